This design comes from an exercise in tuning for a short achievable clock period and few clock cycles on the open sky130 flow, not from production work.
Function was checked by simulation only, so behaviour that the tests miss may differ from the original.
Runs are listed by start time; runs that overlapped did not see each other's results, and the first one shown may already differ from the original design.
The series may have gaps, and a smaller design here may also do less where the tests do not look.
Power figures rest on the tool's default switching activity, not on a simulated workload.

$ cat flow/run.sh
#!/bin/bash
# synth_recipe.tcl (not shown) runs the flow's synth.tcl, then flattens the netlist and writes it again
# the make line also repeats each setting of config.mk as NAME=value (left out here)
make -C /OpenROAD-flow-scripts/flow DESIGN_CONFIG=/design/flow/config.mk WORK_HOME=/design/flow/orfs CLKGATE_MAP_FILE= SYNTH_SCRIPT=/design/flow/synth_recipe.tcl finish
$ cat flow/config.mk
export PLATFORM = sky130hd
export DESIGN_NAME = bilron_engine
export DESIGN_NICKNAME = bilron_engine
export VERILOG_FILES = /design/flow/design.v
export SDC_FILE = /design/flow/constraint.sdc
export NUM_CORES = 4
export LEC_CHECK = 0
export CAP_MARGIN = 20
export CORE_MARGIN = 2
export CORE_UTILIZATION = 40
export SLEW_MARGIN = 20
$ cat flow/constraint.sdc
create_clock -name core_clock -period 14.0 [get_ports {clk}]
set_input_delay 2.8000 -clock core_clock [delete_from_list [all_inputs] [get_ports {clk}]]
set_output_delay 2.8000 -clock core_clock [all_outputs]
set_load 0.01 [all_outputs]
$ cat flow/design.v
module bilron_alu (
    input  wire [5:0]  func,
    input  wire [4:0]  sh,
    input  wire [31:0] wb,
    input  wire [31:0] wa,
    input  wire [63:0] prod,
    output reg  [31:0] res,
    output reg         v,
    output reg         c
);
    wire [32:0] add_full = {1'b0, wb} + {1'b0, wa};
    wire [32:0] sub_full = {1'b0, wb} - {1'b0, wa};
    wire [31:0] sub_res  = sub_full[31:0];
    wire        sub_c    = sub_full[32];
    wire        add_v    = ~(wb[31] ^ wa[31]) & (wb[31] ^ add_full[31]);
    wire        sub_v    = (wb[31] ^ wa[31]) & (wb[31] ^ sub_res[31]);
    wire [31:0] sat_val  = wb[31] ? 32'h8000_0000 : 32'h7FFF_FFFF;
    wire        mul_v    = (prod[63:32] != {32{prod[31]}});
    wire [31:0] neg_res  = 32'd0 - wa;
    wire [63:0] shl_full = {32'd0, wa} << sh;
    wire [63:0] shr_full = {wa, 32'd0} >> sh;
    wire [63:0] asr_full = $signed({wa, 32'd0}) >>> sh;
    always @(*) begin
        res = wa;
        v   = 1'b0;
        c   = 1'b0;
        case (func)
            6'h01: begin res = add_full[31:0]; v = add_v; c = add_full[32]; end
            6'h02: begin res = sub_res; v = sub_v; c = sub_c; end
            6'h03: begin res = add_v ? sat_val : add_full[31:0]; v = add_v; c = add_full[32]; end
            6'h04: begin res = sub_v ? sat_val : sub_res; v = sub_v; c = sub_c; end
            6'h05: begin res = prod[31:0]; v = mul_v; c = 1'b0; end
            6'h06: res = wb & wa;
            6'h07: res = wb | wa;
            6'h08: res = wb ^ wa;
            6'h09: res = ~wa;
            6'h0A: begin res = neg_res; v = (wa == 32'h8000_0000); c = (wa != 32'd0); end
            6'h0B: begin res = shl_full[31:0]; c = (sh != 5'd0) & shl_full[32]; end
            6'h0C: begin res = shr_full[63:32]; c = (sh != 5'd0) & shr_full[31]; end
            6'h0D: begin res = asr_full[63:32]; c = (sh != 5'd0) & asr_full[31]; end
            default: ;
        endcase
    end
endmodule
module bilron_engine (
    input  wire        clk,
    input  wire        rst,
    input  wire        start,
    output wire        ready,
    output wire        done,
    output reg  [7:0]  trap_code,
    output reg  [7:0]  trap_param,
    output reg  [15:0] trap_pc,
    output reg  [31:0] trap_insn,
    input  wire [16:0] cfg_ninsn,
    input  wire [16:0] cfg_size_i,
    input  wire [16:0] cfg_size_q,
    input  wire [13:0] cfg_size_m,
    input  wire [20:0] cfg_size_d,
    input  wire [12:0] cfg_ntim,
    input  wire [12:0] cfg_ncnt,
    output wire        i_en,
    output wire [15:0] i_addr,
    input  wire [31:0] i_rdata,
    output reg         d_en,
    output reg         d_we,
    output reg  [3:0]  d_be,
    output reg  [2:0]  d_area,
    output reg  [17:0] d_addr,
    output reg  [31:0] d_wdata,
    input  wire [31:0] d_rdata
);
    localparam [7:0] T_NONE = 8'h00, T_ILLEGAL = 8'h01, T_RSVD = 8'h02, T_AREA = 8'h03,
                     T_ALIGN = 8'h04, T_READONLY = 8'h05, T_BSTK_OVF = 8'h06,
                     T_BSTK_UNF = 8'h07, T_CSTK = 8'h08, T_UNBAL = 8'h09,
                     T_PC_RANGE = 8'h0A, T_SOFT = 8'h10;
    reg        act;             
    reg        done_r;
    assign ready = !act && !done_r;
    assign done  = done_r;
    wire   go    = ready && start;
    reg        la;
    reg [31:0] wa, wb;
    reg [31:0] x0, x1, x2, x3;
    reg        fv, fc;
    reg [2:0]  bs [0:15];       
    reg [4:0]  bs_depth;
    reg [16:0] cs [0:7];        
    reg [3:0]  cs_depth;
    reg [16:0]        c_ninsn;
    reg signed [25:0] cl_l  [0:7];    
    reg signed [25:0] cl_w1 [0:7];    
    reg signed [25:0] cl_w2 [0:7];
    reg signed [25:0] cl_w4 [0:7];
    reg  [16:0] fa;             
    reg  [16:0] fa1;            
    wire [31:0] q = i_rdata;
    wire [5:0]  q_op   = q[31:26];
    wire [2:0]  q_area = q[25:23];
    wire        q_ix   = q[22];
    wire [1:0]  q_xn   = q[21:20];
    wire [1:0]  q_size = q[19:18];
    wire        q_fmt_l = (q_op >= 6'h01) && (q_op <= 6'h0C);
    wire        q_fmt_w = (q_op >= 6'h10) && (q_op <= 6'h13);
    function [7:0] pre_trap(input [31:0] w);
        reg [5:0] op;
        reg fl, fw, fi, fb, ill, rsv, ro;
        reg [5:0] fn;
        begin
            op  = w[31:26];
            fn  = w[25:20];
            fl  = (op >= 6'h01) && (op <= 6'h0C);
            fw  = (op >= 6'h10) && (op <= 6'h13);
            fi  = (op >= 6'h18) && (op <= 6'h1D);
            fb  = (op >= 6'h28) && (op <= 6'h2F);
            ill = 1'b0;
            rsv = 1'b0;
            if (fl || fw) begin
                ill = (w[25:23] > 3'd5);
                rsv = !w[22] && (w[21:20] != 2'd0);
            end else if (fi) begin
                ill = (op == 6'h1B) && (w[25:22] > 4'd9);
                rsv = (w[19:16] != 4'd0) || ((w[25:22] != 4'd0) && (op != 6'h1B)) ||
                      ((w[21:20] != 2'd0) && !(op == 6'h1C || op == 6'h1D));
            end else if (op == 6'h20) begin
                ill = (fn > 6'h0F);
                rsv = (w[15:5] != 11'd0) || (w[19:16] != 4'd0) ||
                      ((w[4:0] != 5'd0) && !(fn == 6'h0B || fn == 6'h0C || fn == 6'h0D));
            end else if (op == 6'h21) begin
                ill = (fn > 6'h0A);
                rsv = (w[15:5] != 11'd0) || (w[19:16] != 4'd0) || (w[4:0] != 5'd0);
            end else if (op == 6'h22) begin
                ill = (fn != 6'h00) || (w[19:16] > 4'd9);
                rsv = (w[15:5] != 11'd0) || (w[4:0] != 5'd0);
            end else if (op == 6'h23) begin
                ill = (fn > 6'h02);
                rsv = (w[15:5] != 11'd0) || (w[19:18] != 2'd0) || (w[4:0] != 5'd0);
            end else if (fb) begin
                rsv = (w[25:22] != 4'd0) || ((w[21:20] != 2'd0) && (op != 6'h2D)) ||
                      ((w[19:0] != 20'd0) && (op == 6'h2C || op == 6'h2E)) ||
                      ((op == 6'h2F) && (w[19:8] != 12'd0));
            end else begin
                ill = 1'b1;
            end
            ro = ((fl && op >= 6'h09) || (op == 6'h12) || (op == 6'h13)) &&
                 (w[25:23] == 3'd0 || w[25:23] == 3'd4 || w[25:23] == 3'd5);
            pre_trap = ill ? T_ILLEGAL : rsv ? T_RSVD : ro ? T_READONLY : T_NONE;
        end
    endfunction
    reg [31:0] d_xv;
    always @(*) begin
        case (q_xn)
            2'd0: d_xv = x0;
            2'd1: d_xv = x1;
            2'd2: d_xv = x2;
            default: d_xv = x3;
        endcase
    end
    wire [31:0] d_off = q_fmt_l ? {12'd0, q[19:0]} : {14'd0, q[17:0]};
    wire [31:0] d_ea  = (q_ix ? d_xv : 32'd0) + d_off;
    wire [21:0] d_tgt = {5'd0, fa} + 22'd1 + {{2{q[19]}}, q[19:0]};
    reg signed [25:0] d_lim;
    always @(*) begin
        if (q_fmt_l)              d_lim = cl_l[q_area];
        else if (q_size == 2'd0)  d_lim = cl_w1[q_area];
        else if (q_size == 2'd2)  d_lim = cl_w4[q_area];
        else                      d_lim = cl_w2[q_area];
    end
    reg               ev;         
    reg [31:0]        ir;
    reg [16:0]        epc, epc1;
    reg [31:0]        e_ea;
    reg signed [25:0] e_lim;
    reg               e_stale;    
    reg [21:0]        e_tgt;
    reg [7:0]         e_pre;
    reg               e_past;     
    wire [5:0]  op     = ir[31:26];
    wire [2:0]  f_area = ir[25:23];
    wire        f_ix   = ir[22];
    wire [1:0]  f_xn   = ir[21:20];
    wire [1:0]  f_size = ir[19:18];
    wire [3:0]  f_cond = ir[25:22];
    wire [15:0] f_imm  = ir[15:0];
    wire [5:0]  f_func = ir[25:20];
    wire [3:0]  f_sel  = ir[19:16];
    wire [4:0]  f_sh   = ir[4:0];
    wire [19:0] f_disp = ir[19:0];
    wire [31:0] imm_s  = {{16{f_imm[15]}}, f_imm};
    wire op_st   = (op == 6'h09), op_stn  = (op == 6'h0A);
    wire op_set  = (op == 6'h0B), op_rst  = (op == 6'h0C);
    wire op_ldw  = (op == 6'h10), op_ldwb = (op == 6'h11);
    wire op_stw  = (op == 6'h12), op_stwb = (op == 6'h13);
    wire op_ldi  = (op == 6'h18), op_lui  = (op == 6'h19);
    wire op_addi = (op == 6'h1A), op_cmpi = (op == 6'h1B);
    wire op_xli  = (op == 6'h1C), op_xaddi = (op == 6'h1D);
    wire op_alu  = (op == 6'h20), op_logic = (op == 6'h21);
    wire op_cmp  = (op == 6'h22), op_xop  = (op == 6'h23);
    wire op_jmp  = (op == 6'h28), op_jc   = (op == 6'h29);
    wire op_jcn  = (op == 6'h2A), op_call = (op == 6'h2B);
    wire op_ret  = (op == 6'h2C), op_loop = (op == 6'h2D);
    wire op_end  = (op == 6'h2E), op_trap = (op == 6'h2F);
    wire fmt_l = (op >= 6'h01) && (op <= 6'h0C);
    wire fmt_w = (op >= 6'h10) && (op <= 6'h13);
    wire fmt_b = (op >= 6'h28) && (op <= 6'h2F);
    wire bit_read   = fmt_l && (op <= 6'h08);
    wire bit_store  = fmt_l && (op >= 6'h09);
    wire word_store = op_stw | op_stwb;
    wire op_mul     = op_alu && (f_func == 6'h05);
    reg [31:0] xv;              
    always @(*) begin
        case (f_xn)
            2'd0: xv = x0;
            2'd1: xv = x1;
            2'd2: xv = x2;
            default: xv = x3;
        endcase
    end
    reg [31:0] xsel;            
    always @(*) begin
        case (f_sel[1:0])
            2'd0: xsel = x0;
            2'd1: xsel = x1;
            2'd2: xsel = x2;
            default: xsel = x3;
        endcase
    end
    wire       e_wx_xn  = ev && (op_xli || op_xaddi || op_loop);
    wire       e_wx_sel = ev && op_xop;
    wire       d_stale  = (q_fmt_l || q_fmt_w) && q_ix &&
                          ((e_wx_xn && f_xn == q_xn) || (e_wx_sel && f_sel[1:0] == q_xn));
    wire        area_inst = (f_area == 3'd4) || (f_area == 3'd5);
    wire        acc_area  = (fmt_l || fmt_w) &&
                            ((e_ea[31:25] != 7'd0) || ($signed({1'b0, e_ea[24:0]}) >= e_lim));
    reg acc_align;
    always @(*) begin
        acc_align = 1'b0;
        if (fmt_w) begin
            if (area_inst)             acc_align = (f_size != 2'd2) || (e_ea[1:0] != 2'd0);
            else if (f_size == 2'd2)   acc_align = (e_ea[1:0] != 2'd0);
            else if (f_size != 2'd0)   acc_align = e_ea[0];
        end
    end
    wire [17:0] e_daddr = fmt_l ? e_ea[22:5] : e_ea[19:2];
    wire [2:0]  e_darea = (fmt_w && area_inst) ? {2'b11, f_area[0]} : f_area;
    reg        pl_la;           
    reg [2:0]  pl_lop;
    reg [4:0]  pl_bit;
    reg        pl_wa, pl_wb;    
    reg [1:0]  pl_size;
    reg [1:0]  pl_lo;
    reg        pl_bst;          
    reg [1:0]  pl_bop;
    reg [2:0]  pl_area;
    reg [17:0] pl_addr;
    reg        buf_v;           
    reg [2:0]  buf_area;
    reg [17:0] buf_addr;
    reg [3:0]  buf_be;
    reg [31:0] buf_wdata;
    wire rd_bit = d_rdata[pl_bit];
    reg  la_cur;                
    always @(*) begin
        la_cur = la;
        if (pl_la) begin
            case (pl_lop)
                3'd0: la_cur = rd_bit;
                3'd1: la_cur = !rd_bit;
                3'd2: la_cur = la & rd_bit;
                3'd3: la_cur = la & !rd_bit;
                3'd4: la_cur = la | rd_bit;
                3'd5: la_cur = la | !rd_bit;
                3'd6: la_cur = la ^ rd_bit;
                default: la_cur = la ^ !rd_bit;
            endcase
        end
    end
    wire [7:0]  ld_b = pl_lo[1] ? (pl_lo[0] ? d_rdata[31:24] : d_rdata[23:16])
                                : (pl_lo[0] ? d_rdata[15:8]  : d_rdata[7:0]);
    wire [15:0] ld_h = pl_lo[1] ? d_rdata[31:16] : d_rdata[15:0];
    reg  [31:0] ld_val;
    always @(*) begin
        case (pl_size)
            2'd0: ld_val = {24'd0, ld_b};
            2'd1: ld_val = {16'd0, ld_h};
            2'd2: ld_val = d_rdata;
            default: ld_val = {{16{ld_h[15]}}, ld_h};
        endcase
    end
    wire       bst_val = (pl_bop == 2'd0) ? la : (pl_bop == 2'd1) ? !la : (pl_bop == 2'd2);
    reg [31:0] bst_word;
    always @(*) begin
        bst_word = d_rdata;
        bst_word[pl_bit] = bst_val;
    end
    wire uses_wa = op_ldw || op_stw || op_ldi || op_lui || op_addi || op_cmpi ||
                   (op_alu && f_func != 6'h00) || op_cmp || op_xop ||
                   (op_logic && (f_func == 6'h07 || f_func == 6'h08));
    wire uses_wb = op_ldw || op_ldwb || op_stwb || op_ldi ||
                   (op_alu && f_func != 6'h00) || op_cmp ||
                   (op_xop && f_func == 6'h01) || (op_logic && f_func == 6'h08);
    wire mem_any = bit_read || bit_store || fmt_w;            
    wire mem_acc = bit_read || op_st || op_stn || ((op_set || op_rst) && la) || fmt_w;
    reg  mul_ph;                
    wire s_data  = (pl_wa && uses_wa) || (pl_wb && uses_wb);
    wire s_la    = pl_la && (op_jc || op_jcn || op_set || op_rst);
    wire s_mul   = op_mul && !mul_ph;
    wire s_mem   = (bit_store && (pl_bst || buf_v)) ||
                   (mem_any && ((buf_v && buf_area == e_darea && buf_addr == e_daddr) ||
                                (pl_bst && pl_area == e_darea && pl_addr == e_daddr)));
    wire stall   = ev && (e_stale || s_data || s_la || s_mul || s_mem);
    wire fire    = ev && !stall;
    wire        tgt_ok   = !e_tgt[21] && (e_tgt[16:0] < c_ninsn) && (e_tgt[20:17] == 4'd0);
    wire [31:0] xv_dec   = xv - 32'd1;
    wire        br_taken = op_jmp || op_call || (op_jc && la) || (op_jcn && !la) ||
                           (op_loop && (xv != 32'd1));
    wire        redirect = fire && (br_taken || op_ret);
    wire [16:0] cs_top   = cs[cs_depth[2:0] - 3'd1];
    wire is_push = op_logic && (f_func >= 6'h03) && (f_func <= 6'h05);
    wire is_pop  = op_logic && (f_func == 6'h06);
    wire mem_trap = e_past || (e_pre != T_NONE) || acc_area || acc_align;
    reg [7:0] exec_trap;
    always @(*) begin
        if (e_past)                                         exec_trap = T_PC_RANGE;
        else if (e_pre != T_NONE)                           exec_trap = e_pre;
        else if (acc_area)                                  exec_trap = T_AREA;
        else if (acc_align)                                 exec_trap = T_ALIGN;
        else if (is_push && bs_depth == 5'd16)              exec_trap = T_BSTK_OVF;
        else if (is_pop && bs_depth == 5'd0)                exec_trap = T_BSTK_UNF;
        else if ((op_call && cs_depth == 4'd8) ||
                 (op_ret && cs_depth == 4'd0))              exec_trap = T_CSTK;
        else if (op_end && (bs_depth != 5'd0 || cs_depth != 4'd0))
                                                            exec_trap = T_UNBAL;
        else if (fmt_b && br_taken && !tgt_ok)              exec_trap = T_PC_RANGE;
        else if (op_trap)                                   exec_trap = T_SOFT;
        else                                                exec_trap = T_NONE;
    end
    wire ok     = fire && (exec_trap == T_NONE);
    wire finish = fire && ((exec_trap != T_NONE) || op_end);
    function cond_eval(input [3:0] code, input [31:0] a, input [31:0] b);
        reg eq, ltu, lts;
        begin
            eq  = (a == b);
            ltu = (a < b);
            lts = ($signed(a) < $signed(b));
            case (code)
                4'd0: cond_eval = eq;
                4'd1: cond_eval = !eq;
                4'd2: cond_eval = lts;
                4'd3: cond_eval = lts || eq;
                4'd4: cond_eval = !lts && !eq;
                4'd5: cond_eval = !lts;
                4'd6: cond_eval = ltu;
                4'd7: cond_eval = ltu || eq;
                4'd8: cond_eval = !ltu && !eq;
                default: cond_eval = !ltu;
            endcase
        end
    endfunction
    wire cnd_r = cond_eval(f_sel, wb, wa);
    wire cnd_i = cond_eval(f_cond, wa, imm_s);
    reg signed [40:0] mp0, mp1, mp2;
    reg signed [39:0] mp3;
    wire [63:0] prod = {{23{mp0[40]}}, mp0} + {{15{mp1[40]}}, mp1, 8'd0} +
                       {{7{mp2[40]}}, mp2, 16'd0} + {mp3, 24'd0};
    wire [31:0] alu_res;
    wire        alu_v, alu_c;
    bilron_alu u_alu (
        .func (f_func),
        .sh   (f_sh),
        .wb   (wb),
        .wa   (wa),
        .prod (prod),
        .res  (alu_res),
        .v    (alu_v),
        .c    (alu_c)
    );
    wire [32:0] addi_full = {1'b0, wa} + {1'b0, imm_s};
    wire        addi_v    = ~(wa[31] ^ imm_s[31]) & (wa[31] ^ addi_full[31]);
    wire [2:0] bs_top = bs[bs_depth[3:0] - 4'd1];
    reg        pop_la;
    always @(*) begin
        case (bs_top[1:0])
            2'd0:    pop_la = bs_top[2] & la_cur;
            2'd1:    pop_la = bs_top[2] | la_cur;
            default: pop_la = bs_top[2] ^ la_cur;
        endcase
    end
    wire        e_want = fire && mem_acc;         
    wire        e_acc  = e_want && !mem_trap;
    wire [31:0] st_val = op_stw ? wa : wb;
    always @(*) begin
        if (e_want) begin
            d_en   = !mem_trap;
            d_we   = word_store;
            d_area = e_darea;
            d_addr = e_daddr;
            case (f_size)
                2'd0:    begin d_be = 4'b0001 << e_ea[1:0]; d_wdata = {4{st_val[7:0]}}; end
                2'd2:    begin d_be = 4'b1111;              d_wdata = st_val; end
                default: begin d_be = e_ea[1] ? 4'b1100 : 4'b0011; d_wdata = {2{st_val[15:0]}}; end
            endcase
        end else begin
            d_en    = buf_v;
            d_we    = 1'b1;
            d_area  = buf_area;
            d_addr  = buf_addr;
            d_be    = buf_be;
            d_wdata = buf_wdata;
        end
    end
    reg [16:0] nfa;
    always @(*) begin
        if (!act)          nfa = 17'd0;
        else if (redirect) nfa = op_ret ? cs_top : e_tgt[16:0];
        else if (stall)    nfa = fa;
        else               nfa = fa1;
    end
    assign i_en   = 1'b1;
    assign i_addr = nfa[15:0];
    integer k;
    always @(posedge clk) begin
        fa  <= nfa;
        fa1 <= nfa + 17'd1;
        if (go) begin
            c_ninsn <= cfg_ninsn;
            cl_l[0] <= {6'd0, cfg_size_i, 3'd0};
            cl_l[1] <= {6'd0, cfg_size_q, 3'd0};
            cl_l[2] <= {9'd0, cfg_size_m, 3'd0};
            cl_l[3] <= {2'd0, cfg_size_d, 3'd0};
            cl_l[4] <= {13'd0, cfg_ntim};
            cl_l[5] <= {13'd0, cfg_ncnt};
            cl_l[6] <= 26'd0;
            cl_l[7] <= 26'd0;
            cl_w1[0] <= {9'd0, cfg_size_i};
            cl_w1[1] <= {9'd0, cfg_size_q};
            cl_w1[2] <= {12'd0, cfg_size_m};
            cl_w1[3] <= {5'd0, cfg_size_d};
            cl_w1[4] <= {11'd0, cfg_ntim, 2'd0} - 26'd0;
            cl_w1[5] <= {11'd0, cfg_ncnt, 2'd0} - 26'd0;
            cl_w2[0] <= {9'd0, cfg_size_i} - 26'd1;
            cl_w2[1] <= {9'd0, cfg_size_q} - 26'd1;
            cl_w2[2] <= {12'd0, cfg_size_m} - 26'd1;
            cl_w2[3] <= {5'd0, cfg_size_d} - 26'd1;
            cl_w2[4] <= {11'd0, cfg_ntim, 2'd0} - 26'd1;
            cl_w2[5] <= {11'd0, cfg_ncnt, 2'd0} - 26'd1;
            cl_w4[0] <= {9'd0, cfg_size_i} - 26'd3;
            cl_w4[1] <= {9'd0, cfg_size_q} - 26'd3;
            cl_w4[2] <= {12'd0, cfg_size_m} - 26'd3;
            cl_w4[3] <= {5'd0, cfg_size_d} - 26'd3;
            cl_w4[4] <= {11'd0, cfg_ntim, 2'd0} - 26'd3;
            cl_w4[5] <= {11'd0, cfg_ncnt, 2'd0} - 26'd3;
            for (k = 6; k < 8; k = k + 1) begin
                cl_w1[k] <= 26'd0;
                cl_w2[k] <= 26'd0;
                cl_w4[k] <= 26'd0;
            end
        end
        if (!act || finish || redirect) begin
            ev <= 1'b0;
        end else if (!ev || fire) begin
            ev      <= 1'b1;
            ir      <= q;
            epc     <= fa;
            epc1    <= fa1;
            e_ea    <= d_ea;
            e_lim   <= d_lim;
            e_stale <= d_stale;
            e_tgt   <= d_tgt;
            e_pre   <= pre_trap(q);
            e_past  <= (fa >= c_ninsn);
        end else if (e_stale) begin
            e_ea    <= (f_ix ? xv : 32'd0) + (fmt_l ? {12'd0, ir[19:0]} : {14'd0, ir[17:0]});
            e_stale <= 1'b0;
        end
        if (ev && op_mul && !mul_ph && !s_data) begin
            mp0    <= $signed(wb) * $signed({1'b0, wa[7:0]});
            mp1    <= $signed(wb) * $signed({1'b0, wa[15:8]});
            mp2    <= $signed(wb) * $signed({1'b0, wa[23:16]});
            mp3    <= $signed(wb) * $signed(wa[31:24]);
            mul_ph <= 1'b1;
        end else if (fire || !ev) begin
            mul_ph <= 1'b0;
        end
        pl_la  <= e_acc && bit_read;
        pl_wa  <= e_acc && op_ldw;
        pl_wb  <= e_acc && op_ldwb;
        pl_bst <= e_acc && bit_store;
        pl_lop  <= op[2:0] - 3'd1;
        pl_bit  <= e_ea[4:0];
        pl_size <= f_size;
        pl_lo   <= e_ea[1:0];
        pl_bop  <= op[1:0] - 2'd1;
        pl_area <= e_darea;
        pl_addr <= e_daddr;
        la <= la_cur;
        if (pl_wa) wa <= ld_val;
        if (pl_wb) wb <= ld_val;
        if (pl_bst) begin
            buf_v     <= 1'b1;
            buf_area  <= pl_area;
            buf_addr  <= pl_addr;
            buf_be    <= 4'b0001 << pl_bit[4:3];
            buf_wdata <= bst_word;
        end else if (!e_want) begin
            buf_v <= 1'b0;
        end
        if (ok) begin
            if (op_ldw)
                wb <= wa;
            if (op_ldi) begin
                wb <= wa;
                wa <= imm_s;
            end
            if (op_lui)
                wa <= {f_imm, wa[15:0]};
            if (op_addi) begin
                wa <= addi_full[31:0];
                fv <= addi_v;
                fc <= addi_full[32];
            end
            if (op_cmpi)
                la <= cnd_i;
            if (op_cmp)
                la <= cnd_r;
            if (op_xli || op_xaddi) begin
                case (f_xn)
                    2'd0: x0 <= op_xli ? {16'd0, f_imm} : x0 + imm_s;
                    2'd1: x1 <= op_xli ? {16'd0, f_imm} : x1 + imm_s;
                    2'd2: x2 <= op_xli ? {16'd0, f_imm} : x2 + imm_s;
                    default: x3 <= op_xli ? {16'd0, f_imm} : x3 + imm_s;
                endcase
            end
            if (op_alu) begin
                if (f_func == 6'h0E) begin
                    wa <= wb;
                    wb <= wa;
                end else if (f_func == 6'h0F) begin
                    wb <= wa;
                end else if (f_func != 6'h00) begin
                    wa <= alu_res;
                    fv <= alu_v;
                    fc <= alu_c;
                end
            end
            if (op_logic) begin
                case (f_func)
                    6'h00: la <= !la_cur;
                    6'h01: la <= 1'b1;
                    6'h02: la <= 1'b0;
                    6'h03, 6'h04, 6'h05: begin
                        bs[bs_depth[3:0]] <= {la_cur, f_func[1:0] - 2'd3};
                        bs_depth <= bs_depth + 5'd1;
                    end
                    6'h06: begin
                        la       <= pop_la;
                        bs_depth <= bs_depth - 5'd1;
                    end
                    6'h07: la <= (wa != 32'd0);
                    6'h08: begin
                        wb <= wa;
                        wa <= {31'd0, la_cur};
                    end
                    6'h09: la <= fv;
                    default: la <= fc;
                endcase
            end
            if (op_xop) begin
                if (f_func == 6'h01) begin
                    wb <= wa;
                    wa <= xsel;
                end else begin
                    case (f_sel[1:0])
                        2'd0: x0 <= (f_func == 6'h00) ? wa : x0 + wa;
                        2'd1: x1 <= (f_func == 6'h00) ? wa : x1 + wa;
                        2'd2: x2 <= (f_func == 6'h00) ? wa : x2 + wa;
                        default: x3 <= (f_func == 6'h00) ? wa : x3 + wa;
                    endcase
                end
            end
            if (op_loop) begin
                case (f_xn)
                    2'd0: x0 <= xv_dec;
                    2'd1: x1 <= xv_dec;
                    2'd2: x2 <= xv_dec;
                    default: x3 <= xv_dec;
                endcase
            end
            if (op_call) begin
                cs[cs_depth[2:0]] <= epc1;
                cs_depth <= cs_depth + 4'd1;
            end
            if (op_ret)
                cs_depth <= cs_depth - 4'd1;
        end
        done_r <= 1'b0;
        if (finish) begin
            act    <= 1'b0;
            done_r <= 1'b1;
            if (e_past) begin
                trap_code  <= T_PC_RANGE;
                trap_param <= 8'd0;
                trap_pc    <= c_ninsn[15:0] - 16'd1;
                trap_insn  <= 32'd0;
            end else if (exec_trap != T_NONE) begin
                trap_code  <= exec_trap;
                trap_param <= (exec_trap == T_SOFT) ? f_disp[7:0] : 8'd0;
                trap_pc    <= epc[15:0];
                trap_insn  <= ir;
            end else begin
                trap_code  <= T_NONE;
                trap_param <= 8'd0;
                trap_pc    <= epc[15:0];
                trap_insn  <= 32'd0;
            end
        end
        if (go) begin
            act      <= 1'b1;
            la       <= 1'b0;
            wa       <= 32'd0;
            wb       <= 32'd0;
            x0       <= 32'd0;
            x1       <= 32'd0;
            x2       <= 32'd0;
            x3       <= 32'd0;
            fv       <= 1'b0;
            fc       <= 1'b0;
            bs_depth <= 5'd0;
            cs_depth <= 4'd0;
        end
        if (rst) begin
            act        <= 1'b0;
            done_r     <= 1'b0;
            ev         <= 1'b0;
            mul_ph     <= 1'b0;
            pl_la      <= 1'b0;
            pl_wa      <= 1'b0;
            pl_wb      <= 1'b0;
            pl_bst     <= 1'b0;
            buf_v      <= 1'b0;
            la         <= 1'b0;
            wa         <= 32'd0;
            wb         <= 32'd0;
            x0         <= 32'd0;
            x1         <= 32'd0;
            x2         <= 32'd0;
            x3         <= 32'd0;
            fv         <= 1'b0;
            fc         <= 1'b0;
            bs_depth   <= 5'd0;
            cs_depth   <= 4'd0;
            trap_code  <= 8'd0;
            trap_param <= 8'd0;
            trap_pc    <= 16'd0;
            trap_insn  <= 32'd0;
        end
    end
endmodule
==> summary.txt, run 1 <==
TIMING
--------------------------------------------------------------------------------------------------------
Max-slew headroom at the worst pin ........................................................        15.9%
Clock skew ................................................................................    0.0959 ns
Hold violation total from the final report ................................................            0
Aggregate negative setup slack ............................................................         0 ns
Measured slew at the worst slew-check pin .................................................      1.25 ns
Fraction of the cycle the final worst path needs ..........................................        70.1%
Final Worst Setup Slack ...................................................................      4.19 ns
Clock period minus worst slack ............................................................      9.81 ns
Highest achievable clock rate .............................................................      102 MHz
Final setup viols .........................................................................            0
Pins over their slew limit ................................................................            0
RSZ-0062 raised after global routing ......................................................        false

CLOCK NETWORK
--------------------------------------------------------------------------------------------------------
Clock tree from TritonCTS .................................................................         done
Clock root buffer ......................................................................... sky130_fd_sc_hd__clkbuf_16
Number of gates resized after CTS .........................................................            0
Post-CTS clock slew at the launch and capture registers of the worst setup and hold paths .      0.06 ns
Buffers from clock root to sink, at most ..................................................            4
Later-pin clock latency in the skew report ................................................      0.88 ns
Hold bufs inserted after CTS ..............................................................            0
Number of clock buffers inserted by TritonCTS .............................................          153
Htree depth ...............................................................................            4
Total clock sinks .........................................................................         1173
Setup repair bufs after CTS ...............................................................            0

ROUTE
--------------------------------------------------------------------------------------------------------
Via count of the routed design ............................................................       118000
Routed length on met1 .....................................................................    219000 um
DR top layer ..............................................................................         met5
Met3 routed wirelength ....................................................................     70800 um
Antenna Violating Nets Remaining ..........................................................            0
Count of unresolved DRC violations after routing ..........................................            0
DR vias/cell ..............................................................................         6.27
Met2 routed WL ............................................................................    224000 um
Overall routed net length .................................................................    552000 um
Post-DR wirelength/cell ...................................................................      29.4 um
Starting DRT DRC Count ....................................................................        16400
First drt pass iteration count ............................................................           14

GLOBAL ROUTING
--------------------------------------------------------------------------------------------------------
Global-route usage over all layers ........................................................        33.5%
Remaining global-route overflow ...........................................................            0
Via count of the first global-routing pass ................................................       112000
Wire length of the first global-routing pass ..............................................    791000 um
Antenna violations before repair ..........................................................           40
Maximum number of pins on one net before global-route repair ..............................          124

FLOORPLANNING
--------------------------------------------------------------------------------------------------------
DIE HEIGHT ................................................................................       566 um
Initial Util ..............................................................................        40.2%
Die extent in x ...........................................................................       566 um
Die Footprint .............................................................................    0.320 mm2
Floorplan Core Area .......................................................................    0.314 mm2
FP Rows ...................................................................................          206
I/O pins ..................................................................................          321

YOSYS
--------------------------------------------------------------------------------------------------------
Avg Synthesized Cell Area .................................................................     8.70 um2
Fraction of registers with async set/reset ................................................           0%
Synth warnings ............................................................................            6
Synth Instances ...........................................................................        14500
Synth Flop Type ........................................................................... sky130_fd_sc_hd__edfxtp_1
Number of enable flip-flop cells after synthesis ..........................................          834
Number of distinct standard cells referenced by the synthesized netlist ...................          112
Summed instance area of the synthesized netlist ...........................................    0.126 mm2
#FFs+latches synth ........................................................................         1173
Register area share after synthesis .......................................................        25.2%

MIN PATH
--------------------------------------------------------------------------------------------------------
Worst hold path startpoint ................................................................ pl_addr[7]$_DFF_P_
Worst hold path endpoint .................................................................. buf_addr[7]$_DFFE_PP_
Min-Delay Path Class ...................................................................... flop to flop
Hold Path Cell Cnt ........................................................................            0

CRITICAL PATH
--------------------------------------------------------------------------------------------------------
Max stage delay on crit path ..............................................................      0.69 ns
Critical path capture point type .......................................................... primary output
Crit start category .......................................................................         flop
Worst Path Required .......................................................................     11.20 ns
Slowest stage cell, crit path ............................................................. sky130_fd_sc_hd__clkdlybuf4s50_1
Chain of cells forming the critical path .................................................. inv_1 > ha_2 > buf_4 > a222oi_1 > a21oi_1 > nor4_1 > and4_1 > a31o_2 > and2_1 > a31oi_4 > o21ai_0 > a31oi_1 > clkdlybuf4s50_1
Number of cells on the critical path ......................................................           13
FF-to-FF Start ............................................................................ wb[14]$_SDFF_PP0_
Crit path buf inv count ...................................................................            3
FF-to-FF setup slack ......................................................................      5.98 ns
Reg-to-Reg End ............................................................................ mp1[39]$_DFFE_PP_
Arrival time reported for the critical path endpoint ......................................      7.01 ns
Cell type group with the largest total delay on the critical path ......................... compound AO/OA/AOI/OAI gates
Critical path peak fanout .................................................................           29
Path type of the worst setup path ......................................................... flop to primary output
Register-to-Register Path Depth ...........................................................           22

CELLS AND AREA
--------------------------------------------------------------------------------------------------------
Layout-stage area growth over the synthesis result ........................................        10.5%
FILL cells ................................................................................        30800
Number of nets in the layout ..............................................................        16500
Fraction of the core area covered by cells at the end of the flow .........................        44.4%
Proportion of layout cells with a drive suffix above 1 ....................................        6.73%
Most frequent standard cell in the layout excluding fill and tap cells .................... sky130_fd_sc_hd__nor2_1
Commonest cells after routing, fill and taps aside ........................................ 1693 x sky130_fd_sc_hd__nor2_1, 1377 x sky130_fd_sc_hd__inv_1, 1308 x sky130_fd_sc_hd__nand2_1, 982 x sky130_fd_sc_hd__a21oi_1, 980 x sky130_fd_sc_hd__ha_1
Final Instance Area .......................................................................    0.140 mm2

PLACED DESIGN
--------------------------------------------------------------------------------------------------------
Pre-CTS setup slack .......................................................................      5.32 ns
Dpl cell area .............................................................................    0.134 mm2
Port Buf Inserts ..........................................................................          316
Final HPWL DP .............................................................................    414000 um
Final estimated routing congestion in global placement ....................................         1.11

FLOW RUN
--------------------------------------------------------------------------------------------------------
Number of maximum-capacitance violations ..................................................            0

POWER
--------------------------------------------------------------------------------------------------------
Worst ir drop on vdd ......................................................................  0.0000986 V
Pwr dens ..................................................................................  67.2 mW/mm2
Design Power ..............................................................................      9.37 mW
Leakage ...................................................................................      57.8 nW

OUTCOME
--------------------------------------------------------------------------------------------------------
Result of the run ......................................................................... complete, no violations

## cell families after synthesis
group           synth area share (%)
simple gates                    15.6
compound gates                  18.8
buf+inv                         6.76
fa+ha+maj                       23.3
flops                           25.2
xor+xnor                        5.69
mux                             4.69
other cells                  0.00595
## worst max path at each step
| stage | endpoint | start | slack [ns] |
|---|---|---|---|
| floorplan | e_lim[0]$_DFFE_PP_ | cs_depth[0]$_SDFFE_PP0P_ | 1.70 |
| global placement | i_addr[1] | ir[20]$_DFFE_PP_ | 5.39 |
| detailed placement | i_addr[1] | ir[20]$_DFFE_PP_ | 5.32 |
| CTS | i_addr[1] | ir[20]$_DFFE_PP_ | 4.41 |
| global route | i_addr[1] | ir[20]$_DFFE_PP_ | 4.13 |
| finish | i_addr[1] | ir[20]$_DFFE_PP_ | 4.19 |
## worst reg2reg max path: stages (launching register included)
cell and delay [ns]:
sky130_fd_sc_hd__dfxtp_1 0.34, sky130_fd_sc_hd__clkinv_1 0.85, sky130_fd_sc_hd__nor2_1 0.47, sky130_fd_sc_hd__fa_1 0.50, sky130_fd_sc_hd__fa_1 0.54, sky130_fd_sc_hd__inv_1 0.05
sky130_fd_sc_hd__fa_1 0.47, sky130_fd_sc_hd__inv_1 0.05, sky130_fd_sc_hd__fa_1 0.43, sky130_fd_sc_hd__ha_1 0.36, sky130_fd_sc_hd__a21o_1 0.18, sky130_fd_sc_hd__a211oi_1 0.31
sky130_fd_sc_hd__nand3_1 0.17, sky130_fd_sc_hd__or3_1 0.33, sky130_fd_sc_hd__a211oi_1 0.44, sky130_fd_sc_hd__nor4b_1 0.21, sky130_fd_sc_hd__a211oi_1 0.53, sky130_fd_sc_hd__nand2b_1 0.27
sky130_fd_sc_hd__a2111oi_0 0.15, sky130_fd_sc_hd__o21ai_0 0.29, sky130_fd_sc_hd__nor3_1 0.12, sky130_fd_sc_hd__a2111oi_0 0.58, sky130_fd_sc_hd__xnor2_1 0.11
## registers in the layout, indices dropped and copies added, names as in the netlist, 26 cells and up
name       count
mp3           40
x2            32
x3            32
x0            32
mp2           41
wa            32
trap_insn     32
e_ea          32
bs            48
buf_wdata     32
cl_l          26
wb            32
cl_w2         87
mp0           41
x1            32
cs           136
mp1           41
cl_w4         83
cl_w1         69
ir            32
## area by class of cell
| type | count | area, um2 | area share, % |
|---|---|---|---|
| repair buffers | 667 | 5800 | 4.16 |
| clock inverters | 77 | 902 | 0.646 |
| multi-input cells | 11100 | 86300 | 61.8 |
| diodes | 25 | 62.6 | 0.0448 |
| flip-flops and latches | 1173 | 31900 | 22.8 |
| inverters | 1400 | 5260 | 3.77 |
| clock buffers | 201 | 4190 | 3.00 |
| well taps | 4160 | 5200 | 3.73 |
## synthesized netlist by cell type (293+ instances only)
cell type	instances	area (um2)
sky130_fd_sc_hd__o21ai_0	814	4070
sky130_fd_sc_hd__nor2_1	1703	6390
sky130_fd_sc_hd__fa_1	853	17100
sky130_fd_sc_hd__nor3_1	334	1670
sky130_fd_sc_hd__xnor2_1	525	4600
sky130_fd_sc_hd__clkbuf_1	673	2530
sky130_fd_sc_hd__xor2_1	293	2570
sky130_fd_sc_hd__nand2_1	1312	4920
sky130_fd_sc_hd__ha_1	984	12300
sky130_fd_sc_hd__inv_1	1381	5180
sky130_fd_sc_hd__dfxtp_1	339	6790
sky130_fd_sc_hd__edfxtp_1	834	25000
sky130_fd_sc_hd__a21oi_1	984	4920
## layer usage
layer	track usage [%]	vias to the layer above
met3	10.3	1800
met1	44.6	57300
met2	48.0	7809
li1	-	51000
met5	0.446	-
met4	19.0	26
## power by group
group	internal (mW)	switching (mW)	leakage [nW]
clock network	2.38	1.79	2.47
registers	3.85	0.108	10.5
logic	0.398	0.850	44.8
total	6.62	2.75	57.8
## through the flow
| step | instances | hold WS [ns] |
|---|---|---|
| global placement | 18500 | 0.433 |
| global route | 18800 | 0.453 |
| floorplan | 14500 | 0.346 |
| finish | 18800 | 0.448 |
| CTS | 18800 | 0.451 |
| detailed placement | 18500 | 0.437 |
Testbench counts, summed over its fixed seeds: cycles 215,697.
==> run 2, diff against run 1 <==
--- a/flow/design.v
+++ b/flow/design.v
@@ -44,2 +44,107 @@
 endmodule
+module bilron_mul_csa (
+    input  wire [31:0] a,       
+    input  wire [31:0] b,       
+    output wire [63:0] s,
+    output wire [63:0] c
+);
+    wire [63:0] ax = {{32{a[31]}}, a};
+    wire [63:0] r0 = b[0] ? (ax << 0) : 64'd0;
+    wire [63:0] r1 = b[1] ? (ax << 1) : 64'd0;
+    wire [63:0] r2 = b[2] ? (ax << 2) : 64'd0;
+    wire [63:0] r3 = b[3] ? (ax << 3) : 64'd0;
+    wire [63:0] r4 = b[4] ? (ax << 4) : 64'd0;
+    wire [63:0] r5 = b[5] ? (ax << 5) : 64'd0;
+    wire [63:0] r6 = b[6] ? (ax << 6) : 64'd0;
+    wire [63:0] r7 = b[7] ? (ax << 7) : 64'd0;
+    wire [63:0] r8 = b[8] ? (ax << 8) : 64'd0;
+    wire [63:0] r9 = b[9] ? (ax << 9) : 64'd0;
+    wire [63:0] r10 = b[10] ? (ax << 10) : 64'd0;
+    wire [63:0] r11 = b[11] ? (ax << 11) : 64'd0;
+    wire [63:0] r12 = b[12] ? (ax << 12) : 64'd0;
+    wire [63:0] r13 = b[13] ? (ax << 13) : 64'd0;
+    wire [63:0] r14 = b[14] ? (ax << 14) : 64'd0;
+    wire [63:0] r15 = b[15] ? (ax << 15) : 64'd0;
+    wire [63:0] r16 = b[16] ? (ax << 16) : 64'd0;
+    wire [63:0] r17 = b[17] ? (ax << 17) : 64'd0;
+    wire [63:0] r18 = b[18] ? (ax << 18) : 64'd0;
+    wire [63:0] r19 = b[19] ? (ax << 19) : 64'd0;
+    wire [63:0] r20 = b[20] ? (ax << 20) : 64'd0;
+    wire [63:0] r21 = b[21] ? (ax << 21) : 64'd0;
+    wire [63:0] r22 = b[22] ? (ax << 22) : 64'd0;
+    wire [63:0] r23 = b[23] ? (ax << 23) : 64'd0;
+    wire [63:0] r24 = b[24] ? (ax << 24) : 64'd0;
+    wire [63:0] r25 = b[25] ? (ax << 25) : 64'd0;
+    wire [63:0] r26 = b[26] ? (ax << 26) : 64'd0;
+    wire [63:0] r27 = b[27] ? (ax << 27) : 64'd0;
+    wire [63:0] r28 = b[28] ? (ax << 28) : 64'd0;
+    wire [63:0] r29 = b[29] ? (ax << 29) : 64'd0;
+    wire [63:0] r30 = b[30] ? (ax << 30) : 64'd0;
+    wire [63:0] r31 = b[31] ? ~(ax << 31) : 64'd0;
+    wire [63:0] r32 = {63'd0, b[31]};
+    wire [63:0] t0s = r0 ^ r1 ^ r2;
+    wire [63:0] t0c = {(r0[62:0] & r1[62:0]) | (r0[62:0] & r2[62:0]) | (r1[62:0] & r2[62:0]), 1'b0};
+    wire [63:0] t1s = r3 ^ r4 ^ r5;
+    wire [63:0] t1c = {(r3[62:0] & r4[62:0]) | (r3[62:0] & r5[62:0]) | (r4[62:0] & r5[62:0]), 1'b0};
+    wire [63:0] t2s = r6 ^ r7 ^ r8;
+    wire [63:0] t2c = {(r6[62:0] & r7[62:0]) | (r6[62:0] & r8[62:0]) | (r7[62:0] & r8[62:0]), 1'b0};
+    wire [63:0] t3s = r9 ^ r10 ^ r11;
+    wire [63:0] t3c = {(r9[62:0] & r10[62:0]) | (r9[62:0] & r11[62:0]) | (r10[62:0] & r11[62:0]), 1'b0};
+    wire [63:0] t4s = r12 ^ r13 ^ r14;
+    wire [63:0] t4c = {(r12[62:0] & r13[62:0]) | (r12[62:0] & r14[62:0]) | (r13[62:0] & r14[62:0]), 1'b0};
+    wire [63:0] t5s = r15 ^ r16 ^ r17;
+    wire [63:0] t5c = {(r15[62:0] & r16[62:0]) | (r15[62:0] & r17[62:0]) | (r16[62:0] & r17[62:0]), 1'b0};
+    wire [63:0] t6s = r18 ^ r19 ^ r20;
+    wire [63:0] t6c = {(r18[62:0] & r19[62:0]) | (r18[62:0] & r20[62:0]) | (r19[62:0] & r20[62:0]), 1'b0};
+    wire [63:0] t7s = r21 ^ r22 ^ r23;
+    wire [63:0] t7c = {(r21[62:0] & r22[62:0]) | (r21[62:0] & r23[62:0]) | (r22[62:0] & r23[62:0]), 1'b0};
+    wire [63:0] t8s = r24 ^ r25 ^ r26;
+    wire [63:0] t8c = {(r24[62:0] & r25[62:0]) | (r24[62:0] & r26[62:0]) | (r25[62:0] & r26[62:0]), 1'b0};
+    wire [63:0] t9s = r27 ^ r28 ^ r29;
+    wire [63:0] t9c = {(r27[62:0] & r28[62:0]) | (r27[62:0] & r29[62:0]) | (r28[62:0] & r29[62:0]), 1'b0};
+    wire [63:0] t10s = r30 ^ r31 ^ r32;
+    wire [63:0] t10c = {(r30[62:0] & r31[62:0]) | (r30[62:0] & r32[62:0]) | (r31[62:0] & r32[62:0]), 1'b0};
+    wire [63:0] t11s = t0s ^ t0c ^ t1s;
+    wire [63:0] t11c = {(t0s[62:0] & t0c[62:0]) | (t0s[62:0] & t1s[62:0]) | (t0c[62:0] & t1s[62:0]), 1'b0};
+    wire [63:0] t12s = t1c ^ t2s ^ t2c;
+    wire [63:0] t12c = {(t1c[62:0] & t2s[62:0]) | (t1c[62:0] & t2c[62:0]) | (t2s[62:0] & t2c[62:0]), 1'b0};
+    wire [63:0] t13s = t3s ^ t3c ^ t4s;
+    wire [63:0] t13c = {(t3s[62:0] & t3c[62:0]) | (t3s[62:0] & t4s[62:0]) | (t3c[62:0] & t4s[62:0]), 1'b0};
+    wire [63:0] t14s = t4c ^ t5s ^ t5c;
+    wire [63:0] t14c = {(t4c[62:0] & t5s[62:0]) | (t4c[62:0] & t5c[62:0]) | (t5s[62:0] & t5c[62:0]), 1'b0};
+    wire [63:0] t15s = t6s ^ t6c ^ t7s;
+    wire [63:0] t15c = {(t6s[62:0] & t6c[62:0]) | (t6s[62:0] & t7s[62:0]) | (t6c[62:0] & t7s[62:0]), 1'b0};
+    wire [63:0] t16s = t7c ^ t8s ^ t8c;
+    wire [63:0] t16c = {(t7c[62:0] & t8s[62:0]) | (t7c[62:0] & t8c[62:0]) | (t8s[62:0] & t8c[62:0]), 1'b0};
+    wire [63:0] t17s = t9s ^ t9c ^ t10s;
+    wire [63:0] t17c = {(t9s[62:0] & t9c[62:0]) | (t9s[62:0] & t10s[62:0]) | (t9c[62:0] & t10s[62:0]), 1'b0};
+    wire [63:0] t18s = t11s ^ t11c ^ t12s;
+    wire [63:0] t18c = {(t11s[62:0] & t11c[62:0]) | (t11s[62:0] & t12s[62:0]) | (t11c[62:0] & t12s[62:0]), 1'b0};
+    wire [63:0] t19s = t12c ^ t13s ^ t13c;
+    wire [63:0] t19c = {(t12c[62:0] & t13s[62:0]) | (t12c[62:0] & t13c[62:0]) | (t13s[62:0] & t13c[62:0]), 1'b0};
+    wire [63:0] t20s = t14s ^ t14c ^ t15s;
+    wire [63:0] t20c = {(t14s[62:0] & t14c[62:0]) | (t14s[62:0] & t15s[62:0]) | (t14c[62:0] & t15s[62:0]), 1'b0};
+    wire [63:0] t21s = t15c ^ t16s ^ t16c;
+    wire [63:0] t21c = {(t15c[62:0] & t16s[62:0]) | (t15c[62:0] & t16c[62:0]) | (t16s[62:0] & t16c[62:0]), 1'b0};
+    wire [63:0] t22s = t17s ^ t17c ^ t10c;
+    wire [63:0] t22c = {(t17s[62:0] & t17c[62:0]) | (t17s[62:0] & t10c[62:0]) | (t17c[62:0] & t10c[62:0]), 1'b0};
+    wire [63:0] t23s = t18s ^ t18c ^ t19s;
+    wire [63:0] t23c = {(t18s[62:0] & t18c[62:0]) | (t18s[62:0] & t19s[62:0]) | (t18c[62:0] & t19s[62:0]), 1'b0};
+    wire [63:0] t24s = t19c ^ t20s ^ t20c;
+    wire [63:0] t24c = {(t19c[62:0] & t20s[62:0]) | (t19c[62:0] & t20c[62:0]) | (t20s[62:0] & t20c[62:0]), 1'b0};
+    wire [63:0] t25s = t21s ^ t21c ^ t22s;
+    wire [63:0] t25c = {(t21s[62:0] & t21c[62:0]) | (t21s[62:0] & t22s[62:0]) | (t21c[62:0] & t22s[62:0]), 1'b0};
+    wire [63:0] t26s = t23s ^ t23c ^ t24s;
+    wire [63:0] t26c = {(t23s[62:0] & t23c[62:0]) | (t23s[62:0] & t24s[62:0]) | (t23c[62:0] & t24s[62:0]), 1'b0};
+    wire [63:0] t27s = t24c ^ t25s ^ t25c;
+    wire [63:0] t27c = {(t24c[62:0] & t25s[62:0]) | (t24c[62:0] & t25c[62:0]) | (t25s[62:0] & t25c[62:0]), 1'b0};
+    wire [63:0] t28s = t26s ^ t26c ^ t27s;
+    wire [63:0] t28c = {(t26s[62:0] & t26c[62:0]) | (t26s[62:0] & t27s[62:0]) | (t26c[62:0] & t27s[62:0]), 1'b0};
+    wire [63:0] t29s = t28s ^ t28c ^ t27c;
+    wire [63:0] t29c = {(t28s[62:0] & t28c[62:0]) | (t28s[62:0] & t27c[62:0]) | (t28c[62:0] & t27c[62:0]), 1'b0};
+    wire [63:0] t30s = t29s ^ t29c ^ t22c;
+    wire [63:0] t30c = {(t29s[62:0] & t29c[62:0]) | (t29s[62:0] & t22c[62:0]) | (t29c[62:0] & t22c[62:0]), 1'b0};
+    assign s = t30s;
+    assign c = t30c;
+endmodule
 module bilron_engine (
@@ -50,6 +155,6 @@
     output wire        done,
-    output reg  [7:0]  trap_code,
-    output reg  [7:0]  trap_param,
-    output reg  [15:0] trap_pc,
-    output reg  [31:0] trap_insn,
+    output wire [7:0]  trap_code,
+    output wire [7:0]  trap_param,
+    output wire [15:0] trap_pc,
+    output wire [31:0] trap_insn,
     input  wire [16:0] cfg_ninsn,
@@ -77,5 +182,7 @@
     reg        act;             
-    reg        done_r;
+    reg        done_r;          
+    reg [7:0]  tr_code, tr_param;
+    reg [15:0] tr_pc;
+    reg [31:0] tr_insn;
     assign ready = !act && !done_r;
-    assign done  = done_r;
     wire   go    = ready && start;
@@ -84,2 +191,4 @@
     reg [31:0] x0, x1, x2, x3;
+    reg [3:0]  xone;            
+    reg [3:0]  xov;
     reg        fv, fc;
@@ -89,2 +198,3 @@
     reg [3:0]  cs_depth;
+    reg [16:0] cs_top;          
     reg [16:0]        c_ninsn;
@@ -96,2 +206,10 @@
     reg  [16:0] fa1;            
+    reg  [16:0] fnx;            
+    reg         fpred;          
+    reg  [2:0]  fpidx;          
+    localparam NB = 8;
+    reg [NB-1:0] bt_v;
+    reg [16:0]   bt_pc  [0:NB-1];
+    reg [16:0]   bt_tgt [0:NB-1];
+    reg [2:0]    bt_ptr;
     wire [31:0] q = i_rdata;
@@ -102,2 +220,3 @@
     wire [1:0]  q_size = q[19:18];
+    wire [5:0]  q_func = q[25:20];
     wire        q_fmt_l = (q_op >= 6'h01) && (q_op <= 6'h0C);
@@ -149,14 +268,20 @@
     endfunction
-    reg [31:0] d_xv;
-    always @(*) begin
-        case (q_xn)
-            2'd0: d_xv = x0;
-            2'd1: d_xv = x1;
-            2'd2: d_xv = x2;
-            default: d_xv = x3;
-        endcase
+    wire [31:0] d_off = {12'd0, q_fmt_l ? q[19:18] : 2'b00, q[17:0]};
+    wire [31:0] d_ea0 = x0 + d_off;
+    wire [31:0] d_ea1 = x1 + d_off;
+    wire [31:0] d_ea2 = x2 + d_off;
+    wire [31:0] d_ea3 = x3 + d_off;
+    reg  [31:0] d_ea;
+    always @(*) begin
+        if (!q_ix) d_ea = d_off;
+        else begin
+            case (q_xn)
+                2'd0: d_ea = d_ea0;
+                2'd1: d_ea = d_ea1;
+                2'd2: d_ea = d_ea2;
+                default: d_ea = d_ea3;
+            endcase
+        end
     end
-    wire [31:0] d_off = q_fmt_l ? {12'd0, q[19:0]} : {14'd0, q[17:0]};
-    wire [31:0] d_ea  = (q_ix ? d_xv : 32'd0) + d_off;
-    wire [21:0] d_tgt = {5'd0, fa} + 22'd1 + {{2{q[19]}}, q[19:0]};
+    wire [21:0] d_tgt = {5'd0, fa1} + {{2{q[19]}}, q[19:0]};
     reg signed [25:0] d_lim;
@@ -168,2 +293,11 @@
     end
+    wire q_bitread = (q_op >= 6'h01) && (q_op <= 6'h08);
+    wire q_bst     = (q_op >= 6'h09) && (q_op <= 6'h0C);
+    wire q_alu_wr  = (q_op == 6'h20) && (q_func != 6'h00);
+    wire q_uses_wa = (q_op == 6'h10) || (q_op == 6'h12) || (q_op == 6'h18) || (q_op == 6'h19) ||
+                     (q_op == 6'h1A) || (q_op == 6'h1B) || q_alu_wr || (q_op == 6'h22) ||
+                     (q_op == 6'h23) || ((q_op == 6'h21) && (q_func == 6'h07 || q_func == 6'h08));
+    wire q_uses_wb = (q_op == 6'h10) || (q_op == 6'h11) || (q_op == 6'h13) || (q_op == 6'h18) ||
+                     q_alu_wr || (q_op == 6'h22) || ((q_op == 6'h23) && (q_func == 6'h01)) ||
+                     ((q_op == 6'h21) && (q_func == 6'h08));
     reg               ev;         
@@ -171,2 +305,4 @@
     reg [16:0]        epc, epc1;
+    reg               e_pred;     
+    reg [2:0]         e_pidx;
     reg [31:0]        e_ea;
@@ -176,3 +312,8 @@
     reg [7:0]         e_pre;
+    reg               e_bad;      
     reg               e_past;     
+    reg               e_bitread, e_bst, e_stst, e_setrst, e_fmtw, e_fmtl, e_inst;
+    reg               e_ldw, e_ldwb, e_wst, e_stw;
+    reg               e_uses_wa, e_uses_wb;
+    reg               e_jc, e_jcn, e_jmpcall, e_ret, e_loop, e_call, e_end, e_mul;
     wire [5:0]  op     = ir[31:26];
@@ -189,6 +330,2 @@
     wire [31:0] imm_s  = {{16{f_imm[15]}}, f_imm};
-    wire op_st   = (op == 6'h09), op_stn  = (op == 6'h0A);
-    wire op_set  = (op == 6'h0B), op_rst  = (op == 6'h0C);
-    wire op_ldw  = (op == 6'h10), op_ldwb = (op == 6'h11);
-    wire op_stw  = (op == 6'h12), op_stwb = (op == 6'h13);
     wire op_ldi  = (op == 6'h18), op_lui  = (op == 6'h19);
@@ -198,13 +335,4 @@
     wire op_cmp  = (op == 6'h22), op_xop  = (op == 6'h23);
-    wire op_jmp  = (op == 6'h28), op_jc   = (op == 6'h29);
-    wire op_jcn  = (op == 6'h2A), op_call = (op == 6'h2B);
-    wire op_ret  = (op == 6'h2C), op_loop = (op == 6'h2D);
-    wire op_end  = (op == 6'h2E), op_trap = (op == 6'h2F);
-    wire fmt_l = (op >= 6'h01) && (op <= 6'h0C);
-    wire fmt_w = (op >= 6'h10) && (op <= 6'h13);
-    wire fmt_b = (op >= 6'h28) && (op <= 6'h2F);
-    wire bit_read   = fmt_l && (op <= 6'h08);
-    wire bit_store  = fmt_l && (op >= 6'h09);
-    wire word_store = op_stw | op_stwb;
-    wire op_mul     = op_alu && (f_func == 6'h05);
+    wire op_trap = (op == 6'h2F);
+    wire fmt_b   = (op >= 6'h28) && (op <= 6'h2F);
     reg [31:0] xv;              
@@ -227,3 +355,4 @@
     end
-    wire       e_wx_xn  = ev && (op_xli || op_xaddi || op_loop);
+    wire xv_one = xone[f_xn];
+    wire       e_wx_xn  = ev && (op_xli || op_xaddi || e_loop);
     wire       e_wx_sel = ev && op_xop;
@@ -231,4 +360,3 @@
                           ((e_wx_xn && f_xn == q_xn) || (e_wx_sel && f_sel[1:0] == q_xn));
-    wire        area_inst = (f_area == 3'd4) || (f_area == 3'd5);
-    wire        acc_area  = (fmt_l || fmt_w) &&
+    wire        acc_area  = (e_fmtl || e_fmtw) &&
                             ((e_ea[31:25] != 7'd0) || ($signed({1'b0, e_ea[24:0]}) >= e_lim));
@@ -237,4 +365,4 @@
         acc_align = 1'b0;
-        if (fmt_w) begin
-            if (area_inst)             acc_align = (f_size != 2'd2) || (e_ea[1:0] != 2'd0);
+        if (e_fmtw) begin
+            if (e_inst)                acc_align = (f_size != 2'd2) || (e_ea[1:0] != 2'd0);
             else if (f_size == 2'd2)   acc_align = (e_ea[1:0] != 2'd0);
@@ -243,4 +371,4 @@
     end
-    wire [17:0] e_daddr = fmt_l ? e_ea[22:5] : e_ea[19:2];
-    wire [2:0]  e_darea = (fmt_w && area_inst) ? {2'b11, f_area[0]} : f_area;
+    wire [17:0] e_daddr = e_fmtl ? e_ea[22:5] : e_ea[19:2];
+    wire [2:0]  e_darea = (e_fmtw && e_inst) ? {2'b11, f_area[0]} : f_area;
     reg        pl_la;           
@@ -295,18 +423,13 @@
     end
-    wire uses_wa = op_ldw || op_stw || op_ldi || op_lui || op_addi || op_cmpi ||
-                   (op_alu && f_func != 6'h00) || op_cmp || op_xop ||
-                   (op_logic && (f_func == 6'h07 || f_func == 6'h08));
-    wire uses_wb = op_ldw || op_ldwb || op_stwb || op_ldi ||
-                   (op_alu && f_func != 6'h00) || op_cmp ||
-                   (op_xop && f_func == 6'h01) || (op_logic && f_func == 6'h08);
-    wire mem_any = bit_read || bit_store || fmt_w;            
-    wire mem_acc = bit_read || op_st || op_stn || ((op_set || op_rst) && la) || fmt_w;
+    wire mem_any = e_bitread || e_bst || e_fmtw;               
+    wire mem_acc = e_bitread || e_stst || (e_setrst && la) || e_fmtw;
     reg  mul_ph;                
-    wire s_data  = (pl_wa && uses_wa) || (pl_wb && uses_wb);
-    wire s_la    = pl_la && (op_jc || op_jcn || op_set || op_rst);
-    wire s_mul   = op_mul && !mul_ph;
-    wire s_mem   = (bit_store && (pl_bst || buf_v)) ||
+    wire s_data  = (pl_wa && e_uses_wa) || (pl_wb && e_uses_wb);
+    wire s_la    = pl_la && (e_jc || e_jcn || e_setrst);
+    wire s_mul   = e_mul && !mul_ph;
+    wire s_mem   = (e_bst && (pl_bst || buf_v)) ||
                    (mem_any && ((buf_v && buf_area == e_darea && buf_addr == e_daddr) ||
                                 (pl_bst && pl_area == e_darea && pl_addr == e_daddr)));
-    wire stall   = ev && (e_stale || s_data || s_la || s_mul || s_mem);
+    wire s_xone  = e_loop && !xov[f_xn];
+    wire stall   = ev && (e_stale || s_data || s_la || s_mul || s_mem || s_xone);
     wire fire    = ev && !stall;
@@ -314,9 +437,8 @@
     wire [31:0] xv_dec   = xv - 32'd1;
-    wire        br_taken = op_jmp || op_call || (op_jc && la) || (op_jcn && !la) ||
-                           (op_loop && (xv != 32'd1));
-    wire        redirect = fire && (br_taken || op_ret);
-    wire [16:0] cs_top   = cs[cs_depth[2:0] - 3'd1];
+    wire        br_taken = e_jmpcall || (e_jc && la) || (e_jcn && !la) || (e_loop && !xv_one);
+    wire        redirect = ev && !(pl_la && (e_jc || e_jcn)) && !s_xone &&
+                           (e_pred ? !br_taken : (br_taken || e_ret));
     wire is_push = op_logic && (f_func >= 6'h03) && (f_func <= 6'h05);
     wire is_pop  = op_logic && (f_func == 6'h06);
-    wire mem_trap = e_past || (e_pre != T_NONE) || acc_area || acc_align;
+    wire mem_trap = e_bad || acc_area || acc_align;
     reg [7:0] exec_trap;
@@ -327,7 +449,7 @@
         else if (acc_align)                                 exec_trap = T_ALIGN;
-        else if (is_push && bs_depth == 5'd16)              exec_trap = T_BSTK_OVF;
+        else if (is_push && bs_depth[4])                    exec_trap = T_BSTK_OVF;
         else if (is_pop && bs_depth == 5'd0)                exec_trap = T_BSTK_UNF;
-        else if ((op_call && cs_depth == 4'd8) ||
-                 (op_ret && cs_depth == 4'd0))              exec_trap = T_CSTK;
-        else if (op_end && (bs_depth != 5'd0 || cs_depth != 4'd0))
+        else if ((e_call && cs_depth[3]) ||
+                 (e_ret && cs_depth == 4'd0))               exec_trap = T_CSTK;
+        else if (e_end && (bs_depth != 5'd0 || cs_depth != 4'd0))
                                                             exec_trap = T_UNBAL;
@@ -337,4 +459,16 @@
     end
-    wire ok     = fire && (exec_trap == T_NONE);
-    wire finish = fire && ((exec_trap != T_NONE) || op_end);
+    wire okb     = fire;
+    wire ok_loop = fire;
+    wire ok_call = fire;
+    wire ok_ret  = fire;
+    wire ok_push = fire && is_push;
+    wire ok_pop  = fire && is_pop;
+    wire end_now = ev && e_end && !e_past && (e_pre == T_NONE) && (bs_depth == 5'd0) &&
+                   (cs_depth == 4'd0) && !pl_bst;
+    wire finish  = fire && ((exec_trap != T_NONE) || e_end);
+    assign done       = done_r || end_now;
+    assign trap_code  = done_r ? tr_code  : 8'd0;
+    assign trap_param = done_r ? tr_param : 8'd0;
+    assign trap_pc    = done_r ? tr_pc    : epc[15:0];
+    assign trap_insn  = done_r ? tr_insn  : 32'd0;
     function cond_eval(input [3:0] code, input [31:0] a, input [31:0] b);
@@ -361,6 +495,11 @@
     wire cnd_i = cond_eval(f_cond, wa, imm_s);
-    reg signed [40:0] mp0, mp1, mp2;
-    reg signed [39:0] mp3;
-    wire [63:0] prod = {{23{mp0[40]}}, mp0} + {{15{mp1[40]}}, mp1, 8'd0} +
-                       {{7{mp2[40]}}, mp2, 16'd0} + {mp3, 24'd0};
+    wire [63:0] mcs_s, mcs_c;
+    bilron_mul_csa u_mul (
+        .a (wb),
+        .b (wa),
+        .s (mcs_s),
+        .c (mcs_c)
+    );
+    reg  [63:0] ms, mc;
+    wire [63:0] prod = ms + mc;
     wire [31:0] alu_res;
@@ -380,13 +519,55 @@
     wire [2:0] bs_top = bs[bs_depth[3:0] - 4'd1];
-    reg        pop_la;
+    wire la_w_const = okb && (op_cmpi || op_cmp ||
+                             (op_logic && (f_func == 6'h01 || f_func == 6'h02 ||
+                                           f_func == 6'h07 || f_func == 6'h09 ||
+                                           f_func == 6'h0A)));
+    reg  la_const;
+    always @(*) begin
+        if (op_cmpi)                    la_const = cnd_i;
+        else if (op_cmp)                la_const = cnd_r;
+        else if (f_func == 6'h01)       la_const = 1'b1;
+        else if (f_func == 6'h02)       la_const = 1'b0;
+        else if (f_func == 6'h07)       la_const = (wa != 32'd0);
+        else if (f_func == 6'h09)       la_const = fv;
+        else                            la_const = fc;
+    end
+    wire la_w_not = okb && op_logic && (f_func == 6'h00);
+    wire la_w_pop = ok_pop;
+    function la_after(input x, input w_const, input c_val, input w_not, input w_pop,
+                      input [2:0] top);
+        begin
+            if (w_const)     la_after = c_val;
+            else if (w_not)  la_after = !x;
+            else if (w_pop) begin
+                case (top[1:0])
+                    2'd0:    la_after = top[2] & x;
+                    2'd1:    la_after = top[2] | x;
+                    default: la_after = top[2] ^ x;
+                endcase
+            end else         la_after = x;
+        end
+    endfunction
+    reg la_if0, la_if1;         
     always @(*) begin
-        case (bs_top[1:0])
-            2'd0:    pop_la = bs_top[2] & la_cur;
-            2'd1:    pop_la = bs_top[2] | la_cur;
-            default: pop_la = bs_top[2] ^ la_cur;
-        endcase
+        la_if0 = la;
+        la_if1 = la;
+        if (pl_la) begin
+            case (pl_lop)
+                3'd0: begin la_if0 = 1'b0; la_if1 = 1'b1; end
+                3'd1: begin la_if0 = 1'b1; la_if1 = 1'b0; end
+                3'd2: begin la_if0 = 1'b0; la_if1 = la;   end
+                3'd3: begin la_if0 = la;   la_if1 = 1'b0; end
+                3'd4: begin la_if0 = la;   la_if1 = 1'b1; end
+                3'd5: begin la_if0 = 1'b1; la_if1 = la;   end
+                3'd6: begin la_if0 = la;   la_if1 = !la;  end
+                default: begin la_if0 = !la; la_if1 = la; end
+            endcase
+        end
     end
+    wire la_n0 = la_after(la_if0, la_w_const, la_const, la_w_not, la_w_pop, bs_top);
+    wire la_n1 = la_after(la_if1, la_w_const, la_const, la_w_not, la_w_pop, bs_top);
+    wire la_next = rd_bit ? la_n1 : la_n0;
     wire        e_want = fire && mem_acc;         
     wire        e_acc  = e_want && !mem_trap;
-    wire [31:0] st_val = op_stw ? wa : wb;
+    wire [31:0] st_val = e_stw ? wa : wb;
     always @(*) begin
@@ -394,3 +575,3 @@
             d_en   = !mem_trap;
-            d_we   = word_store;
+            d_we   = e_wst;
             d_area = e_darea;
@@ -414,5 +595,21 @@
         if (!act)          nfa = 17'd0;
-        else if (redirect) nfa = op_ret ? cs_top : e_tgt[16:0];
+        else if (redirect) nfa = e_pred ? epc1 : e_ret ? cs_top : e_tgt[16:0];
         else if (stall)    nfa = fa;
-        else               nfa = fa1;
+        else               nfa = fnx;
+    end
+    reg        bt_hit;
+    reg [16:0] bt_out;
+    reg [2:0]  bt_idx;
+    integer    bi;
+    always @(*) begin
+        bt_hit = 1'b0;
+        bt_out = 17'd0;
+        bt_idx = 3'd0;
+        for (bi = 0; bi < NB; bi = bi + 1) begin
+            if (act && bt_v[bi] && bt_pc[bi] == nfa) begin
+                bt_hit = 1'b1;
+                bt_out = bt_out | bt_tgt[bi];
+                bt_idx = bi[2:0];
+            end
+        end
     end
@@ -420,2 +617,37 @@
     assign i_addr = nfa[15:0];
+    reg [31:0] wa_x, wb_x;      
+    reg        wa_w, wb_w;
+    always @(*) begin
+        wa_w = 1'b0;
+        wb_w = 1'b0;
+        wa_x = alu_res;
+        wb_x = wa;
+        if (op_ldi) begin
+            wa_w = 1'b1; wb_w = 1'b1; wa_x = imm_s;
+        end
+        if (op_lui) begin
+            wa_w = 1'b1; wa_x = {f_imm, wa[15:0]};
+        end
+        if (op_addi) begin
+            wa_w = 1'b1; wa_x = addi_full[31:0];
+        end
+        if (e_ldw)
+            wb_w = 1'b1;
+        if (op_alu) begin
+            if (f_func == 6'h0E) begin
+                wa_w = 1'b1; wb_w = 1'b1; wa_x = wb;
+            end else if (f_func == 6'h0F) begin
+                wb_w = 1'b1;
+            end else if (f_func != 6'h00) begin
+                wa_w = 1'b1;
+            end
+        end
+        if (op_logic && f_func == 6'h08) begin
+            wa_w = 1'b1; wb_w = 1'b1; wa_x = {31'd0, la};
+        end
+        if (op_xop && f_func == 6'h01) begin
+            wa_w = 1'b1; wb_w = 1'b1; wa_x = xsel;
+        end
+    end
+    wire wla = op_logic && (f_func == 6'h08);
     integer k;
@@ -424,3 +656,16 @@
         fa1 <= nfa + 17'd1;
-        if (go) begin
+        fnx <= bt_hit ? bt_out : nfa + 17'd1;
+        fpred <= bt_hit;
+        fpidx <= bt_idx;
+        if (fire && !e_pred && br_taken && !s_xone) begin
+            bt_v[bt_ptr]   <= 1'b1;
+            bt_pc[bt_ptr]  <= epc;
+            bt_tgt[bt_ptr] <= e_tgt[16:0];
+            bt_ptr         <= bt_ptr + 3'd1;
+        end
+        if (fire && e_pred && !br_taken)
+            bt_v[e_pidx] <= 1'b0;
+        if (!act || rst)
+            bt_v <= {NB{1'b0}};
+        if (!act) begin
             c_ninsn <= cfg_ninsn;
@@ -438,4 +683,4 @@
             cl_w1[3] <= {5'd0, cfg_size_d};
-            cl_w1[4] <= {11'd0, cfg_ntim, 2'd0} - 26'd0;
-            cl_w1[5] <= {11'd0, cfg_ncnt, 2'd0} - 26'd0;
+            cl_w1[4] <= {11'd0, cfg_ntim, 2'd0};
+            cl_w1[5] <= {11'd0, cfg_ncnt, 2'd0};
             cl_w2[0] <= {9'd0, cfg_size_i} - 26'd1;
@@ -458,24 +703,46 @@
         end
-        if (!act || finish || redirect) begin
+        if (!act || finish || end_now || redirect) begin
             ev <= 1'b0;
         end else if (!ev || fire) begin
-            ev      <= 1'b1;
-            ir      <= q;
-            epc     <= fa;
-            epc1    <= fa1;
-            e_ea    <= d_ea;
-            e_lim   <= d_lim;
-            e_stale <= d_stale;
-            e_tgt   <= d_tgt;
-            e_pre   <= pre_trap(q);
-            e_past  <= (fa >= c_ninsn);
+            ev        <= 1'b1;
+            ir        <= q;
+            epc       <= fa;
+            epc1      <= fa1;
+            e_pred    <= fpred;
+            e_pidx    <= fpidx;
+            e_ea      <= d_ea;
+            e_lim     <= d_lim;
+            e_stale   <= d_stale;
+            e_tgt     <= d_tgt;
+            e_pre     <= pre_trap(q);
+            e_past    <= (fa >= c_ninsn);
+            e_bad     <= (fa >= c_ninsn) || (pre_trap(q) != T_NONE);
+            e_bitread <= q_bitread;
+            e_bst     <= q_bst;
+            e_stst    <= (q_op == 6'h09) || (q_op == 6'h0A);
+            e_setrst  <= (q_op == 6'h0B) || (q_op == 6'h0C);
+            e_fmtl    <= q_fmt_l;
+            e_fmtw    <= q_fmt_w;
+            e_inst    <= (q_area == 3'd4) || (q_area == 3'd5);
+            e_ldw     <= (q_op == 6'h10);
+            e_ldwb    <= (q_op == 6'h11);
+            e_wst     <= (q_op == 6'h12) || (q_op == 6'h13);
+            e_stw     <= (q_op == 6'h12);
+            e_uses_wa <= q_uses_wa;
+            e_uses_wb <= q_uses_wb;
+            e_jc      <= (q_op == 6'h29);
+            e_jcn     <= (q_op == 6'h2A);
+            e_jmpcall <= (q_op == 6'h28) || (q_op == 6'h2B);
+            e_call    <= (q_op == 6'h2B);
+            e_ret     <= (q_op == 6'h2C);
+            e_loop    <= (q_op == 6'h2D);
+            e_end     <= (q_op == 6'h2E);
+            e_mul     <= (q_op == 6'h20) && (q_func == 6'h05);
         end else if (e_stale) begin
-            e_ea    <= (f_ix ? xv : 32'd0) + (fmt_l ? {12'd0, ir[19:0]} : {14'd0, ir[17:0]});
+            e_ea    <= (f_ix ? xv : 32'd0) + (e_fmtl ? {12'd0, ir[19:0]} : {14'd0, ir[17:0]});
             e_stale <= 1'b0;
         end
-        if (ev && op_mul && !mul_ph && !s_data) begin
-            mp0    <= $signed(wb) * $signed({1'b0, wa[7:0]});
-            mp1    <= $signed(wb) * $signed({1'b0, wa[15:8]});
-            mp2    <= $signed(wb) * $signed({1'b0, wa[23:16]});
-            mp3    <= $signed(wb) * $signed(wa[31:24]);
+        if (ev && e_mul && !mul_ph && !s_data) begin
+            ms     <= mcs_s;
+            mc     <= mcs_c;
             mul_ph <= 1'b1;
@@ -484,6 +751,6 @@
         end
-        pl_la  <= e_acc && bit_read;
-        pl_wa  <= e_acc && op_ldw;
-        pl_wb  <= e_acc && op_ldwb;
-        pl_bst <= e_acc && bit_store;
+        pl_la  <= e_acc && e_bitread;
+        pl_wa  <= e_acc && e_ldw;
+        pl_wb  <= e_acc && e_ldwb;
+        pl_bst <= e_acc && e_bst;
         pl_lop  <= op[2:0] - 3'd1;
@@ -495,5 +762,8 @@
         pl_addr <= e_daddr;
-        la <= la_cur;
-        if (pl_wa) wa <= ld_val;
-        if (pl_wb) wb <= ld_val;
+        la <= la_next;
+        if (pl_wa)                 wa <= ld_val;
+        else if (okb && wla)       wa <= {31'd0, la_cur};
+        else if (okb && wa_w)      wa <= wa_x;
+        if (pl_wb)                 wb <= ld_val;
+        else if (okb && wb_w)      wb <= wb_x;
         if (pl_bst) begin
@@ -507,92 +777,72 @@
         end
-        if (ok) begin
-            if (op_ldw)
-                wb <= wa;
-            if (op_ldi) begin
-                wb <= wa;
-                wa <= imm_s;
-            end
-            if (op_lui)
-                wa <= {f_imm, wa[15:0]};
-            if (op_addi) begin
-                wa <= addi_full[31:0];
-                fv <= addi_v;
-                fc <= addi_full[32];
-            end
-            if (op_cmpi)
-                la <= cnd_i;
-            if (op_cmp)
-                la <= cnd_r;
-            if (op_xli || op_xaddi) begin
-                case (f_xn)
-                    2'd0: x0 <= op_xli ? {16'd0, f_imm} : x0 + imm_s;
-                    2'd1: x1 <= op_xli ? {16'd0, f_imm} : x1 + imm_s;
-                    2'd2: x2 <= op_xli ? {16'd0, f_imm} : x2 + imm_s;
-                    default: x3 <= op_xli ? {16'd0, f_imm} : x3 + imm_s;
-                endcase
-            end
-            if (op_alu) begin
-                if (f_func == 6'h0E) begin
-                    wa <= wb;
-                    wb <= wa;
-                end else if (f_func == 6'h0F) begin
-                    wb <= wa;
-                end else if (f_func != 6'h00) begin
-                    wa <= alu_res;
-                    fv <= alu_v;
-                    fc <= alu_c;
-                end
-            end
-            if (op_logic) begin
-                case (f_func)
-                    6'h00: la <= !la_cur;
-                    6'h01: la <= 1'b1;
-                    6'h02: la <= 1'b0;
-                    6'h03, 6'h04, 6'h05: begin
-                        bs[bs_depth[3:0]] <= {la_cur, f_func[1:0] - 2'd3};
-                        bs_depth <= bs_depth + 5'd1;
-                    end
-                    6'h06: begin
-                        la       <= pop_la;
-                        bs_depth <= bs_depth - 5'd1;
-                    end
-                    6'h07: la <= (wa != 32'd0);
-                    6'h08: begin
-                        wb <= wa;
-                        wa <= {31'd0, la_cur};
-                    end
-                    6'h09: la <= fv;
-                    default: la <= fc;
-                endcase
-            end
-            if (op_xop) begin
-                if (f_func == 6'h01) begin
-                    wb <= wa;
-                    wa <= xsel;
-                end else begin
-                    case (f_sel[1:0])
-                        2'd0: x0 <= (f_func == 6'h00) ? wa : x0 + wa;
-                        2'd1: x1 <= (f_func == 6'h00) ? wa : x1 + wa;
-                        2'd2: x2 <= (f_func == 6'h00) ? wa : x2 + wa;
-                        default: x3 <= (f_func == 6'h00) ? wa : x3 + wa;
-                    endcase
-                end
-            end
-            if (op_loop) begin
-                case (f_xn)
-                    2'd0: x0 <= xv_dec;
-                    2'd1: x1 <= xv_dec;
-                    2'd2: x2 <= xv_dec;
-                    default: x3 <= xv_dec;
-                endcase
-            end
-            if (op_call) begin
-                cs[cs_depth[2:0]] <= epc1;
-                cs_depth <= cs_depth + 4'd1;
-            end
-            if (op_ret)
-                cs_depth <= cs_depth - 4'd1;
+        if (okb && op_addi) begin
+            fv <= addi_v;
+            fc <= addi_full[32];
+        end
+        if (okb && op_alu && f_func != 6'h00 && f_func != 6'h0E && f_func != 6'h0F) begin
+            fv <= alu_v;
+            fc <= alu_c;
+        end
+        if (okb && op_xli) begin
+            case (f_xn)
+                2'd0: x0 <= {16'd0, f_imm};
+                2'd1: x1 <= {16'd0, f_imm};
+                2'd2: x2 <= {16'd0, f_imm};
+                default: x3 <= {16'd0, f_imm};
+            endcase
+            xone[f_xn] <= (f_imm == 16'd1);
+            xov[f_xn]  <= 1'b1;
+        end
+        if (okb && op_xaddi) begin
+            case (f_xn)
+                2'd0: x0 <= x0 + imm_s;
+                2'd1: x1 <= x1 + imm_s;
+                2'd2: x2 <= x2 + imm_s;
+                default: x3 <= x3 + imm_s;
+            endcase
+            xov[f_xn] <= 1'b0;
+        end
+        if (okb && op_xop && f_func != 6'h01) begin
+            case (f_sel[1:0])
+                2'd0: x0 <= (f_func == 6'h00) ? wa : x0 + wa;
+                2'd1: x1 <= (f_func == 6'h00) ? wa : x1 + wa;
+                2'd2: x2 <= (f_func == 6'h00) ? wa : x2 + wa;
+                default: x3 <= (f_func == 6'h00) ? wa : x3 + wa;
+            endcase
+            xone[f_sel[1:0]] <= (wa == 32'd1);
+            xov[f_sel[1:0]]  <= (f_func == 6'h00);
+        end
+        if (ok_loop && e_loop) begin
+            case (f_xn)
+                2'd0: x0 <= xv_dec;
+                2'd1: x1 <= xv_dec;
+                2'd2: x2 <= xv_dec;
+                default: x3 <= xv_dec;
+            endcase
+            xone[f_xn] <= (xv == 32'd2);
+            xov[f_xn]  <= 1'b1;
+        end
+        if (s_xone) begin
+            xone[f_xn] <= (xv == 32'd1);
+            xov[f_xn]  <= 1'b1;
+        end
+        if (ok_push) begin
+            bs[bs_depth[3:0]] <= {la_cur, f_func[1:0] - 2'd3};
+            bs_depth <= bs_depth + 5'd1;
+        end
+        if (ok_pop)
+            bs_depth <= bs_depth - 5'd1;
+        if (ok_call && e_call) begin
+            cs[cs_depth[2:0]] <= epc1;
+            cs_top   <= epc1;
+            cs_depth <= cs_depth + 4'd1;
+        end
+        if (ok_ret && e_ret) begin
+            cs_top   <= cs[cs_depth[2:0] - 3'd2];
+            cs_depth <= cs_depth - 4'd1;
         end
         done_r <= 1'b0;
-        if (finish) begin
+        if (end_now) begin
+            act <= 1'b0;
+        end else if (finish) begin
             act    <= 1'b0;
@@ -600,20 +850,21 @@
             if (e_past) begin
-                trap_code  <= T_PC_RANGE;
-                trap_param <= 8'd0;
-                trap_pc    <= c_ninsn[15:0] - 16'd1;
-                trap_insn  <= 32'd0;
+                tr_code  <= T_PC_RANGE;
+                tr_param <= 8'd0;
+                tr_pc    <= c_ninsn[15:0] - 16'd1;
+                tr_insn  <= 32'd0;
             end else if (exec_trap != T_NONE) begin
-                trap_code  <= exec_trap;
-                trap_param <= (exec_trap == T_SOFT) ? f_disp[7:0] : 8'd0;
-                trap_pc    <= epc[15:0];
-                trap_insn  <= ir;
+                tr_code  <= exec_trap;
+                tr_param <= (exec_trap == T_SOFT) ? f_disp[7:0] : 8'd0;
+                tr_pc    <= epc[15:0];
+                tr_insn  <= ir;
             end else begin
-                trap_code  <= T_NONE;
-                trap_param <= 8'd0;
-                trap_pc    <= epc[15:0];
-                trap_insn  <= 32'd0;
+                tr_code  <= T_NONE;
+                tr_param <= 8'd0;
+                tr_pc    <= epc[15:0];
+                tr_insn  <= 32'd0;
             end
         end
-        if (go) begin
-            act      <= 1'b1;
+        if (go)
+            act <= 1'b1;
+        if (!act) begin
             la       <= 1'b0;
@@ -625,2 +876,4 @@
             x3       <= 32'd0;
+            xone     <= 4'd0;
+            xov      <= 4'hF;
             fv       <= 1'b0;
@@ -647,2 +900,4 @@
             x3         <= 32'd0;
+            xone       <= 4'd0;
+            xov        <= 4'hF;
             fv         <= 1'b0;
@@ -651,6 +906,6 @@
             cs_depth   <= 4'd0;
-            trap_code  <= 8'd0;
-            trap_param <= 8'd0;
-            trap_pc    <= 16'd0;
-            trap_insn  <= 32'd0;
+            tr_code    <= 8'd0;
+            tr_param   <= 8'd0;
+            tr_pc      <= 16'd0;
+            tr_insn    <= 32'd0;
         end
==> flow/flow/run.sh (new file) <==
#!/bin/bash
set -euo pipefail
bash standard.sh SETUP_SLACK_MARGIN=8.5 finish > flow_make.log 2>&1
==> flow/standard.sh (new file) <==
#!/bin/bash
# synth_recipe.tcl (not shown) runs the flow's synth.tcl, then flattens the netlist and writes it again
# the make line also repeats each setting of config.mk as NAME=value (left out here)
make -C /OpenROAD-flow-scripts/flow DESIGN_CONFIG=/design/flow/config.mk WORK_HOME=/design/flow/orfs CLKGATE_MAP_FILE= SYNTH_SCRIPT=/design/flow/synth_recipe.tcl "${@:-finish}"
--- a/flow/config.mk
+++ b/flow/config.mk
@@ -7,2 +7,3 @@
 export LEC_CHECK = 0
+export ABC_CLOCK_PERIOD_IN_PS = 4000
 export CAP_MARGIN = 20
removed: flow/run.sh
==> summary.txt, run 2 <==
OUTCOME
--------------------------------------------------------------------------------------------------------
Result of the run ......................................................................... complete, no violations

ROUTE
--------------------------------------------------------------------------------------------------------
First drt pass iteration count ............................................................           10
Post-DR wirelength/cell ...................................................................      34.3 um
Overall routed net length .................................................................    690000 um
Via count of the routed design ............................................................       129000
Starting DRT DRC Count ....................................................................        18800
Antenna Violating Nets Remaining ..........................................................            0
Count of unresolved DRC violations after routing ..........................................            0
DR vias/cell ..............................................................................         6.41

CLOCK NETWORK
--------------------------------------------------------------------------------------------------------
Clock root buffer ......................................................................... sky130_fd_sc_hd__clkbuf_16
Post-CTS clock slew at the launch and capture registers of the worst setup and hold paths .      0.06 ns
Hold bufs inserted after CTS ..............................................................            0
Clock tree from TritonCTS .................................................................         done
Number of clock buffers inserted by TritonCTS .............................................          185
Htree depth ...............................................................................            4
Total clock sinks .........................................................................         1490
Later-pin clock latency in the skew report ................................................      0.98 ns
Buffers from clock root to sink, at most ..................................................            4

TIMING
--------------------------------------------------------------------------------------------------------
Hold violation total from the final report ................................................            0
Aggregate negative setup slack ............................................................         0 ns
Highest achievable clock rate .............................................................      138 MHz
RSZ-0062 raised after global routing ......................................................         true
Final Worst Setup Slack ...................................................................      6.77 ns
Max-slew headroom at the worst pin ........................................................        12.9%
Clock skew ................................................................................     0.113 ns
Pins over their slew limit ................................................................            0
Clock period minus worst slack ............................................................      7.23 ns
Final setup viols .........................................................................            0
Fraction of the cycle the final worst path needs ..........................................        51.7%
Measured slew at the worst slew-check pin .................................................      1.27 ns

GLOBAL ROUTING
--------------------------------------------------------------------------------------------------------
Antenna violations before repair ..........................................................           92
Via count of the first global-routing pass ................................................       121000
Remaining global-route overflow ...........................................................            0
Maximum number of pins on one net before global-route repair ..............................           82
Global-route usage over all layers ........................................................        38.4%
Wire length of the first global-routing pass ..............................................    952000 um

YOSYS
--------------------------------------------------------------------------------------------------------
Number of distinct standard cells referenced by the synthesized netlist ...................          112
Area share of the largest cell type after synthesis .......................................        24.3%
Summed instance area of the synthesized netlist ...........................................    0.138 mm2
Ranking of synthesized cells by area ...................................................... sky130_fd_sc_hd__edfxtp_1 24%, sky130_fd_sc_hd__fa_1 16%, sky130_fd_sc_hd__ha_1 7.0%
Register area share after synthesis .......................................................        29.7%
Top-count cell post-synth ................................................................. sky130_fd_sc_hd__nor2_1
#FFs+latches synth ........................................................................         1490
Synth warnings ............................................................................            6
Avg Synthesized Cell Area .................................................................     9.33 um2
Most frequent cells after synthesis ....................................................... 1684 x sky130_fd_sc_hd__nor2_1, 1403 x sky130_fd_sc_hd__inv_1, 1270 x sky130_fd_sc_hd__nand2_1, 1114 x sky130_fd_sc_hd__edfxtp_1, 1090 x sky130_fd_sc_hd__fa_1
Number of enable flip-flop cells after synthesis ..........................................         1114
Synth Instances ...........................................................................        14800
Fraction of registers with async set/reset ................................................           0%
Synth Flop Type ........................................................................... sky130_fd_sc_hd__edfxtp_1
Cell taking the most area after synthesis ................................................. sky130_fd_sc_hd__edfxtp_1

CELLS AND AREA
--------------------------------------------------------------------------------------------------------
Final instance count without filler cells .................................................        20100
Commonest cells after routing, fill and taps aside ........................................ 1613 x sky130_fd_sc_hd__nor2_1, 1342 x sky130_fd_sc_hd__inv_1, 1166 x sky130_fd_sc_hd__nand2_1, 1114 x sky130_fd_sc_hd__edfxtp_1, 1032 x sky130_fd_sc_hd__fa_1
Most frequent standard cell in the layout excluding fill and tap cells .................... sky130_fd_sc_hd__nor2_1
Proportion of layout cells with a drive suffix above 1 ....................................        15.8%
Layout-stage area growth over the synthesis result ........................................        19.3%
Number of nets in the layout ..............................................................        17400

POWER
--------------------------------------------------------------------------------------------------------
Design Power ..............................................................................      12.7 mW
Worst ir drop on vdd ......................................................................  0.0000963 V
Pwr dens ..................................................................................  77.1 mW/mm2
Leakage ...................................................................................      62.8 nW

PLACED DESIGN
--------------------------------------------------------------------------------------------------------
Final HPWL DP .............................................................................    507000 um
Port Buf Inserts ..........................................................................          316
Final estimated routing congestion in global placement ....................................         1.08
Cell count after placement ................................................................        19200
Pre-CTS setup slack .......................................................................      6.08 ns

CRITICAL PATH
--------------------------------------------------------------------------------------------------------
FF-to-FF Start ............................................................................ e_fmtl$_DFFE_PP_
Path type of the worst setup path ......................................................... flop to primary output
Worst Path Required .......................................................................     11.20 ns
FF-to-FF setup slack ......................................................................      6.98 ns
Critical path peak fanout .................................................................            6
Reg-to-Reg End ............................................................................ fnx[15]$_DFF_P_
Critical path capture point type .......................................................... primary output
Crit start category .......................................................................         flop
Register-to-Register Path Depth ...........................................................           47
Arrival time reported for the critical path endpoint ......................................      4.43 ns

FLOORPLANNING
--------------------------------------------------------------------------------------------------------
Die extent in x ...........................................................................       591 um
Floorplan Core Area .......................................................................    0.343 mm2
DIE HEIGHT ................................................................................       591 um
FP Rows ...................................................................................          215
Die Footprint .............................................................................    0.350 mm2
Initial Util ..............................................................................        40.2%
I/O pins ..................................................................................          321

MIN PATH
--------------------------------------------------------------------------------------------------------
Min-Delay Path Class ...................................................................... flop to flop
Worst hold path endpoint .................................................................. e_pred$_DFFE_PP_
Hold Path Cell Cnt ........................................................................            0
Worst hold path startpoint ................................................................ fpred$_DFF_P_

FLOW RUN
--------------------------------------------------------------------------------------------------------
Number of maximum-capacitance violations ..................................................            0

[run 2: cell families after synthesis]
logic type / synth area share, %
buffers and inverters: 6.54
xor gates and xnor gates: 4.51
DFF: 29.7
and+or+nand+nor: 14.4
muxes: 5.18
other: 0.00544
adders and majority gates: 22.8
AOI/OAI and AO/OA: 16.9
[run 2: metal layers]
metal  GRT usage, %  part of all wire, %  vias to the layer above
li1               -                    -                    53500
met1           50.8                   39                    64400
met2           54.7                   41                     8809
met3           11.8                   13                     2143
met4           23.8                  7.8                       50
met5          0.122                 0.11                        -
[run 2: where the power goes]
part	internal, mW	switching [mW]
combinational	0.776	1.59
clock	2.92	2.21
sequential	5.00	0.192
[run 2: repair_timing]
| item | in CTS | in global routing |
|---|---|---|
| pin swaps | 177 | 224 |
| hold endpoints to repair | 0 | 0 |
| setup buffers | 350 | 151 |
| gates resized for setup | 1094 | 500 |
| endpoints found under the setup margin | 621 | 406 |
| cloned | 41 | 8 |
[run 2: through the flow]
stage	hold WS, ns	area (um2)	utilization, %
2_1_floorplan	0.346	140000	-
3_3_place_gp	0.386	148000	43.1
3_5_place_dp	0.391	148000	43.1
4_1_cts	0.402	161000	46.9
5_1_grt	0.420	165000	48.0
6_report	0.407	165000	48.0
[run 2: worst max-delay path by stage]
stage	start	to	slack [ns]
2_1_floorplan	i_rdata[20]	e_ea[26]$_DFFE_PP_	7.51
3_3_place_gp	e_fmtl$_DFFE_PP_	i_addr[15]	6.11
3_5_place_dp	e_fmtl$_DFFE_PP_	d_wdata[16]	6.08
4_1_cts	e_fmtl$_DFFE_PP_	i_addr[2]	6.83
5_1_grt	e_fmtl$_DFFE_PP_	i_addr[2]	6.71
6_report	e_fmtl$_DFFE_PP_	i_addr[2]	6.77
[run 2: area by class of cell]
| class | count | area, um2 |
|---|---|---|
| repair buffers | 1279 | 13500 |
| diodes | 53 | 133 |
| fillers | 32100 | 178000 |
| inverters | 1432 | 5560 |
| clock inverters | 110 | 1310 |
| repair inverters | 7 | 85.1 |
| clock buffers | 230 | 4940 |
| flip-flops and latches | 1490 | 41100 |
| well taps | 4557 | 5700 |
| multi-input cells | 11000 | 92300 |
[run 2: critical path: stages, from the launching register on]
cell and delay (ns):
sky130_fd_sc_hd__edfxtp_1 0.46, sky130_fd_sc_hd__buf_4 0.18, sky130_fd_sc_hd__buf_12 0.14, sky130_fd_sc_hd__mux2i_4 0.20, sky130_fd_sc_hd__xnor2_1 0.18, sky130_fd_sc_hd__a2111oi_2 0.38
sky130_fd_sc_hd__nand4_1 0.16, sky130_fd_sc_hd__buf_4 0.19, sky130_fd_sc_hd__o32a_1 0.43, sky130_fd_sc_hd__buf_12 0.20, sky130_fd_sc_hd__nand2_8 0.09, sky130_fd_sc_hd__buf_6 0.12
sky130_fd_sc_hd__mux2_4 0.33, sky130_fd_sc_hd__or2_4 0.28, sky130_fd_sc_hd__inv_4 0.08, sky130_fd_sc_hd__buf_6 0.10
Testbench counts for the RTL of run 2, summed over its fixed seeds: cycles 209,808.

[afterwards: timing with drivers on the ports]
Ports are ideal in the flow. The routed layouts listed here were re-timed in OpenROAD.
Step 1, drivers: a clkbuf_16 drives clk and a buf_2 each remaining input, both assumed.
Step 2 times the ports against the registers' clock, not the clock port: input delays grow and output delays shrink by t, the midpoint of the rising clock arrivals with the driver on.
Three values: ideal, step 1, step 2; two values: the first two.
run	t, ns	slack for setup (ns)	clock arrival spread, ns
run 1	0.938	4.187 / 4.085 / 5.023	0.100 / 0.100
run 2	1.044	6.767 / 6.641 / 6.978	0.116 / 0.116
After both steps every run listed still meets setup and hold.
